Source: an optimization exercise on an open RTL-to-GDS flow (aim: small area, a short achievable clock period and few clock cycles per item). Production flows keep margins and buffers that such runs may drop.
Only simulation tests tie the RTL to the original design; equivalence was not proved.
Order is by start time. A run may have started before the one above it ended, and the first run may already hold edits.
The series may have gaps, and a smaller design here may also do less where the tests do not look.
Power figures rest on the tool's default switching activity, not on a simulated workload.

<file path="flow/design.v">
module cp2_tally (
    input  wire         clk,
    input  wire         rst,
    input  wire         in_valid,
    output wire         in_ready,
    input  wire         in_meter,
    input  wire [255:0] in_rec,
    input  wire [63:0]  in_len,
    input  wire [1:0]   in_colour,
    input  wire [59:0]  in_now,
    output reg          out_valid,
    input  wire         out_ready,
    output reg  [255:0] out_rec,
    output reg  [1:0]   out_colour,
    output reg          out_bad
);
    localparam [23:0] DIVISOR = 24'd8000000;
    localparam [1:0] GREEN  = 2'd0;
    localparam [1:0] YELLOW = 2'd1;
    localparam [1:0] RED    = 2'd2;
    localparam [2:0] S_IDLE  = 3'd0;
    localparam [2:0] S_MUL   = 3'd1;
    localparam [2:0] S_DIV   = 3'd2;
    localparam [2:0] S_APPLY = 3'd3;
    localparam [2:0] S_OUT   = 3'd4;
    reg  [2:0]   state;
    reg  [1:0]   step;       
    reg  [6:0]   cnt;
    reg          meter;
    reg  [255:0] rec;
    reg  [63:0]  len;
    reg  [1:0]   colour;
    reg  [59:0]  now;
    reg  [91:0]  acc;        
    reg  [23:0]  rem;
    reg  [69:0]  qtmp;
    reg  [69:0]  c_cir;
    reg  [69:0]  c_pir;
    assign in_ready = (state == S_IDLE);
    wire [31:0] cir   = rec[31:0];
    wire [31:0] pir   = rec[63:32];
    wire [31:0] cbs   = rec[95:64];
    wire [31:0] pbs   = rec[127:96];
    wire [31:0] tc    = rec[159:128];
    wire [31:0] tp    = rec[191:160];
    wire [59:0] last  = rec[251:192];
    wire [1:0]  mode  = rec[253:252];
    wire        aware = rec[254];
    wire [59:0] mul_a   = step[0] ? last : now;
    wire [31:0] mul_r   = step[1] ? pir : cir;
    wire        mul_bit = mul_r[5'd31 - cnt[4:0]];
    wire [91:0] mul_nxt = {acc[90:0], 1'b0} + (mul_bit ? {32'd0, mul_a} : 92'd0);
    wire [23:0] div_sh  = {rem[22:0], acc[91]};
    wire        div_ge  = (div_sh >= DIVISOR);
    wire [23:0] div_rem = div_ge ? (div_sh - DIVISOR) : div_sh;
    wire [63:0] pk_sum = {1'b0, rec[62:0]} + 64'd1;
    wire [64:0] by_sum = {1'b0, rec[127:64]} + {1'b0, len};
    wire        pk_sat = pk_sum[63];
    wire        by_sat = by_sum[64];
    wire [62:0] pk_new = pk_sat ? {63{1'b1}} : pk_sum[62:0];
    wire [63:0] by_new = by_sat ? {64{1'b1}} : by_sum[63:0];
    wire        sat_new = rec[63] | pk_sat | by_sat;
    wire        late    = (last > now);
    wire [69:0] add_c   = late ? 70'd0 : c_cir;
    wire [69:0] add_p   = late ? 70'd0 : c_pir;
    wire        cin_green  = (colour == GREEN);
    wire        cin_yellow = (colour == YELLOW);
    wire        cin_red    = colour[1];            
    wire [70:0] sr_tc_sum = {1'b0, add_c} + {39'd0, tc};
    wire [70:0] sr_spill  = (sr_tc_sum > {39'd0, cbs}) ? (sr_tc_sum - {39'd0, cbs}) : 71'd0;
    wire [71:0] sr_tp_sum = {1'b0, sr_spill} + {40'd0, tp};
    wire [31:0] sr_tc     = (sr_tc_sum > {39'd0, cbs}) ? cbs : sr_tc_sum[31:0];
    wire [31:0] sr_tp     = (sr_tp_sum > {40'd0, pbs}) ? pbs : sr_tp_sum[31:0];
    wire [70:0] tr_tc_sum = {1'b0, add_c} + {39'd0, tc};
    wire [70:0] tr_tp_sum = {1'b0, add_p} + {39'd0, tp};
    wire [31:0] tr_tc     = (tr_tc_sum > {39'd0, cbs}) ? cbs : tr_tc_sum[31:0];
    wire [31:0] tr_tp     = (tr_tp_sum > {39'd0, pbs}) ? pbs : tr_tp_sum[31:0];
    reg  [31:0] tc_new;
    reg  [31:0] tp_new;
    reg  [1:0]  col_new;
    always @(*) begin
        if (mode[0] == 1'b0) begin
            tc_new  = sr_tc;
            tp_new  = sr_tp;
            if ((!aware || cin_green) && ({32'd0, sr_tc} >= len)) begin
                tc_new  = sr_tc - len[31:0];
                col_new = GREEN;
            end else if ((!aware || !cin_red) && ({32'd0, sr_tp} >= len)) begin
                tp_new  = sr_tp - len[31:0];
                col_new = YELLOW;
            end else begin
                col_new = RED;
            end
        end else begin
            tc_new  = tr_tc;
            tp_new  = tr_tp;
            if ((aware && cin_red) || ({32'd0, tr_tp} < len)) begin
                col_new = RED;
            end else begin
                tp_new = tr_tp - len[31:0];
                if ((aware && cin_yellow) || ({32'd0, tr_tc} < len)) begin
                    col_new = YELLOW;
                end else begin
                    tc_new  = tr_tc - len[31:0];
                    col_new = GREEN;
                end
            end
        end
    end
    always @(posedge clk) begin
        if (rst) begin
            state     <= S_IDLE;
            out_valid <= 1'b0;
        end else begin
            case (state)
                S_IDLE: begin
                    if (in_valid) begin
                        meter  <= in_meter;
                        rec    <= in_rec;
                        len    <= in_len;
                        colour <= in_colour;
                        now    <= in_now;
                        step   <= 2'd0;
                        cnt    <= 7'd0;
                        acc    <= 92'd0;
                        if (in_meter && !in_rec[253])
                            state <= S_MUL;
                        else
                            state <= S_APPLY;
                    end
                end
                S_MUL: begin
                    acc <= mul_nxt;
                    if (cnt == 7'd31) begin
                        cnt   <= 7'd0;
                        rem   <= 24'd0;
                        state <= S_DIV;
                    end else begin
                        cnt <= cnt + 7'd1;
                    end
                end
                S_DIV: begin
                    rem <= div_rem;
                    acc <= {acc[90:0], div_ge};
                    if (cnt == 7'd91) begin
                        cnt <= 7'd0;
                        case (step)
                            2'd0: qtmp  <= {acc[68:0], div_ge};
                            2'd1: c_cir <= qtmp - {acc[68:0], div_ge};
                            2'd2: qtmp  <= {acc[68:0], div_ge};
                            default: c_pir <= qtmp - {acc[68:0], div_ge};
                        endcase
                        acc  <= 92'd0;
                        step <= step + 2'd1;
                        if (step == 2'd3)
                            state <= S_APPLY;
                        else
                            state <= S_MUL;
                    end else begin
                        cnt <= cnt + 7'd1;
                    end
                end
                S_APPLY: begin
                    out_valid <= 1'b1;
                    if (!meter) begin
                        out_rec    <= {128'd0, by_new, sat_new, pk_new};
                        out_colour <= GREEN;
                        out_bad    <= 1'b0;
                    end else if (mode[1]) begin
                        out_rec    <= rec;
                        out_colour <= GREEN;
                        out_bad    <= 1'b1;
                    end else begin
                        out_rec    <= {1'b0, aware, mode, now, tp_new, tc_new,
                                       pbs, cbs, pir, cir};
                        out_colour <= col_new;
                        out_bad    <= 1'b0;
                    end
                    state <= S_OUT;
                end
                S_OUT: begin
                    if (out_ready) begin
                        out_valid <= 1'b0;
                        state     <= S_IDLE;
                    end
                end
                default: state <= S_IDLE;
            endcase
        end
    end
endmodule
</file>
<file path="flow/run.sh">
#!/bin/bash
# synth_recipe.tcl (not shown) runs the flow's synth.tcl, then flattens the netlist and writes it again
# the make line also repeats each setting of config.mk as NAME=value (left out here)
make -C /OpenROAD-flow-scripts/flow DESIGN_CONFIG=/design/flow/config.mk WORK_HOME=/design/flow/orfs CLKGATE_MAP_FILE= SYNTH_SCRIPT=/design/flow/synth_recipe.tcl finish
</file>
<file path="flow/config.mk">
export PLATFORM = sky130hd
export DESIGN_NAME = cp2_tally
export DESIGN_NICKNAME = cp2_tally
export VERILOG_FILES = /design/flow/design.v
export SDC_FILE = /design/flow/constraint.sdc
export NUM_CORES = 4
export LEC_CHECK = 0
export CAP_MARGIN = 20
export CORE_MARGIN = 2
export CORE_UTILIZATION = 40
export SLEW_MARGIN = 20
</file>
<file path="flow/constraint.sdc">
create_clock -name core_clock -period 22.0 [get_ports {clk}]
set_input_delay 4.4000 -clock core_clock [delete_from_list [all_inputs] [get_ports {clk}]]
set_output_delay 4.4000 -clock core_clock [all_outputs]
set_load 0.01 [all_outputs]
</file>
==> summary.txt, run 1 <==
synthesized net count ~7500; worst hold stages 2; clock power share a little over a quarter; ys flop type edfxtp_1; Initial Util 40.3%; top cell type by total area after synthesis edfxtp_1; Crit-path slowest cell or4_4; clock sinks about 980; post-cts resize count 0; final net count approximately 8200; GR Util All Layers 26.9%; Setup crit start kind register; setup slack, reg-to-reg ~1.6 ns; Max FO, Critical Path 87; Slowest Stage Delay on Critical Path approximately 0.72 ns; Die Ht just over 400 um; CTS buffer count approximately 110; Power Internal 4470 uW; Netlist Area Pre-Place between 60000 and 70000 um2; status timing/DRC/antenna clean; Hold Startpoint out_valid; Pwr per Cell Area 90.1 nW/um2; Async S/R FF share, synth 0%; max_cap viols 0; Post-DP HPWL around 190 mm; Critical Path Most Common Cell o21ai_0; unrepaired setup endpoints after global routing false; Detailed Route WL between 200 and 250 mm; area grow syn2layout 19.3%; drt drc 0; Final Hold Fails 0; CP Capture Type register; CTS clk-pin slew, worst paths approximately 0.060 ns; combinational share of power 39.6%; share of cells above drive strength 1 5.87%; clock latency at the later pin of the worst-skew pair between 0.7 and 0.8 ns; global route overflow 0; Sequential Power Share roughly 34%; initial antenna violation count 11; global-route wire length before repair 342 mm; Synth Register Bits between 900 and 1000; Reg-to-Reg Start rec[247]; Net Sw Power around 2700 uW; worst r2r path cells 86; synth top area cells edfxtp_1 (44%), ha_1 (10%), a21oi_1 (3.9%); Routed Antenna Nets 0; post-synth cell types between 100 and 150; worst-margin pin slew ~1.1 ns; dpl ws around 1.0 ns; Static Leak between 0.03 and 0.04 uW; Final Slew Violations 0; Critical Setup Path Class reg2reg; worst hold margin 0.485 ns; Final Cycle Share between 90% and 100%; Yosys warnings 1; placeable core area roughly 160000 um2; Wirelength per Cell around 25 um; Row Count roughly 150; postcts setup bufs 0; clock skew between 0.05 and 0.06 ns; Crit path required time between 20 and 25 ns; sequential area share after synthesis 44.1%; sw frac between 30% and 40%; most frequent cells in the layout edfxtp_1 (975), clkdlybuf4s50_1 (647), ha_1 (547); WP data arrival between 20 and 25 ns; DR vias/cell about 5.7; R2R Path End out_rec[164]; Die Wd just over 400 um; Final WS setup about 1.6 ns; Setup-failing EPs final 0; Detailed Routing Iterations Pass 1 6; Longest Clk Path Bufs 3; hold_buf cts 0; vias in the first global route 53400; Syn Area/Cell 10.1 um2; H-tree levels 3; Cells after Synth roughly 6600; most common cell after layout, fill and taps aside edfxtp_1; I/O Buffers around 650; Slew HR 24.7%; post-route setup TNS 0 ns; Die Footprint around 170000 um2; worst min path class reg2reg; clock root buffer clkbuf_16; Post-synth EDFFs between 900 and 1000; largest net degree at the start of global routing 91; Worst Hold End out_valid; Initial DRC Count between 4000 and 5000; post-synth top area share about 44%; DR vias roughly 55000; Final min period slightly above 20 ns; CTS tree built; f_max approximately 0.049 GHz; Peak VDD IR between 0.00006 and 0.00007 V; final estimated routing congestion in global placement roughly 0.96; io pins 648
[per-layer routing]
metal  part of all wire [%]  track usage, %
met5                  0.016               0
met4                    3.6            9.13
met3                    6.6            4.40
met2                     46            44.0
met1                     44            36.0
[cells in the mapped netlist, types with 52 or more instances]
| cell type | count |
|---|---|
| edfxtp_1 | 975 |
| ha_1 | 547 |
| nor2_1 | 545 |
| a21oi_1 | 517 |
| nand2_1 | 446 |
| inv_1 | 396 |
| o21ai_0 | 351 |
| xnor2_1 | 295 |
| nor3_1 | 201 |
| a21o_1 | 180 |
| xor2_1 | 180 |
| clkbuf_1 | 170 |
| nand3_1 | 166 |
| mux2i_1 | 142 |
| and2_1 | 111 |
| nand4_1 | 110 |
| nand2b_1 | 107 |
| and3_1 | 81 |
| nor2b_1 | 72 |
| o21a_1 | 68 |
| o21bai_1 | 63 |
| nor4_1 | 60 |
| a211oi_1 | 59 |
| o22ai_1 | 54 |
| a31oi_1 | 52 |
[sequential cells by signal, indices dropped and copies added (netlist names), 3 cells and up]
signal   cells
rem         23
qtmp        70
now         60
c_pir       70
rec        256
acc         92
c_cir       70
cnt          7
len         64
state        3
out_rec    256
[metrics by stage]
step	util [%]	instance area, um2	std cells	total power [uW]
final	48.1	79400	9520	7150
after global routing	48.1	79400	9516	7570
after CTS	48.1	79300	9513	7180
after detailed placement	45.8	75600	9307	5240
after global placement	45.8	75600	9305	5220
after floorplan	-	66500	6595	4390
[area by class of cell]
type	instances	area, um2
fill	15400	85600
tap	2189	2740
antenna	6	15.0
clock inverter	72	807
multi-input combinational	5023	35000
inverter	398	1500
timing repair buffer	719	7040
clock buffer	134	2890
sequential	979	29400
[worst max path at each step]
stage               startpoint           end  slack (ns)  cells past startpoint
floorplan                  rst        acc[0]        0.89                      2
finish                rec[247]  out_rec[164]        1.58                     86
global placement      rec[247]  out_rec[163]        1.44                     80
detailed placement    rec[247]  out_rec[164]        1.01                     80
CTS                   rec[247]  out_rec[168]        0.90                     80
global route          rec[247]  out_rec[163]        0.06                     89
[power by group through the flow]
stage / clock [uW] / combinational (uW) / sequential (uW)
floorplan: 0 / 1960 / 2440
global placement: 0 / 2780 / 2440
detailed placement: 0 / 2800 / 2440
CTS: 1950 / 2820 / 2410
global route: 2020 / 3130 / 2420
finish: 1910 / 2840 / 2410
[critical path, delay by kind of cell, from the launching register on]
| family | cells | cell delay, ns |
|---|---|---|
| mux | 1 | 0.36 |
| fa+ha+maj | 6 | 1.92 |
| flops | 1 | 0.42 |
| compound gates | 45 | 9.76 |
| simple gates | 27 | 6.50 |
| xor+xnor | 2 | 0.35 |
| buf+inv | 5 | 0.74 |
[kinds of logic (layout without fill, tap and decap cells)]
family | Yosys count | after routing | share of synthesized area [%]
AND/OR/NAND/NOR | 2093 | 2093 | 15.7
AO/OA/AOI/OAI | 1672 | 1672 | 15.9
XOR/XNOR | 475 | 475 | 6.25
multiplexers | 226 | 226 | 3.98
buffers and inverters | 593 | 1323 | 3.44
adder cells (fa/ha/maj) | 557 | 557 | 10.6
other | 0 | 6 | 0
flip-flops | 979 | 979 | 44.1
Testbench counts, summed over its fixed seeds: cycles 801,216, items 3,200.
==> run 2: changes to the inputs <==
==> flow/design.v (replaced) <==
module cp2_tally (
    input  wire         clk,
    input  wire         rst,
    input  wire         in_valid,
    output reg          in_ready,
    input  wire         in_meter,
    input  wire [255:0] in_rec,
    input  wire [63:0]  in_len,
    input  wire [1:0]   in_colour,
    input  wire [59:0]  in_now,
    output reg          out_valid,
    input  wire         out_ready,
    output reg  [255:0] out_rec,
    output reg  [1:0]   out_colour,
    output reg          out_bad
);
    localparam [22:0] DIVISOR = 23'd8000000;
    reg          meter;
    reg  [255:0] rec;
    reg  [63:0]  len;
    reg  [1:0]   colour;
    reg  [59:0]  now;
    reg  [23:0]  dlo;        
    always @(posedge clk) begin
        meter  <= in_meter;
        rec    <= in_rec;
        len    <= in_len;
        colour <= in_colour;
        now    <= in_now;
        dlo    <= in_now[23:0] - in_rec[215:192];
    end
    wire [31:0] cir   = rec[31:0];
    wire [31:0] pir   = rec[63:32];
    wire [31:0] cbs   = rec[95:64];
    wire [31:0] pbs   = rec[127:96];
    wire [31:0] tc    = rec[159:128];
    wire [31:0] tp    = rec[191:160];
    wire [59:0] last  = rec[251:192];
    wire [1:0]  mode  = rec[253:252];
    wire        aware = rec[254];
    wire        tr    = mode[0];
    reg         hv;          
    reg  [3:0]  st;          
    reg         slow;        
    reg         late;        
    wire        acc = in_valid & in_ready;
    wire        mvalid = meter & ~mode[1];
    wire [3:0]  fstep  = ~mvalid ? 4'd0 :
                         slow ? (tr ? 4'd11 : 4'd6) :
                                (tr ? 4'd5  : 4'd3);
    wire        hv_n  = in_valid & ~acc & ~rst;
    wire [3:0]  st_n  = (hv & hv_n) ? ((st == fstep) ? st : st + 4'd1) : 4'd0;
    wire        ov_n  = ~rst & (acc | (out_valid & ~out_ready));
    wire        new_mvalid = in_meter & ~in_rec[253];
    wire        rdy_n = hv_n & ~ov_n &
                        ((hv & hv_n) ? (st_n == fstep) : ~new_mvalid);
    always @(posedge clk) begin
        hv        <= hv_n;
        st        <= st_n;
        out_valid <= ov_n;
        in_ready  <= rdy_n;
    end
    reg  [2:0]  m_y;
    reg         m_p;         
    reg         m_acc;       
    reg         m_sat;       
    reg         d_l;         
    reg         w_rl, w_qc, w_fc, w_qp, w_fp, w_sc, w_sp;
    always @(*) begin
        m_y = 3'd0; m_p = 1'b0; m_acc = 1'b0; m_sat = 1'b0; d_l = 1'b0;
        w_rl = 1'b0; w_qc = 1'b0; w_fc = 1'b0; w_qp = 1'b0; w_fp = 1'b0;
        w_sc = 1'b0; w_sp = 1'b0;
        if (st == 4'd0) begin
            d_l = 1'b1; w_rl = 1'b1; m_y = 3'd0;
        end else if (!slow) begin
            case (st)
                4'd1: begin w_qc = 1'b1; m_y = 3'd1; end
                4'd2: begin w_fc = 1'b1; m_y = 3'd4; m_p = 1'b1; end
                4'd3: begin w_qp = 1'b1; m_y = 3'd1; m_p = 1'b1; end
                4'd4: begin w_fp = 1'b1; end
                default: ;
            endcase
        end else begin
            case (st)
                4'd1: begin m_y = 3'd2; end
                4'd2: begin m_y = 3'd3; m_acc = 1'b1; m_sat = 1'b1; w_sc = 1'b1; end
                4'd3: begin m_y = 3'd4; m_acc = 1'b1; m_sat = 1'b1; w_sc = 1'b1; end
                4'd4: begin w_qc = 1'b1; w_sc = 1'b1; m_y = 3'd1; end
                4'd5: begin w_fc = 1'b1; end
                4'd6: begin m_y = 3'd2; m_p = 1'b1; end
                4'd7: begin m_y = 3'd3; m_p = 1'b1; m_acc = 1'b1; m_sat = 1'b1; w_sp = 1'b1; end
                4'd8: begin m_y = 3'd4; m_p = 1'b1; m_acc = 1'b1; m_sat = 1'b1; w_sp = 1'b1; end
                4'd9: begin w_qp = 1'b1; w_sp = 1'b1; m_y = 3'd1; m_p = 1'b1; end
                4'd10: begin w_fp = 1'b1; end
                default: ;
            endcase
        end
    end
    reg  [57:0] x;           
    reg  [59:0] dt;
    reg  [22:0] rl;          
    reg  [34:0] qc, qp;      
    reg  [22:0] rc, rp;      
    reg  [22:0] fc, fp;      
    reg         satc, satp;
    reg  [23:0] my;
    always @(*) begin
        case (m_y)
            3'd0: my = dlo;
            3'd1: my = {1'b0, rl};
            3'd2: my = {12'd0, dt[59:48]};
            3'd3: my = dt[47:24];
            default: my = dt[23:0];
        endcase
    end
    wire [31:0] mr    = m_p ? pir : cir;
    wire [57:0] x_n   = (m_acc ? {x[33:0], 24'd0} : 58'd0) + my * mr;
    wire        x_big = |x[57:33];
    wire [59:0] dv_x  = d_l ? last : {2'b0, x};
    wire [50:0] dv_xp = dv_x[59:9];
    wire [87:0] xs0  = {37'd0, dv_xp};
    wire [43:0] t37 = (xs0 << 37) >> 47;
    wire [43:0] t33 = (xs0 << 33) >> 47;
    wire [43:0] t31 = (xs0 << 31) >> 47;
    wire [43:0] t28 = (xs0 << 28) >> 47;
    wire [43:0] t25 = (xs0 << 25) >> 47;
    wire [43:0] t20 = (xs0 << 20) >> 47;
    wire [43:0] t16 = (xs0 << 16) >> 47;
    wire [43:0] t14 = (xs0 << 14) >> 47;
    wire [43:0] t9  = (xs0 << 9)  >> 47;
    wire [43:0] t7  = (xs0 << 7)  >> 47;
    wire [43:0] t4  = (xs0 << 4)  >> 47;
    wire [43:0] t2  = (xs0 << 2)  >> 47;
    wire [43:0] t0  = xs0 >> 47;
    wire [43:0] dv_p = t37 + t33 + ~t31 + t28 + ~t25 + ~t20 + ~t16 + t14 + t9
                       + ~t7 + ~t4 + ~t2 + ~t0;
    wire [39:0] dv_qe = dv_p[43:4];
    wire [15:0] dv_r0 = dv_xp[15:0] - dv_qe[15:0] * 16'd15625;
    wire        dv_g2 = (dv_r0 >= 16'd31250);
    wire        dv_g1 = (dv_r0 >= 16'd15625);
    wire [1:0]  dv_inc = dv_g2 ? 2'd2 : (dv_g1 ? 2'd1 : 2'd0);
    wire [13:0] dv_r  = dv_g2 ? (dv_r0 - 16'd31250) : (dv_g1 ? (dv_r0 - 16'd15625) : dv_r0);
    wire [34:0] dv_q  = dv_qe[34:0] + {33'd0, dv_inc};
    wire [22:0] dv_rem = {dv_r, dv_x[8:0]};
    wire [60:0] dt_full = {1'b0, now} - {1'b0, last};
    always @(posedge clk) begin
        x <= x_n;
        if (st == 4'd0) begin
            dt   <= dt_full[59:0];
            late <= dt_full[60];
            slow <= ~dt_full[60] & (|dt_full[59:24]);
            satc <= 1'b0;
            satp <= 1'b0;
        end
        if (w_rl) rl <= dv_rem;
        if (w_qc) begin qc <= dv_q; rc <= dv_rem; end
        if (w_fc) fc <= dv_rem;
        if (w_qp) begin qp <= dv_q; rp <= dv_rem; end
        if (w_fp) fp <= dv_rem;
        if (w_sc && ((m_sat && x_big) || (w_qc && x[57]))) satc <= 1'b1;
        if (w_sp && ((m_sat && x_big) || (w_qp && x[57]))) satp <= 1'b1;
    end
    wire [63:0] pk_sum = {1'b0, rec[62:0]} + 64'd1;
    wire [64:0] by_sum = {1'b0, rec[127:64]} + {1'b0, len};
    wire        pk_sat = pk_sum[63];
    wire        by_sat = by_sum[64];
    wire [62:0] pk_new = pk_sat ? {63{1'b1}} : pk_sum[62:0];
    wire [63:0] by_new = by_sat ? {64{1'b1}} : by_sum[63:0];
    wire        sat_new = rec[63] | pk_sat | by_sat;
    wire [23:0] sum_c = {1'b0, rc} + {1'b0, fc};
    wire [23:0] sum_p = {1'b0, rp} + {1'b0, fp};
    wire        cy_c  = (sum_c >= {1'b0, DIVISOR});
    wire        cy_p  = (sum_p >= {1'b0, DIVISOR});
    wire [36:0] cr_c  = late ? 37'd0 : satc ? (37'd1 << 34) : ({2'b0, qc} + {36'd0, cy_c});
    wire [36:0] cr_p  = late ? 37'd0 : satp ? (37'd1 << 34) : ({2'b0, qp} + {36'd0, cy_p});
    wire        cin_green  = (colour == 2'd0);
    wire        cin_yellow = (colour == 2'd1);
    wire        cin_red    = colour[1];
    wire        len_hi     = |len[63:32];
    wire [31:0] len_lo     = len[31:0];
    wire [37:0] e_c   = {6'd0, tc} + {1'b0, cr_c} - {6'd0, cbs};    
    wire        over  = ~e_c[37] & (|e_c[36:0]);
    wire [31:0] s_c   = tc + cr_c[31:0];
    wire [31:0] tc1   = over ? cbs : s_c;
    wire [37:0] u     = tr ? ({6'd0, tp} + {1'b0, cr_p})
                           : ({6'd0, tp} + (over ? e_c : 38'd0));
    wire [37:0] u_pbs = u - {6'd0, pbs};
    wire        u_gt  = ~u_pbs[37] & (|u_pbs[36:0]);
    wire [31:0] tp1   = u_gt ? pbs : u[31:0];
    wire        tc_ge = ~len_hi & (tc1 >= len_lo);
    wire        tp_ge = ~len_hi & (tp1 >= len_lo);
    reg  [31:0] tc_new;
    reg  [31:0] tp_new;
    reg  [1:0]  col_new;
    always @(*) begin
        tc_new = tc1;
        tp_new = tp1;
        if (!tr) begin
            if ((!aware || cin_green) && tc_ge) begin
                tc_new  = tc1 - len_lo;
                col_new = 2'd0;
            end else if ((!aware || !cin_red) && tp_ge) begin
                tp_new  = tp1 - len_lo;
                col_new = 2'd1;
            end else begin
                col_new = 2'd2;
            end
        end else begin
            if ((aware && cin_red) || !tp_ge) begin
                col_new = 2'd2;
            end else begin
                tp_new = tp1 - len_lo;
                if ((aware && cin_yellow) || !tc_ge) begin
                    col_new = 2'd1;
                end else begin
                    tc_new  = tc1 - len_lo;
                    col_new = 2'd0;
                end
            end
        end
    end
    always @(posedge clk) begin
        if (acc) begin
            if (!meter) begin
                out_rec    <= {128'd0, by_new, sat_new, pk_new};
                out_colour <= 2'd0;
                out_bad    <= 1'b0;
            end else if (mode[1]) begin
                out_rec    <= rec;
                out_colour <= 2'd0;
                out_bad    <= 1'b1;
            end else begin
                out_rec    <= {1'b0, aware, mode, now, tp_new, tc_new,
                               pbs, cbs, pir, cir};
                out_colour <= col_new;
                out_bad    <= 1'b0;
            end
        end
    end
endmodule
==> run 2 against run 1 <==
  * Still clean on timing, DRC and antenna
  * Cell area grew 36%
  * Sequential share of layout area shrank 14 points
  * Register-to-register slack lost 0.14 ns
  * Global-route usage grew 2.1 points
  * Die area grew 39%
  * Synthesized area grew 40%
  * Synthesized cell count grew 49%
  * Cell count grew 43%
  * Clock-buffer cell count grew 26
  * Sequential cell count grew 11
==> summary.txt, run 2 <==
status timing/DRC/antenna clean (unchanged); H-tree levels 3 (unchanged); Syn Area/Cell 9.48 um2 (was 10.1 um2); drt drc 0 (unchanged); Max FO, Critical Path 28 (was 87); Area after DPL 103000 um2 (was 75600 um2); DR vias 76600 (was 54600); Row Count 177 (was 149); most frequent cells in the layout inv_1 (1411), nand2_1 (993), fa_1 (963) (was edfxtp_1 (975), clkdlybuf4s50_1 (647), ha_1 (547)); Final Cycle Share 93.4% (was 92.8%); post-synth cell types 101 (was 102); CTS buffer count 114 (was 111); f_max 0.0486 GHz (was 0.0490 GHz); CTS tree built (unchanged); CP bufs+invs 3 (was 5); Setup-failing EPs final 0 (unchanged); Final min period 20.56 ns (was 20.42 ns); Slowest Stage Delay on Critical Path 0.63 ns (was 0.72 ns); Detailed Route WL 349 mm (was 234 mm); area grow syn2layout 15.6% (was 19.3%); max_cap viols 0 (unchanged); Critical Path Most Common Cell a21o_1 (was o21ai_0); global route overflow 0 (unchanged); Largest regs out_rec: 256 flops, rec: 256 flops, len: 64 flops (was out_rec: 256 flops, rec: 256 flops, acc: 92 flops); fin area 108000 um2 (was 79400 um2); sequential area share after synthesis 26.7% (was 44.1%); Setup crit start kind register (unchanged); synth top area cells fa_1 (21%), edfxtp_1 (16%), ha_1 (11%) (was edfxtp_1 (44%), ha_1 (10%), a21oi_1 (3.9%)); Async S/R FF share, synth 0% (unchanged); Netlist Area Pre-Place 93000 um2 (was 66500 um2); Die Wd 486 um (was 412 um); io pins 648 (unchanged); top cells by count, synth inv_1 (1412), nand2_1 (995), fa_1 (963) (was edfxtp_1 (975), ha_1 (547), nor2_1 (545)); Top delay family on crit path compound AO/OA/AOI/OAI gates (unchanged); Die Footprint 236000 um2 (was 170000 um2); CTS clk-pin slew, worst paths 0.06 ns (about the same); Initial DRC Count 7423 (was 4448); DR vias/cell 5.64 (was 5.73); worst min path class reg2reg (unchanged); post-route setup TNS 0 ns (unchanged); unrepaired setup endpoints after global routing false (unchanged); Crit-path slowest cell nor2_2 (was or4_4); share of cells above drive strength 1 4.65% (was 5.87%); postcts setup bufs 0 (unchanged); WP data arrival 21.17 ns (was 21.02 ns); Worst Hold End satc (was out_valid); worst hold margin 0.484 ns (was 0.485 ns); I/O Buffers 647 (unchanged); clock latency at the later pin of the worst-skew pair 0.81 ns (was 0.79 ns); R2R Path End out_rec[135] (was out_rec[164]); Crit path required time 22.62 ns (was 22.60 ns); Slew HR 15.5% (was 24.7%); Critical Setup Path Class reg2reg (unchanged); Routed Antenna Nets 0 (unchanged); GR Util All Layers 28.9% (was 26.9%); worst r2r path cells 84 (was 86); worst hold stages 2 (unchanged); worst-margin pin slew 1.26 ns (was 1.12 ns); Reg-to-Reg Start rc[1] (was rec[247]); clock sinks 990 (was 979); final net count 12600 (was 8176); Post-DP HPWL 287 mm (was 186 mm); Initial Util 40.1% (was 40.3%); global-route wire length before repair 507 mm (was 342 mm); clock skew 0.0623 ns (was 0.0536 ns); post-synth top area share 20.7% (was 44.0%); most numerous cell in the Yosys netlist inv_1 (was edfxtp_1); Final Slew Violations 0 (unchanged); Cells after Synth 9816 (was 6595); most common cell after layout, fill and taps aside inv_1 (was edfxtp_1); initial antenna violation count 27 (was 11); top cell type by total area after synthesis fa_1 (was edfxtp_1); Final Hold Fails 0 (unchanged); final estimated routing congestion in global placement 0.980 (was 0.959); # fillers 21900 (was 15400); Post-synth EDFFs 505 (was 975); ys flop type edfxtp_1 (unchanged); synthesized net count 12000 (was 7539); largest net degree at the start of global routing 135 (was 91); setup slack, reg-to-reg 1.44 ns (was 1.58 ns); Detailed Routing Iterations Pass 1 8 (was 6); Longest Clk Path Bufs 3 (unchanged); Wirelength per Cell 25.7 um (was 24.6 um); Synth Register Bits 990 (was 979); Die Ht 486 um (was 412 um); clock root buffer clkbuf_16 (unchanged); CP Capture Type register (unchanged); placeable core area 232000 um2 (was 165000 um2); Yosys warnings 1 (unchanged); vias in the first global route 75900 (was 53400)
[run 2: worst min-delay path, cell delays in order, from the launching register on]
cell and delay, ns:
dfxtp_1 0.30, nand3_1 0.09, a21oi_1 0.07
[run 2: per-layer routing]
layer / vias up / GRT usage [%] / wire [um]
met3: 590 / 6.95 / 33900
met2: 3536 / 43.1 / 148000
met5: - / 0 / 126
li1: 34300 / - / -
met4: 18 / 10.8 / 14900
met1: 38200 / 40.7 / 152000
[run 2: worst max-delay path by stage]
stage | startpoint | to | slack [ns] | cells after the start
6_report | rc[1] | out_rec[135] | 1.44 | 84
5_1_grt | rc[1] | out_rec[191] | 0.008 | 85
4_1_cts | rc[1] | out_rec[161] | 0.74 | 82
3_5_place_dp | rc[1] | out_rec[161] | 0.82 | 82
3_3_place_gp | rc[1] | out_rec[161] | 1.11 | 81
2_1_floorplan | rc[1] | out_rec[191] | 3.96 | 88
[run 2: timing repair]
action                     CTS  global route
hold buffers                 0             0
resized for setup            0            11
setup endpoints to repair    0            66
[run 2: final cells by class]
class | count | area, um2 | share of cell area (%)
multi-input combinational | 7135 | 62100 | 57.7
sequential | 990 | 24900 | 23.1
timing repair buffer | 771 | 7440 | 6.92
inverter | 1414 | 5320 | 4.94
tap | 3043 | 3810 | 3.54
clock buffer | 160 | 3360 | 3.12
clock inverter | 57 | 648 | 0.602
antenna | 11 | 27.5 | 0.0256
[run 2: cell families (layout without fill, tap and decap cells)]
logic type / count (synthesis) / after routing / synth area share (%)
adder cells (fa/ha/maj): 1812 / 1812 / 32.1
buffers and inverters: 1691 / 2402 / 6.85
flip-flops: 990 / 990 / 26.7
other: 0 / 11 / 0
AO/OA/AOI/OAI: 1797 / 1797 / 12.7
XOR/XNOR: 569 / 569 / 5.37
AND/OR/NAND/NOR: 2713 / 2713 / 13.4
multiplexers: 244 / 244 / 2.79
[run 2: per-stage QoR]
| stage | utilization (%) | std cells | setup slack (ns) |
|---|---|---|---|
| 3_3_place_gp | 44.6 | 13400 | 1.11 |
| 2_1_floorplan | - | 9816 | 3.96 |
| 4_1_cts | 46.4 | 13600 | 0.737 |
| 6_report | 46.4 | 13600 | 1.44 |
| 5_1_grt | 46.4 | 13600 | 0.00840 |
| 3_5_place_dp | 44.6 | 13400 | 0.818 |
Testbench counts for the RTL of run 2, summed over its fixed seeds: cycles 12,790, items 3,200.
Power of run 2 is left out: the tool's default activity adds up to more than one toggle a clock period on the data nets, which glitch-free logic cannot reach.
## Run 3: large edit since run 2, in outline
flow/design.v: 240 -> 3407 lines; modules unchanged: 0
  cp2_tally: edited, 240 -> 3407 lines, shown in part
==> module cp2_tally, changes in run 3, first 40 of 3427 lines <==
@@ -15,5 +15,9 @@
     output reg          out_bad
 );
-    localparam [22:0] DIVISOR = 23'd8000000;
+    localparam [25:0] D1 = 26'd8000000;
+    localparam [25:0] D2 = 26'd16000000;
+    localparam [25:0] D3 = 26'd24000000;
+    localparam [25:0] D4 = 26'd32000000;
+    localparam [25:0] D5 = 26'd40000000;
     reg          meter;
     reg  [255:0] rec;
@@ -47,12 +51,12 @@
     wire        mvalid = meter & ~mode[1];
     wire [3:0]  fstep  = ~mvalid ? 4'd0 :
-                         slow ? (tr ? 4'd11 : 4'd6) :
-                                (tr ? 4'd5  : 4'd3);
+                         slow ? (tr ? 4'd12 : 4'd7) :
+                                (tr ? 4'd6  : 4'd4);
     wire        hv_n  = in_valid & ~acc & ~rst;
-    wire [3:0]  st_n  = (hv & hv_n) ? ((st == fstep) ? st : st + 4'd1) : 4'd0;
+    wire        same  = hv & hv_n;
+    wire [3:0]  st_n  = same ? ((st == fstep) ? st : st + 4'd1) : 4'd0;
     wire        ov_n  = ~rst & (acc | (out_valid & ~out_ready));
     wire        new_mvalid = in_meter & ~in_rec[253];
-    wire        rdy_n = hv_n & ~ov_n &
-                        ((hv & hv_n) ? (st_n == fstep) : ~new_mvalid);
+    wire        rdy_n = hv_n & ~ov_n & (same ? (st_n == fstep) : ~new_mvalid);
     always @(posedge clk) begin
         hv        <= hv_n;
@@ -65,100 +69,2189 @@
     reg         m_acc;       
     reg         m_sat;       
-    reg         d_l;         
-    reg         w_rl, w_qc, w_fc, w_qp, w_fp, w_sc, w_sp;
+    reg         f_p;         
+    reg         w_l, w_qc, w_fc, w_qp, w_fp, w_sc, w_sp, w_cc, w_cp;
+    reg  [2:0]  m_y_n;
+    reg         m_p_n, m_acc_n, m_sat_n, f_p_n;
+    reg         w_l_n, w_qc_n, w_fc_n, w_qp_n, w_fp_n, w_sc_n, w_sp_n, w_cc_n, w_cp_n;
+    wire [60:0] dt_full = {1'b0, now} - {1'b0, last};
==> run 3 against run 2 <==
  * Still clean
  * First-iteration DRC count increased by 6.2%
  * Sequential share of layout area decreased by 0.99 points
  * Sequential cell count increased by 85
  * Fmax increased by 100%
  * Register-to-register slack improved by 10 ns
  * Via count increased by 15%
  * Cell count increased by 16%
  * Hold slack got worse by 0.026 ns
==> summary.txt, run 3 <==
Syn Area/Cell 9.49 um2 (was 9.48 um2); status timing/DRC/antenna clean (unchanged); most frequent cells in the layout inv_1 (1963), fa_1 (1299), nor2_1 (1005) (was inv_1 (1411), nand2_1 (993), fa_1 (963)); Wirelength per Cell 27.3 um (was 25.7 um); worst hold margin 0.457 ns (was 0.484 ns); initial antenna violation count 42 (was 27); area grow syn2layout 14.4% (was 15.6%); Crit path required time 22.54 ns (was 22.62 ns); Detailed Route WL 429 mm (was 349 mm); Initial Util 40.3% (was 40.1%); Die Footprint 275000 um2 (was 236000 um2); post-synth cell types 97 (was 101); drt drc 0 (unchanged); CTS tree built (unchanged); worst min path class reg2reg (unchanged); max_cap viols 0 (unchanged); vias in the first global route 91200 (was 75900); Yosys warnings 1 (unchanged); H-tree levels 4 (was 3); Final Cycle Share 45.9% (was 93.4%); placeable core area 268000 um2 (was 232000 um2); top cell type by total area after synthesis fa_1 (unchanged); synth top area cells fa_1 (24%), edfxtp_1 (16%), ha_1 (11%) (was fa_1 (21%), edfxtp_1 (16%), ha_1 (11%)); Routed Antenna Nets 0 (unchanged); ys flop type edfxtp_1 (unchanged); f_max 0.0990 GHz (was 0.0486 GHz); Die Wd 524 um (was 486 um); DR vias 88200 (was 76600); post-route setup TNS 0 ns (unchanged); Netlist Area Pre-Place 108000 um2 (was 93000 um2); Detailed Routing Iterations Pass 1 6 (was 8); share of cells above drive strength 1 5.14% (was 4.65%); Die Ht 524 um (was 486 um); most common cell after layout, fill and taps aside inv_1 (unchanged); Post-synth EDFFs 584 (was 505); Initial DRC Count 7885 (was 7423); CP Capture Type register (unchanged); Max FO, Critical Path 10 (was 28); Post-DP HPWL 346 mm (was 287 mm); Row Count 190 (was 177); Longest Clk Path Bufs 4 (was 3); hold_buf cts 0 (unchanged); Cells after Synth 11400 (was 9816); io pins 648 (unchanged); post-synth top area share 24.0% (was 20.7%); Setup crit start kind register (unchanged); Critical Path Most Common Cell xnor2_1 (was a21o_1); Post-Layout Cell Count 15700 (was 13600); # fillers 25400 (was 21900); Critical Setup Path Class reg2reg (unchanged); clock root buffer clkbuf_16 (unchanged); sequential area share after synthesis 25.3% (was 26.7%); CP bufs+invs 6 (was 3); Top delay family on crit path adder cells (was compound AO/OA/AOI/OAI gates); Final Slew Violations 0 (unchanged); DR vias/cell 5.62 (was 5.64); WP data arrival 10.63 ns (was 21.17 ns); Final Hold Fails 0 (unchanged); global-route wire length before repair 616 mm (was 507 mm); unrepaired setup endpoints after global routing false (unchanged); Final Core Density 46.1% (was 46.4%); worst-margin pin slew 1.24 ns (was 1.26 ns); clock skew 0.0743 ns (was 0.0623 ns); Crit-path slowest cell dfxtp_1 (was nor2_2); Synth Register Bits 1075 (was 990); dpl cells 15400 (was 13400); post-cts resize count 0 (unchanged); Setup-failing EPs final 0 (unchanged); final net count 14600 (was 12600); Largest regs out_rec: 256 flops, rec: 256 flops, len: 64 flops (unchanged); final estimated routing congestion in global placement 0.988 (was 0.980); synthesized net count 14000 (was 12000); GR Util All Layers 30.8% (was 28.9%); clock sinks 1075 (was 990); Slew HR 15.5% (about the same); Slowest Stage Delay on Critical Path 0.60 ns (was 0.63 ns); Async S/R FF share, synth 0% (unchanged); Final min period 10.10 ns (was 20.56 ns); top cells by count, synth inv_1 (1965), fa_1 (1299), nor2_1 (1009) (was inv_1 (1412), nand2_1 (995), fa_1 (963)); CTS clk-pin slew, worst paths 0.06 ns (about the same); most numerous cell in the Yosys netlist inv_1 (unchanged); global route overflow 0 (unchanged); clock latency at the later pin of the worst-skew pair 0.84 ns (was 0.81 ns); postcts setup bufs 0 (unchanged); I/O Buffers 647 (unchanged); largest net degree at the start of global routing 107 (was 135); CTS buffer count 134 (was 114)
==> run 3: cell types whose count changed in the layout (fill, tap and decap cells not counted), moves of 70 or more <==
cell and delta:
inv_1 +552, fa_1 +336, nor2_1 +267, nand2_1 -185, a21oi_1 +176, nor2b_1 +84, edfxtp_1 +79, mux2_2 +70
==> run 3: layer usage <==
metal / up-vias / wire (um) / track usage (%)
met5: - / 185 / 0
met4: 26 / 33000 / 20.3
met2: 4321 / 199000 / 50.9
met3: 1118 / 33700 / 5.07
met1: 43800 / 163000 / 37.1
li1: 38900 / - / -
==> run 3: kinds of logic (layout without fill, tap and decap cells) <==
logic type	after synthesis	in the layout	share of synthesized area [%]
AO/OA/AOI/OAI	2131	2131	12.6
XOR/XNOR	569	569	4.61
adder cells (fa/ha/maj)	2212	2212	34.6
buffers and inverters	2314	3022	8.06
flip-flops	1075	1075	25.3
multiplexers	306	306	3.10
other	0	39	0
AND/OR/NAND/NOR	2791	2791	11.7
==> run 3: cell type report <==
type                    count  area, um2  area share, %
diodes                     39       97.6         0.0789
inverters                1976       7420           6.00
flip-flops and latches   1075      27400           22.1
clock buffers             172       3670           2.97
repair buffers            804       7700           6.22
multi-input cells        8009      72400           58.5
clock inverters            70        653          0.528
well taps                3552       4440           3.59
==> run 3: through the flow <==
stage          setup WS, ns  area, um2
5_1_grt               11.38     124000
3_3_place_gp          11.86     119000
3_5_place_dp          11.96     119000
6_report              11.90     124000
4_1_cts               11.93     124000
2_1_floorplan         11.93     108000
==> run 3: final timing paths <==
check | slack, ns | startpoint | depth (start not counted) | endpoint
min | 0.46 | w_sc | 1 | satc
min reg2reg | 0.46 | w_sc | 1 | satc
max reg2reg | 11.90 | x[59] | 36 | fc[24]
max | 11.90 | x[59] | 36 | fc[24]
Testbench counts for the RTL of run 3, summed over its fixed seeds: cycles 14,386, items 3,200.
Power of run 3 is left out for the same reason.
--- run 4: outline of the changes from run 3 ---
flow/design.v: 3407 -> 4355 lines; modules unchanged: 0
  cp2_tally: edited, 3407 -> 4355 lines, shown in part
==> module cp2_tally, changes in run 4, first 35 of 3227 lines <==
@@ -51,6 +51,6 @@
     wire        mvalid = meter & ~mode[1];
     wire [3:0]  fstep  = ~mvalid ? 4'd0 :
-                         slow ? (tr ? 4'd12 : 4'd7) :
-                                (tr ? 4'd6  : 4'd4);
+                         slow ? (tr ? 4'd11 : 4'd6) :
+                                (tr ? 4'd5  : 4'd3);
     wire        hv_n  = in_valid & ~acc & ~rst;
     wire        same  = hv & hv_n;
@@ -69,16 +69,15 @@
     reg         m_acc;       
     reg         m_sat;       
-    reg         f_p;         
-    reg         w_l, w_qc, w_fc, w_qp, w_fp, w_sc, w_sp, w_cc, w_cp;
+    reg         w_l, w_qc, w_fc, w_qp, w_fp, w_sc, w_sp;
     reg  [2:0]  m_y_n;
-    reg         m_p_n, m_acc_n, m_sat_n, f_p_n;
-    reg         w_l_n, w_qc_n, w_fc_n, w_qp_n, w_fp_n, w_sc_n, w_sp_n, w_cc_n, w_cp_n;
+    reg         m_p_n, m_acc_n, m_sat_n;
+    reg         w_l_n, w_qc_n, w_fc_n, w_qp_n, w_fp_n, w_sc_n, w_sp_n;
     wire [60:0] dt_full = {1'b0, now} - {1'b0, last};
     wire        slow_c  = ~dt_full[60] & (|dt_full[59:24]);
     wire        slow_n  = (st == 4'd0) ? slow_c : slow;
     always @(*) begin
-        m_y_n = 3'd0; m_p_n = 1'b0; m_acc_n = 1'b0; m_sat_n = 1'b0; f_p_n = 1'b0;
+        m_y_n = 3'd0; m_p_n = 1'b0; m_acc_n = 1'b0; m_sat_n = 1'b0;
         w_l_n = 1'b0; w_qc_n = 1'b0; w_fc_n = 1'b0; w_qp_n = 1'b0; w_fp_n = 1'b0;
-        w_sc_n = 1'b0; w_sp_n = 1'b0; w_cc_n = 1'b0; w_cp_n = 1'b0;
+        w_sc_n = 1'b0; w_sp_n = 1'b0;
         if (st_n == 4'd0) begin
             w_l_n = 1'b1; m_y_n = 3'd0;
@@ -87,7 +86,6 @@
                 4'd1: begin w_qc_n = 1'b1; m_y_n = 3'd1; end
                 4'd2: begin w_fc_n = 1'b1; m_y_n = 3'd4; m_p_n = 1'b1; end
-                4'd3: begin w_cc_n = 1'b1; w_qp_n = 1'b1; m_y_n = 3'd1; m_p_n = 1'b1; end
==> run 4 against run 3 <==
  * Still clean on timing, DRC and antenna
  * First-iteration DRC count is 3.8% lower
  * Critical path depth is 1 higher
  * Register-to-register slack worse by 1.7 ns
  * Core utilization is 0.14 points lower
  * Via count is 1.6% higher
  * Sequential cell count is 70 lower
  * Sequential share of layout area is 2.3 points lower
  * Non-clock buffer count is 7 lower
  * Cell count is 4.4% higher
  * Critical path type unchanged
==> summary.txt, run 4 <==
Die Footprint 283000 um2 (was 275000 um2); max_cap viols 0 (unchanged); Crit-path slowest cell nor4_2 (was dfxtp_1); clock root buffer clkbuf_16 (unchanged); sequential area share after synthesis 22.6% (was 25.3%); initial antenna violation count 45 (was 42); Longest Clk Path Bufs 4 (unchanged); Syn Area/Cell 9.33 um2 (was 9.49 um2); area grow syn2layout 14.0% (was 14.4%); register area 25300 um2 (was 27400 um2); I/O Buffers 647 (unchanged); ys flop type edfxtp_1 (unchanged); H-tree levels 3 (was 4); f_max 0.0847 GHz (was 0.0990 GHz); Die Ht 532 um (was 524 um); unrepaired setup endpoints after global routing false (unchanged); DR vias/cell 5.47 (was 5.62); R2R Path End out_rec[158] (was fc[24]); global-route wire length before repair 608 mm (was 616 mm); Top delay family on crit path compound AO/OA/AOI/OAI gates (was adder cells); placeable core area 277000 um2 (was 268000 um2); most numerous cell in the Yosys netlist inv_1 (unchanged); CP Capture Type register (unchanged); Die Wd 532 um (was 524 um); area of the multi-input gates 76900 um2 (was 72400 um2); io pins 648 (unchanged); # fillers 26900 (was 25400); synthesized net count 14900 (was 14000); beginning of the critical path rc[0] (was x[59]); Yosys warnings 1 (unchanged); synth top area cells fa_1 (25%), edfxtp_1 (14%), ha_1 (13%) (was fa_1 (24%), edfxtp_1 (16%), ha_1 (11%)); Synth Register Bits 1005 (was 1075); Slowest Stage Delay on Critical Path 0.84 ns (was 0.60 ns); Setup-failing EPs final 0 (unchanged); vias in the first global route 89500 (was 91200); Initial Util 40.3% (about the same); setup slack, reg-to-reg 10.19 ns (was 11.90 ns); Setup crit start kind register (unchanged); hold_buf cts 0 (unchanged); Post-synth EDFFs 516 (was 584); CTS tree built (unchanged); top cell type by total area after synthesis fa_1 (unchanged); Hold Startpoint w_sc (unchanged); Post-Layout Cell Count 16400 (was 15700); Crit path required time 22.60 ns (was 22.54 ns); Initial DRC Count 7585 (was 7885); post-cts resize count 0 (unchanged); final estimated routing congestion in global placement 0.966 (was 0.988); Final Slew Violations 0 (unchanged); Detailed Route WL 422 mm (was 429 mm); Final Cycle Share 53.7% (was 45.9%); dpl cells 16100 (was 15400); worst-margin pin slew 1.25 ns (was 1.24 ns); Slew HR 16.5% (was 15.5%); Wirelength per Cell 25.7 um (was 27.3 um); post-route setup TNS 0 ns (unchanged); DR vias 89600 (was 88200); largest net degree at the start of global routing 133 (was 107); Final min period 11.81 ns (was 10.10 ns); worst hold stages 1 (unchanged); final net count 15500 (was 14600); clock latency at the later pin of the worst-skew pair 0.89 ns (was 0.84 ns); Reg-to-Reg Start rc[0] (was x[59]); Critical Path Most Common Cell fa_1 (was xnor2_1); Detailed Routing Iterations Pass 1 6 (unchanged); Post-DP HPWL 341 mm (was 346 mm); CTS buffer count 122 (was 134); Critical Setup Path Class reg2reg (unchanged); Routed Antenna Nets 0 (unchanged); postcts setup bufs 0 (unchanged); status timing/DRC/antenna clean (unchanged); clock skew 0.0448 ns (was 0.0743 ns); Async S/R FF share, synth 0% (unchanged); clock sinks 1005 (was 1075); drt drc 0 (unchanged); Cells after Synth 12000 (was 11400); post-synth cell types 101 (was 97); WP data arrival 12.41 ns (was 10.63 ns); worst r2r path cells 37 (was 36); share of cells above drive strength 1 4.74% (was 5.14%); worst min path class reg2reg (unchanged); top cells by count, synth inv_1 (2339), fa_1 (1382), ha_1 (1190) (was inv_1 (1965), fa_1 (1299), nor2_1 (1009)); most common cell after layout, fill and taps aside inv_1 (unchanged); post-synth top area share 24.8% (was 24.0%); GR Util All Layers 29.3% (was 30.8%); Largest regs out_rec: 256 flops, rec: 256 flops, len: 64 flops (unchanged); most frequent cells in the layout inv_1 (2336), fa_1 (1382), ha_1 (1190) (was inv_1 (1963), fa_1 (1299), nor2_1 (1005)); Final Hold Fails 0 (unchanged); CP bufs+invs 4 (was 6); Netlist Area Pre-Place 112000 um2 (was 108000 um2); Worst Hold End satc (unchanged); global route overflow 0 (unchanged); CTS clk-pin slew, worst paths 0.06 ns (about the same); Row Count 193 (was 190); Max FO, Critical Path 52 (was 10)
## run 4: changes by cell type after synthesis, moves of 57 or more
cell / before / now
inv_1: 1965 / 2339
ha_1: 913 / 1190
nand2_1: 809 / 686
nor2_1: 1009 / 1114
fa_1: 1299 / 1382
a21o_1: 294 / 218
nor2b_1: 165 / 92
edfxtp_1: 584 / 516
mux2_2: 110 / 42
nand2b_1: 95 / 152
## run 4: worst max-delay path by stage
stage	to	slack, ns	depth (start not counted)
final	out_rec[158]	10.19	37
after global routing	out_rec[158]	9.60	38
after CTS	out_rec[158]	10.23	37
after detailed placement	out_rec[158]	10.29	37
after global placement	out_rec[159]	10.49	36
after floorplan	out_colour[0]	11.93	2
## run 4: area by class of cell
type | instances | share of cell area (%)
Antenna cell | 16 | 0.0314
Clock buffer | 172 | 2.83
Timing Repair Buffer | 797 | 5.98
Multi-Input combinational cell | 8293 | 60.4
Inverter | 2340 | 6.91
Sequential cell | 1005 | 19.9
Tap cell | 3705 | 3.64
Clock inverter | 53 | 0.359
## run 4: worst reg2reg max path, delay by kind of cell, from the launching register on
family	cells	cell delay, ns
flops	1	0.37
simple gates	10	2.75
buf+inv	4	1.25
xor+xnor	2	0.35
compound gates	15	4.38
fa+ha+maj	6	2.44
## run 4: kinds of logic (layout without fill, tap and decap cells)
| group | count (synthesis) | in the layout | share of synthesized area (%) |
|---|---|---|---|
| flip-flops | 1005 | 1005 | 22.6 |
| multiplexers | 197 | 197 | 1.96 |
| adder cells (fa/ha/maj) | 2573 | 2573 | 38.1 |
| other | 0 | 16 | 0 |
| AO/OA/AOI/OAI | 2105 | 2105 | 12.0 |
| buffers and inverters | 2667 | 3362 | 9.01 |
| AND/OR/NAND/NOR | 2849 | 2849 | 11.8 |
| XOR/XNOR | 569 | 569 | 4.46 |
## run 4: per-layer routing
metal,vias to the layer above,part of all wire [%],global-route usage (%)
met4,20,6.1,15.3
met2,4203,44,45.7
met3,871,9.3,6.14
li1,40300,-,-
met5,-,0.029,0
met1,44200,40,38.4
## run 4: metrics by stage
stage               setup slack, ns  area, um2  hold slack, ns  utilization (%)
floorplan                     11.93     112000           0.420                -
global placement              10.49     123000           0.424             44.5
detailed placement            10.29     123000           0.429             44.5
CTS                           10.23     127000           0.440             46.0
global route                   9.60     127000           0.469             46.0
finish                        10.19     127000           0.446             46.0
Testbench counts for the RTL of run 4, summed over its fixed seeds: cycles 12,790, items 3,200.
Power of run 4 is left out for the same reason.
## Run 5: large edit since run 4, in outline
flow/design.v: 4355 -> 2471 lines; modules unchanged: 0
  cp2_tally: edited, 4355 -> 2471 lines, shown in part
==> module cp2_tally, changes in run 5, first 44 of 5332 lines <==
@@ -15,9 +15,4 @@
     output reg          out_bad
 );
-    localparam [25:0] D1 = 26'd8000000;
-    localparam [25:0] D2 = 26'd16000000;
-    localparam [25:0] D3 = 26'd24000000;
-    localparam [25:0] D4 = 26'd32000000;
-    localparam [25:0] D5 = 26'd40000000;
     reg          meter;
     reg  [255:0] rec;
@@ -27,4 +22,5 @@
     reg  [23:0]  dlo;        
     always @(posedge clk) begin
+        if (acc) begin
         meter  <= in_meter;
         rec    <= in_rec;
@@ -33,4 +29,5 @@
         now    <= in_now;
         dlo    <= in_now[23:0] - in_rec[215:192];
+        end
     end
     wire [31:0] cir   = rec[31:0];
@@ -48,15 +45,17 @@
     reg         slow;        
     reg         late;        
-    wire        acc = in_valid & in_ready;
+    wire        acc = in_valid & in_ready & ~rst;
     wire        mvalid = meter & ~mode[1];
     wire [3:0]  fstep  = ~mvalid ? 4'd0 :
-                         slow ? (tr ? 4'd11 : 4'd6) :
+                         slow ? (tr ? 4'd12 : 4'd7) :
                                 (tr ? 4'd5  : 4'd3);
-    wire        hv_n  = in_valid & ~acc & ~rst;
-    wire        same  = hv & hv_n;
-    wire [3:0]  st_n  = same ? ((st == fstep) ? st : st + 4'd1) : 4'd0;
-    wire        ov_n  = ~rst & (acc | (out_valid & ~out_ready));
-    wire        new_mvalid = in_meter & ~in_rec[253];
-    wire        rdy_n = hv_n & ~ov_n & (same ? (st_n == fstep) : ~new_mvalid);
+    wire        out_free = ~out_valid | out_ready;
+    wire        leave  = hv & (st == fstep) & out_free;       
+    wire        in_mvalid = in_meter & ~in_rec[253];
+    wire        direct = acc & ~in_mvalid & out_free & ~leave;   
+    wire        hv_n   = ~rst & (acc ? ~direct : (hv & ~leave));
+    wire [3:0]  st_n   = (acc | ~hv) ? 4'd0 : (st == fstep) ? st : st + 4'd1;
==> run 5 against run 4 <==
  * Still clean
  * Core utilization down 0.36 points
  * Die area shrank 0.42%
  * Via count rose by 8.1%
  * Critical path depth down 15
  * Fmax is 12% higher
  * Clock skew rose by 0.031 ns
  * Setup slack better by 1.3 ns
  * Critical endpoint is now out_rec[108]
==> summary.txt, run 5 <==
Row Count 193 (unchanged); DR vias 96900 (was 89600); Initial DRC Count 9875 (was 7585); largest net degree at the start of global routing 179 (was 133); final net count 14600 (was 15500); Detailed Route WL 438 mm (was 422 mm); Cells after Synth 12300 (was 12000); final estimated routing congestion in global placement 1.03 (was 0.966); clock root buffer clkbuf_16 (unchanged); most numerous cell in the Yosys netlist inv_1 (unchanged); Async S/R FF share, synth 0% (unchanged); mux cell area share after synthesis 1.90% (was 1.96%); most frequent cells in the layout inv_1 (1245), ha_1 (965), nand2_1 (944) (was inv_1 (2336), fa_1 (1382), ha_1 (1190)); hold_buf cts 0 (unchanged); GR Util All Layers 30.2% (was 29.3%); max_cap viols 0 (unchanged); postcts setup bufs 0 (unchanged); Critical Setup Path Class in2reg (was reg2reg); Final Slew Violations 0 (unchanged); Initial Util 40.2% (was 40.3%); vias in the first global route 91600 (was 89500); clock latency at the later pin of the worst-skew pair 0.87 ns (was 0.89 ns); top cell type by total area after synthesis edfxtp_1 (was fa_1); most used routing layer met2 (unchanged); Post-DP HPWL 336 mm (was 341 mm); Crit-path slowest cell a211oi_1 (was nor4_2); CTS tree built (unchanged); unrepaired setup endpoints after global routing false (unchanged); global-route wire length before repair 630 mm (was 608 mm); Max FO, Critical Path 37 (was 52); post-synthesis adder-cell area fraction 23.7% (was 38.1%); top cells by count, synth inv_1 (1249), ha_1 (966), nand2_1 (947) (was inv_1 (2339), fa_1 (1382), ha_1 (1190)); GRT met1 Usage 38.4% (about the same); f_max 0.0949 GHz (was 0.0847 GHz); Die Ht 531 um (was 532 um); H-tree levels 4 (was 3); worst-margin pin slew 1.29 ns (was 1.25 ns); Detailed Routing Iterations Pass 1 7 (was 6); Final min period 10.54 ns (was 11.81 ns); CTS buffer count 145 (was 122); share of cells above drive strength 1 5.10% (was 4.74%); global route overflow 0 (unchanged); worst hold margin 0.475 ns (was 0.446 ns); Setup crit start kind input port (was register); Largest regs out_rec: 256 flops, rec: 256 flops, len: 64 flops (unchanged); Final Cycle Share 47.9% (was 53.7%); post-synth top area share 23.6% (was 24.8%); Wirelength per Cell 26.6 um (was 25.7 um); post-cts resize count 0 (unchanged); Crit path required time 22.69 ns (was 22.60 ns); post-synth cell types 118 (was 101); Post-synth EDFFs 875 (was 516); sequential area share after synthesis 28.4% (was 22.6%); compound-cell area share of the yosys netlist 21.1% (was 12.0%); placeable core area 276000 um2 (was 277000 um2); Final Core Density 45.6% (was 46.0%); WP data arrival 11.22 ns (was 12.41 ns); Final Hold Fails 0 (unchanged); Longest Clk Path Bufs 4 (unchanged); ys flop type edfxtp_1 (unchanged); synthesized net count 14400 (was 14900); largest family of logic cells by synthesized area adder cells (unchanged); area grow syn2layout 13.4% (was 14.0%); Setup-failing EPs final 0 (unchanged); Syn Area/Cell 9.01 um2 (was 9.33 um2); clock skew 0.0759 ns (was 0.0448 ns); Die Footprint 282000 um2 (was 283000 um2); clock sinks 1138 (was 1005); post-route setup TNS 0 ns (unchanged); initial antenna violation count 22 (was 45); most common cell after layout, fill and taps aside inv_1 (unchanged); XOR/XNOR Fraction of Synth Area 5.48% (was 4.46%); worst min path class reg2reg (unchanged); Slowest Stage Delay on Critical Path 0.62 ns (was 0.84 ns); status timing/DRC/antenna clean (unchanged); Netlist Area Pre-Place 111000 um2 (was 112000 um2); synth top area cells edfxtp_1 (24%), fa_1 (12%), ha_1 (11%) (was fa_1 (25%), edfxtp_1 (14%), ha_1 (13%)); met3 Use GR 4.04% (was 6.14%); Routed Antenna Nets 0 (unchanged); CP Capture Type register (unchanged); crit path cell chain clkdlybuf4s50_1 > ha_1 > inv_1 > fa_1 > nor2b_1 > o21a_1 > o21ai_0 > a211oi_1 > o2111ai_1 > a21boi_0 > o21ai_0 > o21a_1 > o31ai_1 > a21o_1 > a211oi_1 > a211oi_1 > a21oi_1 > a211o_1 > nand2_2 > buf_4 > o22ai_1 > o21ai_0; io pins 648 (unchanged); Die Wd 531 um (was 532 um); CTS clk-pin slew, worst paths 0.06 ns (about the same); I/O Buffers 647 (unchanged); drt drc 0 (unchanged); DR vias/cell 5.90 (was 5.47); Synth Register Bits 1138 (was 1005); Yosys warnings 3 (was 1); Slew HR 11.4% (was 16.5%); Simple-Gate Fraction of Synth Area 12.5% (was 11.8%); grt met2 use 49.0% (was 45.7%)
-- run 5: cell types whose count changed after synthesis, moves of 261 or more --
cell / change
edfxtp_1: +359
inv_1: -1090
nand2_1: +261
a22oi_1: +361
o22ai_1: +305
fa_1: -713
clkbuf_1: +309
-- run 5: layer usage --
layer	part of all wire, %	wire [um]
met1	40	174000
met2	46	201000
met3	7.6	33100
met4	6.8	29800
met5	0.016	72
-- run 5: cells by family after synthesis --
| logic type | Yosys count |
|---|---|
| and+or+nand+nor | 3013 |
| buffers and inverters | 1996 |
| DFF | 1138 |
| muxes | 202 |
| AOI/OAI and AO/OA | 3577 |
| adders and majority gates | 1726 |
| xor gates and xnor gates | 694 |
-- run 5: worst paths after layout --
| check | startpoint | to | depth (start not counted) | slack [ns] |
|---|---|---|---|---|
| setup / recovery | in_rec[64] | out_rec[108] | 22 | 11.46 |
| hold / removal | l[10] | l[10] | 2 | 0.47 |
| setup reg to reg | rp[5] | out_rec[134] | 37 | 11.78 |
| hold reg to reg | l[10] | l[10] | 2 | 0.47 |
-- run 5: stage by stage --
stage	cell area (um2)	worst slack [ns]	cells
floorplan	111000	4.50	12300
global placement	121000	10.83	16100
CTS	126000	11.63	16400
global route	126000	11.17	16400
detailed placement	121000	10.79	16100
finish	126000	11.46	16400
-- run 5: cell type report --
cell class	count	area (um2)
flip-flops and latches	1138	31600
clock buffers	166	3770
clock inverters	94	1090
diodes	20	50.0
repair buffers	838	7960
well taps	3705	4640
fillers	26700	150000
multi-input cells	9212	72300
inverters	1256	4730
-- run 5: worst max-delay path: cells and delay by family --
family | cells | cell delay, ns
buffers and inverters | 3 | 1.12
adder cells (fa/ha/maj) | 2 | 0.58
AO/OA/AOI/OAI | 15 | 4.34
AND/OR/NAND/NOR | 2 | 0.67
Testbench counts for the RTL of run 5, summed over its fixed seeds: cycles 10,409, items 3,200.
Power of run 5 is left out for the same reason.
==> run 6: changes to the inputs <==
==> flow/flow/run.sh (new file) <==
#!/bin/bash
# The standard layout, with timing repair aiming at a setup slack of 14 ns
# instead of 0 (the clock period and constraints are unchanged).
set -euo pipefail
bash standard.sh SETUP_SLACK_MARGIN=14 finish > layout.log 2>&1
==> flow/standard.sh (new file) <==
#!/bin/bash
# synth_recipe.tcl (not shown) runs the flow's synth.tcl, then flattens the netlist and writes it again
# the make line also repeats each setting of config.mk as NAME=value (left out here)
make -C /OpenROAD-flow-scripts/flow DESIGN_CONFIG=/design/flow/config.mk WORK_HOME=/design/flow/orfs CLKGATE_MAP_FILE= SYNTH_SCRIPT=/design/flow/synth_recipe.tcl "${@:-finish}"
removed: flow/run.sh
==> run 6 against run 5 <==
  * Still clean on timing, DRC and antenna
  * Core utilization rose by 2.7 points
  * Synthesized cell count did not move
  * Clock-buffer cell count rose by 21
  * Cell area rose by 5.8%
  * Cell count rose by 2.1%
  * Register-to-register slack improved by 2.0 ns
  * Largest cell class unchanged
==> summary.txt, run 6 <==
CTS buffer count 145 (unchanged); top cell type by total area after synthesis edfxtp_1 (unchanged); max_cap viols 0 (unchanged); Max FO, Critical Path 7 (was 37); hold_buf cts 0 (unchanged); DR vias 102000 (was 96900); area grow syn2layout 20.0% (was 13.4%); Die Ht 531 um (unchanged); io pins 648 (unchanged); # fillers 25800 (was 26700); Largest regs out_rec: 256 flops, rec: 256 flops, len: 64 flops (unchanged); Longest Clk Path Bufs 4 (unchanged); Critical Setup Path Class reg2reg (was in2reg); critical path depth 46 (was 22); Die Footprint 282000 um2 (unchanged); Final min period 8.27 ns (was 10.54 ns); most common cell after layout, fill and taps aside inv_1 (unchanged); Yosys warnings 3 (unchanged); clock root buffer clkbuf_16 (unchanged); Area after DPL 121000 um2 (about the same); Async S/R FF share, synth 0% (unchanged); I/O Buffers 647 (unchanged); final net count 15000 (was 14600); post-route setup TNS 0 ns (unchanged); R2R Path End out_rec[175] (was out_rec[134]); H-tree levels 4 (unchanged); Final WS setup 13.73 ns (was 11.46 ns); worst r2r path cells 46 (was 37); dpl ws 11.34 ns (was 10.79 ns); Post-synth EDFFs 875 (unchanged); Cells after Synth 12300 (unchanged); Worst Hold End l[6] (was l[10]); Die Wd 531 um (unchanged); synthesized net count 14400 (unchanged); Slew HR 20.4% (was 11.4%); f_max 0.121 GHz (was 0.0949 GHz); worst hold stages 1 (was 2); ys flop type edfxtp_1 (unchanged); fin area 133000 um2 (was 126000 um2); sequential area share after synthesis 28.4% (unchanged); Reg-to-Reg Start fp[0] (was rp[5]); Routed Antenna Nets 0 (unchanged); setup slack, reg-to-reg 13.73 ns (was 11.78 ns); clock sinks 1138 (unchanged); initial antenna violation count 36 (was 22); Post-DP HPWL 366 mm (was 336 mm); Syn Area/Cell 9.01 um2 (unchanged); Final Cycle Share 37.6% (was 47.9%); Hold Startpoint l[6] (was l[10]); clock skew 0.0828 ns (was 0.0759 ns); GR Util All Layers 33.5% (was 30.2%); Final Hold Fails 0 (unchanged); Crit-path slowest cell edfxtp_1 (was a211oi_1); Setup-failing EPs final 0 (unchanged); post-synth cell types 118 (unchanged); most frequent cells in the layout inv_1 (1198), nand2_1 (936), ha_1 (913) (was inv_1 (1245), ha_1 (965), nand2_1 (944)); Row Count 193 (unchanged); Crit path required time 22.55 ns (was 22.69 ns); Post-Layout Cell Count 16800 (was 16400); final estimated routing congestion in global placement 1.03 (about the same); Initial DRC Count 11400 (was 9875); global route overflow 0 (unchanged); DR vias/cell 6.09 (was 5.90); CP Capture Type register (unchanged); unrepaired setup endpoints after global routing true (was false); worst-margin pin slew 1.19 ns (was 1.29 ns); Initial Util 40.2% (unchanged); Synth Register Bits 1138 (unchanged); CP bufs+invs 12 (was 3); WP data arrival 8.81 ns (was 11.22 ns); vias in the first global route 99700 (was 91600); synth top area cells edfxtp_1 (24%), fa_1 (12%), ha_1 (11%) (unchanged); top cells by count, synth inv_1 (1249), ha_1 (966), nand2_1 (947) (unchanged); post-synth top area share 23.6% (unchanged); Slowest Stage Delay on Critical Path 0.39 ns (was 0.62 ns); clock latency at the later pin of the worst-skew pair 0.87 ns (about the same); Top delay family on crit path compound AO/OA/AOI/OAI gates (unchanged); status timing/DRC/antenna clean (unchanged); CTS clk-pin slew, worst paths 0.06 ns (about the same); Setup crit start kind register (was input port); largest net degree at the start of global routing 102 (was 179); dpl cells 16200 (was 16100); Netlist Area Pre-Place 111000 um2 (unchanged); most numerous cell in the Yosys netlist inv_1 (unchanged); drt drc 0 (unchanged); share of cells above drive strength 1 10.9% (was 5.10%); placeable core area 276000 um2 (unchanged); Wirelength per Cell 29.4 um (was 26.6 um); Final Slew Violations 0 (unchanged); global-route wire length before repair 696 mm (was 630 mm); Detailed Routing Iterations Pass 1 7 (unchanged); Detailed Route WL 492 mm (was 438 mm); worst min path class reg2reg (unchanged); CTS tree built (unchanged)
[run 6: worst max path at each step]
stage               start      endpoint
4_1_cts             fp[0]  out_rec[151]
3_3_place_gp   in_rec[64]   out_rec[98]
2_1_floorplan    in_valid       out_bad
5_1_grt             fp[0]  out_rec[175]
6_report            fp[0]  out_rec[175]
3_5_place_dp   in_rec[64]   out_rec[96]
[run 6: per-stage QoR]
| step | hold WS [ns] | util [%] |
|---|---|---|
| 2_1_floorplan | 0.401 | - |
| 5_1_grt | 0.495 | 48.3 |
| 3_3_place_gp | 0.454 | 43.9 |
| 3_5_place_dp | 0.464 | 43.9 |
| 4_1_cts | 0.478 | 47.2 |
| 6_report | 0.476 | 48.3 |
[run 6: logic make-up after synthesis]
kind of cell	Yosys count	synth area share, %
AOI/OAI and AO/OA	3577	21.1
DFF	1138	28.4
muxes	202	1.90
adders and majority gates	1726	23.7
buffers and inverters	1996	6.82
xor gates and xnor gates	694	5.48
and+or+nand+nor	3013	12.5
[run 6: layout make-up]
type,count,area [um2],area share (%)
timing repair buffer,1171,12500,9.36
inverter,1256,4800,3.60
timing repair inverter,1,5.00,0.00375
multi-input combinational,9222,74900,56.1
sequential,1138,31700,23.8
antenna,18,45.0,0.0338
clock inverter,71,853,0.639
tap,3705,4640,3.47
clock buffer,187,3950,2.96
[run 6: repair_timing]
action	in CTS	in global routing
resized for setup	510	389
cloned	33	20
endpoints found under the setup margin	330	199
setup buffers	157	113
pin swaps	132	176
[run 6: routing by layer]
layer	GRT usage, %	routed length, um
met1	40.7	186000
met2	54.2	222000
met3	5.53	41200
met4	23.6	42800
met5	0	228
[run 6: worst reg2reg max path, delay by kind of cell, from the launching register on]
kind,cells,cell delay (ns)
adder cells (fa/ha/maj),5,1.21
XOR/XNOR,2,0.32
buffers and inverters,12,1.50
flip-flops,1,0.39
AO/OA/AOI/OAI,15,2.81
AND/OR/NAND/NOR,12,1.77
Power of run 6 is left out for the same reason.
==> run 7: changes to the inputs <==
--- a/flow/design.v
+++ b/flow/design.v
@@ -2087,18 +2087,13 @@
     wire [1:0]  icm   = zc ? 2'd0 : ic;
     wire [1:0]  ipm   = zp ? 2'd0 : ip;
-    wire [63:0] pk_sum = {1'b0, rec[62:0]} + 64'd1;
-    wire [64:0] by_sum = {1'b0, rec[127:64]} + {1'b0, len};
+    wire [127:0] crec  = hv ? rec[127:0] : in_rec[127:0];
+    wire [63:0]  clen  = hv ? len : in_len;
+    wire [63:0] pk_sum = {1'b0, crec[62:0]} + 64'd1;
+    wire [64:0] by_sum = {1'b0, crec[127:64]} + {1'b0, clen};
     wire        pk_sat = pk_sum[63];
     wire        by_sat = by_sum[64];
     wire [62:0] pk_new = pk_sat ? {63{1'b1}} : pk_sum[62:0];
     wire [63:0] by_new = by_sat ? {64{1'b1}} : by_sum[63:0];
-    wire        sat_new = rec[63] | pk_sat | by_sat;
-    wire [63:0] ipk_sum = {1'b0, in_rec[62:0]} + 64'd1;
-    wire [64:0] iby_sum = {1'b0, in_rec[127:64]} + {1'b0, in_len};
-    wire        ipk_sat = ipk_sum[63];
-    wire        iby_sat = iby_sum[64];
-    wire [62:0] ipk_new = ipk_sat ? {63{1'b1}} : ipk_sum[62:0];
-    wire [63:0] iby_new = iby_sat ? {64{1'b1}} : iby_sum[63:0];
-    wire        isat_new = in_rec[63] | ipk_sat | iby_sat;
+    wire        sat_new = crec[63] | pk_sat | by_sat;
     wire        cin_green  = (colour == 2'd0);
     wire        cin_yellow = (colour == 2'd1);
@@ -2459,5 +2454,5 @@
         end else if (direct) begin
             if (!in_meter) begin
-                out_rec    <= {128'd0, iby_new, isat_new, ipk_new};
+                out_rec    <= {128'd0, by_new, sat_new, pk_new};
                 out_colour <= 2'd0;
                 out_bad    <= 1'b0;
==> run 7 against run 6 <==
  * Still clean
  * Synthesized cell count fell by 4.0%
  * Clock skew rose by 0.0018 ns
  * Routed wire length fell by 5.9%
  * Synthesized area fell by 1.6%
  * Cell area fell by 2.6%
  * Via count fell by 3.1%
  * Critical path type is now in2reg
==> summary.txt, run 7 <==
Reg-to-Reg Start x[45] (was fp[0]); global-route wire length before repair 653 mm (was 696 mm); Async S/R FF share, synth 0% (unchanged); most frequent cells in the layout inv_1 (1216), edfxtp_1 (875), ha_1 (864) (was inv_1 (1198), nand2_1 (936), ha_1 (913)); clock latency at the later pin of the worst-skew pair 0.87 ns (about the same); placeable core area 271000 um2 (was 276000 um2); Cells after Synth 11800 (was 12300); Post-synth EDFFs 875 (unchanged); unrepaired setup endpoints after global routing true (unchanged); area grow syn2layout 18.9% (was 20.0%); Die Ht 527 um (was 531 um); Setup crit start kind input port (was register); sequential area share after synthesis 28.8% (was 28.4%); Wirelength per Cell 28.9 um (was 29.4 um); H-tree levels 4 (unchanged); vias in the first global route 94300 (was 99700); post-synth cell types 109 (was 118); synth top area cells edfxtp_1 (24%), fa_1 (12%), ha_1 (10%) (was edfxtp_1 (24%), fa_1 (12%), ha_1 (11%)); GR Util All Layers 31.6% (was 33.5%); Slowest Stage Delay on Critical Path 0.45 ns (was 0.39 ns); crit path cell chain clkdlybuf4s50_1 > mux2_4 > ha_4 > nand4_1 > o221ai_2 > a311oi_4 > o31a_1 > o31a_1 > a2111o_1 > a31oi_4 > a21oi_4 > o41ai_4 > o211a_1 > a211oi_2 > o21bai_1 > a21oi_1 > xor2_1 > a21oi_2 > a221o_1; Setup-failing EPs final 0 (unchanged); Critical Setup Path Class in2reg (was reg2reg); I/O Buffers 647 (unchanged); Routed Antenna Nets 0 (unchanged); Crit path required time 22.60 ns (was 22.55 ns); Final min period 8.28 ns (was 8.27 ns); share of cells above drive strength 1 11.4% (was 10.9%); ys flop type edfxtp_1 (unchanged); Final Slew Violations 0 (unchanged); initial antenna violation count 62 (was 36); Crit-path slowest cell clkdlybuf4s50_1 (was edfxtp_1); Max FO, Critical Path 3 (was 7); clock sinks 1138 (unchanged); CP Capture Type register (unchanged); clock skew 0.0846 ns (was 0.0828 ns); Largest regs out_rec: 256 flops, rec: 256 flops, len: 64 flops (unchanged); most numerous cell in the Yosys netlist inv_1 (unchanged); drt drc 0 (unchanged); Slew HR 13.6% (was 20.4%); Syn Area/Cell 9.23 um2 (was 9.01 um2); Initial Util 40.3% (was 40.2%); status timing/DRC/antenna clean (unchanged); final estimated routing congestion in global placement 0.984 (was 1.03); synthesized net count 13800 (was 14400); beginning of the critical path in_rec[71] (was fp[0]); CTS buffer count 146 (was 145); worst-margin pin slew 1.29 ns (was 1.19 ns); Synth Register Bits 1138 (unchanged); Final Hold Fails 0 (unchanged); Critical Path Most Common Cell o31a_1; top cell type by total area after synthesis edfxtp_1 (unchanged); Netlist Area Pre-Place 109000 um2 (was 111000 um2); Longest Clk Path Bufs 4 (unchanged); worst min path class reg2reg (unchanged); DR vias 99000 (was 102000); CTS clk-pin slew, worst paths 0.06 ns (about the same); Hold Startpoint w_sp (was l[6]); Detailed Routing Iterations Pass 1 8 (was 7); Final Cycle Share 37.6% (about the same); # fillers 25300 (was 25800); Die Footprint 278000 um2 (was 282000 um2); post-synth top area share 24.0% (was 23.6%); Detailed Route WL 463 mm (was 492 mm); io pins 648 (unchanged); f_max 0.121 GHz (about the same); post-route setup TNS 0 ns (unchanged); Die Wd 527 um (was 531 um); Initial DRC Count 12000 (was 11400); WP data arrival 8.89 ns (was 8.81 ns); final net count 14300 (was 15000); max_cap viols 0 (unchanged); clock root buffer clkbuf_16 (unchanged); global route overflow 0 (unchanged); most common cell after layout, fill and taps aside inv_1 (unchanged); CTS tree built (unchanged); Post-DP HPWL 339 mm (was 366 mm); top cells by count, synth inv_1 (1254), ha_1 (901), a21oi_1 (881) (was inv_1 (1249), ha_1 (966), nand2_1 (947)); DR vias/cell 6.18 (was 6.09); Yosys warnings 3 (unchanged); Row Count 191 (was 193); largest net degree at the start of global routing 138 (was 102)
-- run 7: changes by cell type in the layout (fill, tap and decap cells not counted), moves of 78 or more --
| cell | change |
|---|---|
| a221o_1 | +119 |
| a22oi_1 | -133 |
| mux2_2 | +119 |
| nand2_1 | -179 |
| nor2_1 | -205 |
| o21ai_0 | -78 |
-- run 7: metal layers --
metal	track usage (%)	up-vias	wire length, um
met4	18.0	56	32900
met3	6.37	1118	45500
met5	0	-	354
met1	40.7	48500	181000
li1	-	43700	-
met2	49.3	5564	204000
-- run 7: layout make-up --
class,instances,area (um2),area share (%)
well taps,3570,4470,3.44
inverters,1261,4820,3.70
multi-input cells,8679,72900,56.0
repair buffers,1084,11200,8.61
diodes,20,50.0,0.0385
clock buffers,189,4080,3.14
flip-flops and latches,1138,31700,24.4
clock inverters,72,823,0.633
-- run 7: cells by family after synthesis --
family          synth area share (%)
xor+xnor                        4.78
buf+inv                         7.05
compound gates                  21.5
fa+ha+maj                       23.7
mux                             2.98
flops                           28.8
simple gates                    11.2
-- run 7: what timing repair did --
item,in CTS,in global routing
hold endpoints to repair,0,0
gates resized for setup,403,325
endpoints found under the setup margin,330,221
pin swaps,109,165
setup buffers,124,100
gates cloned,13,25
hold buffers,0,0
-- run 7: stage by stage --
step / cells / hold slack [ns] / setup WS (ns) / utilization [%] / cell area [um2]
floorplan: 11800 / 0.420 / 12.74 / - / 110000
global placement: 15500 / 0.427 / 11.26 / 44.0 / 119000
detailed placement: 15500 / 0.435 / 11.16 / 44.0 / 119000
CTS: 15900 / 0.446 / 13.73 / 46.9 / 127000
global route: 16000 / 0.462 / 13.60 / 47.9 / 130000
finish: 16000 / 0.446 / 13.72 / 47.9 / 130000
-- run 7: worst max-delay path: cells and delay by family --
family          cells  cell delay [ns]
mux                 1             0.30
compound gates     14             3.14
buf+inv             1             0.45
simple gates        1             0.11
xor+xnor            1             0.20
fa+ha+maj           1             0.28
-- run 7: worst paths after layout --
kind / endpoint / slack (ns) / cells after the start
setup / recovery: out_rec[125] / 13.72 / 19
hold / removal: satp / 0.45 / 1
setup reg to reg: fc[24] / 13.90 / 34
hold reg to reg: satp / 0.45 / 1
Testbench counts for the RTL of run 7, summed over its fixed seeds: cycles 10,409, items 3,200.
Power of run 7 is left out for the same reason.
==> run 8: changes to the inputs <==
==> flow/flow/run.sh (replaced) <==
#!/bin/bash
# The standard layout, with timing repair aiming at a setup slack of 13 ns
# instead of 0 (the clock period and constraints are unchanged).
set -euo pipefail
bash standard.sh SETUP_SLACK_MARGIN=13 finish > layout.log 2>&1
==> run 8 against run 7 <==
  * Synthesized cell count did not move
  * Still clean
  * Sequential cell count did not move
  * Via count fell by 2.3%
  * Register-to-register slack got worse by 0.74 ns
  * Sequential share of layout area rose by 0.90 points
  * Routed wire length fell by 7.4%
  * Highest routed layer unchanged
  * Clock-buffer cell count fell by 16
==> summary.txt, run 8 <==
ys flop type edfxtp_1 (unchanged); Post-synth EDFFs 875 (unchanged); area grow syn2layout 14.4% (was 18.9%); Slew HR 17.1% (was 13.6%); crit path cell chain clkdlybuf4s50_1 > mux2_2 > ha_1 > inv_1 > fa_2 > nor2b_2 > o21ai_2 > a21boi_4 > o2111ai_4 > o21ai_4 > o211ai_1 > a21oi_2 > a41oi_4 > o31ai_4 > o21ai_4 > o311ai_2 > o211ai_1 > buf_4 > o41ai_2 > xnor2_1 > a21oi_1 > a221o_1 (was clkdlybuf4s50_1 > mux2_4 > ha_4 > nand4_1 > o221ai_2 > a311oi_4 > o31a_1 > o31a_1 > a2111o_1 > a31oi_4 > a21oi_4 > o41ai_4 > o211a_1 > a211oi_2 > o21bai_1 > a21oi_1 > xor2_1 > a21oi_2 > a221o_1); top cell type by total area after synthesis edfxtp_1 (unchanged); Yosys warnings 3 (unchanged); worst-margin pin slew 1.23 ns (was 1.29 ns); Detailed Route WL 429 mm (was 463 mm); DR vias 96700 (was 99000); Crit-path slowest cell clkdlybuf4s50_1 (unchanged); max_cap viols 0 (unchanged); Syn Area/Cell 9.23 um2 (unchanged); clock skew 0.0779 ns (was 0.0846 ns); f_max 0.113 GHz (was 0.121 GHz); Row Count 191 (unchanged); most numerous cell in the Yosys netlist inv_1 (unchanged); Initial Util 40.3% (unchanged); Async S/R FF share, synth 0% (unchanged); vias in the first global route 93200 (was 94300); Wirelength per Cell 27.1 um (was 28.9 um); Routed Antenna Nets 0 (unchanged); status timing/DRC/antenna clean (unchanged); I/O Buffers 647 (unchanged); most common cell after layout, fill and taps aside inv_1 (unchanged); dpl cells 15500 (about the same); Final Slew Violations 0 (unchanged); Top delay family on crit path compound AO/OA/AOI/OAI gates (unchanged); drt drc 0 (unchanged); H-tree levels 4 (unchanged); final net count 14100 (was 14300); Max FO, Critical Path 4 (was 3); CTS buffer count 143 (was 146); post-route setup TNS 0 ns (unchanged); most frequent cells in the layout inv_1 (1241), ha_1 (898), edfxtp_1 (875) (was inv_1 (1216), edfxtp_1 (875), ha_1 (864)); Setup-failing EPs final 0 (unchanged); CP bufs+invs 3 (was 1); Slowest Stage Delay on Critical Path 0.49 ns (was 0.45 ns); Post-Layout Cell Count 15800 (was 16000); unrepaired setup endpoints after global routing true (unchanged); placeable core area 271000 um2 (unchanged); synth top area cells edfxtp_1 (24%), fa_1 (12%), ha_1 (10%) (unchanged); CP Capture Type register (unchanged); Largest regs out_rec: 256 flops, rec: 256 flops, len: 64 flops (unchanged); Cells after Synth 11800 (unchanged); top cells by count, synth inv_1 (1254), ha_1 (901), a21oi_1 (881) (unchanged); post-synth top area share 24.0% (unchanged); final estimated routing congestion in global placement 1.04 (was 0.984); sequential area share after synthesis 28.8% (unchanged); synthesized net count 13800 (unchanged); Initial DRC Count 11400 (was 12000); Die Ht 527 um (unchanged); Crit path required time 22.61 ns (was 22.60 ns); Critical Setup Path Class in2reg (unchanged); clock sinks 1138 (unchanged); Setup crit start kind input port (unchanged); WP data arrival 9.49 ns (was 8.89 ns); Final Cycle Share 40.3% (was 37.6%); GR Util All Layers 29.7% (was 31.6%); Longest Clk Path Bufs 4 (unchanged); clock root buffer clkbuf_16 (unchanged); initial antenna violation count 51 (was 62); Netlist Area Pre-Place 109000 um2 (unchanged); Die Footprint 278000 um2 (unchanged); Post-DP HPWL 328 mm (was 339 mm); hold_buf cts 0 (unchanged); share of cells above drive strength 1 7.42% (was 11.4%); DR vias/cell 6.11 (was 6.18); Final Hold Fails 0 (unchanged); CTS clk-pin slew, worst paths 0.06 ns (about the same); CTS tree built (unchanged); Die Wd 527 um (unchanged); post-synth cell types 109 (unchanged); largest net degree at the start of global routing 118 (was 138); Final min period 8.87 ns (was 8.28 ns); worst min path class reg2reg (unchanged); global route overflow 0 (unchanged); Synth Register Bits 1138 (unchanged); clock latency at the later pin of the worst-skew pair 0.87 ns (about the same); io pins 648 (unchanged); global-route wire length before repair 622 mm (was 653 mm); Detailed Routing Iterations Pass 1 11 (was 8)
==> run 8: changes by cell type in the layout (fill, tap and decap cells not counted), moves of 21 or more <==
| cell | delta |
|---|---|
| ha_4 | -29 |
| buf_4 | -84 |
| clkdlybuf4s50_1 | +25 |
| o21ai_0 | +34 |
| ha_1 | +34 |
| a21oi_2 | -67 |
| buf_6 | -41 |
| a21oi_1 | +75 |
| buf_12 | -33 |
| inv_1 | +25 |
| clkbuf_16 | -21 |
==> run 8: worst paths after layout <==
| check | start | endpoint | slack (ns) | cells past startpoint |
|---|---|---|---|---|
| worst max-delay path | in_rec[64] | out_rec[124] | 13.13 | 22 |
| worst max register to register | my[11] | x[55] | 13.16 | 24 |
| worst min register to register | w_sp | satp | 0.45 | 1 |
| worst min-delay path | w_sp | satp | 0.45 | 1 |
==> run 8: final cells by class <==
| cell class | count | area (um2) |
|---|---|---|
| clock inverter | 75 | 872 |
| clock buffer | 173 | 3800 |
| antenna | 36 | 90.1 |
| multi-input combinational | 8670 | 71000 |
| timing repair buffer | 886 | 8440 |
| sequential | 1138 | 31700 |
| tap | 3570 | 4470 |
| fill | 25600 | 146000 |
| inverter | 1261 | 4790 |
==> run 8: cells by family (layout without fill, tap and decap cells) <==
family                     Yosys count  count (layout)  share of synthesized area, %
other                                0              36                             0
AOI/OAI and AO/OA                 3479            3480                          21.5
buffers and inverters             2041            2395                          7.05
and+or+nand+nor                   2598            2599                          11.2
xor gates and xnor gates           597             597                          4.78
muxes                              303             303                          2.98
DFF                               1138            1138                          28.8
adders and majority gates         1691            1691                          23.7
==> run 8: layer usage <==
metal | GRT usage [%] | up-vias | wire, um
met3 | 5.48 | 998 | 37800
met1 | 36.9 | 47300 | 165000
met2 | 47.2 | 5037 | 193000
met5 | 0 | - | 139
met4 | 19.3 | 22 | 33000
li1 | - | 43300 | -
==> run 8: stage by stage <==
step	hold WS (ns)	setup WS [ns]	cell area, um2	utilization (%)
after floorplan	0.420	12.74	109000	-
after global placement	0.432	10.38	119000	43.9
after detailed placement	0.436	10.28	119000	43.9
after CTS	0.421	12.98	124000	45.8
after global routing	0.464	12.92	125000	46.1
final	0.446	13.13	125000	46.1
==> run 8: timing repair <==
action,4_1_cts,5_1_grt
pin swaps,12,22
setup buffers,18,34
setup endpoints to repair,172,207
cloned,2,1
resized for setup,75,109
Power of run 8 is left out for the same reason.
==> run 9: changes to the inputs <==
==> flow/flow/run.sh (replaced) <==
#!/bin/bash
# The standard layout, with timing repair aiming at a setup slack of 14 ns
# instead of 0 (the clock period and constraints are unchanged).
set -euo pipefail
bash standard.sh SETUP_SLACK_MARGIN=14 finish > layout.log 2>&1
--- a/flow/config.mk
+++ b/flow/config.mk
@@ -8,4 +8,4 @@
 export CAP_MARGIN = 20
 export CORE_MARGIN = 2
-export CORE_UTILIZATION = 40
+export CORE_UTILIZATION = 55
 export SLEW_MARGIN = 20
==> run 9 against run 8 <==
  * Cell area up 3.8%
  * Synthesized area unchanged
  * Cell count down 4.1%
  * Via count up 4.5%
  * Sequential share of layout area down 0.88 points
  * Clock-buffer cell count up 2
  * Clock skew down 0.0083 ns
  * Hold slack better by 0.0076 ns
  * Fmax up 4.9%
  * Sequential cell count unchanged
  * Routed wire length up 5.9%
  * Core utilization up 20 points
  * Critical path type unchanged
==> summary.txt, run 9 <==
Final WS setup 13.54 ns (was 13.13 ns); Syn Area/Cell 9.23 um2 (unchanged); Slew HR 18.3% (was 17.1%); Setup crit start kind input port (unchanged); clock skew 0.0695 ns (was 0.0779 ns); ys flop type edfxtp_1 (unchanged); Die Footprint 202000 um2 (was 278000 um2); status timing/DRC/antenna clean (unchanged); post-synth top area share 24.0% (unchanged); most common cell after layout, fill and taps aside inv_1 (unchanged); CTS buffer count 136 (was 143); placeable core area 197000 um2 (was 271000 um2); share of cells above drive strength 1 12.6% (was 7.42%); Die Wd 450 um (was 527 um); Yosys warnings 3 (unchanged); GR Util All Layers 42.8% (was 29.7%); final net count 14300 (was 14100); initial antenna violation count 44 (was 51); CP Capture Type register (unchanged); DR vias 101000 (was 96700); f_max 0.118 GHz (was 0.113 GHz); grt met2 use 65.7% (was 47.2%); post-synth cell types 109 (unchanged); synthesized net count 13800 (unchanged); hold_buf cts 0 (unchanged); Row Count 163 (was 191); Netlist Area Pre-Place 109000 um2 (unchanged); Synth Register Bits 1138 (unchanged); Longest Clk Path Bufs 3 (was 4); CP bufs+invs 7 (was 3); Wirelength per Cell 30.0 um (was 27.1 um); worst r2r path cells 34 (was 24); worst hold margin 0.454 ns (was 0.446 ns); Critical Setup Path Class in2reg (unchanged); CTS clk-pin slew, worst paths 0.06 ns (about the same); post-route setup TNS 0 ns (unchanged); H-tree levels 4 (unchanged); Detailed Route WL 454 mm (was 429 mm); worst-margin pin slew 1.22 ns (was 1.23 ns); drt drc 0 (unchanged); sequential area share after synthesis 28.8% (unchanged); area grow syn2layout 18.8% (was 14.4%); Routed Antenna Nets 0 (unchanged); Final Cycle Share 38.5% (was 40.3%); Slowest Stage Delay on Critical Path 0.43 ns (was 0.49 ns); Detailed Routing Iterations Pass 1 9 (was 11); Crit path required time 22.69 ns (was 22.61 ns); critical path depth 26 (was 22); Post-synth EDFFs 875 (unchanged); max_cap viols 0 (unchanged); I/O Buffers 647 (unchanged); top cells by count, synth inv_1 (1254), ha_1 (901), a21oi_1 (881) (unchanged); Initial Util 55.4% (was 40.3%); most frequent cells in the layout inv_1 (1214), edfxtp_1 (875), ha_1 (859) (was inv_1 (1241), ha_1 (898), edfxtp_1 (875)); Final Hold Fails 0 (unchanged); worst hold stages 1 (unchanged); Post-DP HPWL 327 mm (was 328 mm); Crit-path slowest cell o41ai_4 (was clkdlybuf4s50_1); unrepaired setup endpoints after global routing true (unchanged); global route overflow 0 (unchanged); GRT met1 Usage 51.4% (was 36.9%); DR vias/cell 6.66 (was 6.11); io pins 648 (unchanged); clock root buffer clkbuf_16 (unchanged); Initial DRC Count 12100 (was 11400); worst min path class reg2reg (unchanged); Largest regs out_rec: 256 flops, rec: 256 flops, len: 64 flops (unchanged); global-route wire length before repair 646 mm (was 622 mm); final estimated routing congestion in global placement 1.02 (was 1.04); largest net degree at the start of global routing 130 (was 118); Final min period 8.46 ns (was 8.87 ns); Final Slew Violations 0 (unchanged); CTS tree built (unchanged); # fillers 16000 (was 25600); vias in the first global route 97100 (was 93200); dpl ws 11.10 ns (was 10.28 ns); synth top area cells edfxtp_1 (24%), fa_1 (12%), ha_1 (10%) (unchanged); most used routing layer met2 (unchanged); clock sinks 1138 (unchanged); clock latency at the later pin of the worst-skew pair 0.85 ns (was 0.87 ns); Async S/R FF share, synth 0% (unchanged); Cells after Synth 11800 (unchanged); Top delay family on crit path compound AO/OA/AOI/OAI gates (unchanged); top cell type by total area after synthesis edfxtp_1 (unchanged); Setup-failing EPs final 0 (unchanged); met3 Use GR 10.1% (was 5.48%); WP data arrival 9.15 ns (was 9.49 ns); most numerous cell in the Yosys netlist inv_1 (unchanged); Max FO, Critical Path 9 (was 4); Die Ht 450 um (was 527 um)
[run 9: changes by cell type in the layout (fill, tap and decap cells not counted), moves of 39 or more]
cell | before | now
buf_4 | 219 | 354
a21oi_1 | 872 | 780
a21oi_2 | 9 | 92
buf_6 | 7 | 79
ha_1 | 898 | 859
[run 9: layer usage]
| metal | up-vias | routed length, um |
|---|---|---|
| met1 | 48900 | 161000 |
| met5 | - | 88 |
| met2 | 6529 | 199000 |
| li1 | 43900 | - |
| met4 | 14 | 46700 |
| met3 | 1725 | 47400 |
[run 9: path summary, 6_finish.rpt]
kind,start,endpoint,slack [ns]
max reg2reg,x[47],fc[24],13.63
min reg2reg,w_sp,satp,0.45
max,in_rec[64],out_rec[63],13.54
min,w_sp,satp,0.45
[run 9: per-stage QoR]
step / utilization (%) / area [um2] / std cells
6_report: 65.8 / 130000 / 15200
5_1_grt: 65.8 / 130000 / 15200
3_3_place_gp: 60.0 / 118000 / 14600
4_1_cts: 64.2 / 127000 / 15000
2_1_floorplan: - / 110000 / 11800
3_5_place_dp: 60.0 / 118000 / 14600
[run 9: cells by family (layout without fill, tap and decap cells)]
| kind of cell | count (synthesis) | count (layout) | synth area share, % |
|---|---|---|---|
| buffers and inverters | 2041 | 2676 | 7.05 |
| other | 0 | 40 | 0 |
| xor gates and xnor gates | 597 | 597 | 4.78 |
| DFF | 1138 | 1138 | 28.8 |
| adders and majority gates | 1691 | 1691 | 23.7 |
| AOI/OAI and AO/OA | 3479 | 3481 | 21.5 |
| and+or+nand+nor | 2598 | 2602 | 11.2 |
| muxes | 303 | 303 | 2.98 |
[run 9: timing repair]
action | 4_1_cts | 5_1_grt
pin swaps | 140 | 186
endpoints found under the setup margin | 387 | 361
setup buffers | 165 | 113
cloned | 17 | 28
resized for setup | 531 | 371
[run 9: final cells by class]
cell class	count	area, um2	area share [%]
Antenna cell	40	100	0.0770
Clock buffer	175	3670	2.83
Clock inverter	74	1050	0.810
Inverter	1261	4830	3.71
Multi-Input combinational cell	8674	73300	56.4
Sequential cell	1138	31700	24.4
Tap cell	2640	3300	2.54
Timing Repair Buffer	1165	11900	9.16
Timing Repair inverter	1	5.00	0.00385
Power of run 9 is left out for the same reason.
==> run 10: changes to the inputs <==
==> flow/flow/run.sh (replaced) <==
#!/bin/bash
# The standard layout, with timing repair aiming at a setup slack of 15 ns
# instead of 0 (the clock period and constraints are unchanged).
set -euo pipefail
bash standard.sh SETUP_SLACK_MARGIN=15 finish > layout.log 2>&1
--- a/flow/config.mk
+++ b/flow/config.mk
@@ -8,4 +8,4 @@
 export CAP_MARGIN = 20
 export CORE_MARGIN = 2
-export CORE_UTILIZATION = 55
+export CORE_UTILIZATION = 40
 export SLEW_MARGIN = 20
==> run 10 against run 9 <==
  * Still clean on timing, DRC and antenna
  * Hold slack lost 0.015 ns
  * Critical path depth grew 17
  * Core utilization shrank 15 points
  * Clock-buffer cell count shrank 3
  * Fmax grew 0.85%
  * Register-to-register slack lost 0.02 ns
  * Synthesized cell count is the same
  * Clock skew grew 0.0054 ns
  * Non-clock buffer count grew 257
  * Via count grew 0.40%
  * Critical path type is now reg2reg
  * Highest routed layer unchanged
==> summary.txt, run 10 <==
status timing/DRC/antenna clean (unchanged); worst-margin pin slew 1.29 ns (was 1.22 ns); Die Ht 527 um (was 450 um); top cells by count, synth inv_1 (1254), ha_1 (901), a21oi_1 (881) (unchanged); hold_buf cts 0 (unchanged); worst min path class reg2reg (unchanged); Setup-failing EPs final 0 (unchanged); Max FO, Critical Path 9 (unchanged); sequential area share after synthesis 28.8% (unchanged); Largest regs out_rec: 256 flops, rec: 256 flops, len: 64 flops (unchanged); Synth Register Bits 1138 (unchanged); CP Capture Type register (unchanged); most used routing layer met2 (unchanged); Final Cycle Share 38.1% (was 38.5%); GRT met1 Usage 41.6% (was 51.4%); ys flop type edfxtp_1 (unchanged); CTS clk-pin slew, worst paths 0.06 ns (about the same); drt drc 0 (unchanged); Initial DRC Count 12000 (was 12100); Final min period 8.39 ns (was 8.46 ns); area grow syn2layout 25.0% (was 18.8%); clock latency at the later pin of the worst-skew pair 0.88 ns (was 0.85 ns); GR Util All Layers 33.2% (was 42.8%); clock sinks 1138 (unchanged); # fillers 24600 (was 16000); global-route wire length before repair 684 mm (was 646 mm); clock root buffer clkbuf_16 (unchanged); CTS buffer count 145 (was 136); Critical Path Most Common Cell buf_4; most numerous cell in the Yosys netlist inv_1 (unchanged); Initial Util 40.3% (was 55.4%); Netlist Area Pre-Place 109000 um2 (unchanged); global route overflow 0 (unchanged); share of cells above drive strength 1 17.0% (was 12.6%); grt met2 use 51.8% (was 65.7%); Routed Antenna Nets 0 (unchanged); Post-DP HPWL 337 mm (was 327 mm); max_cap viols 0 (unchanged); vias in the first global route 98100 (was 97100); Row Count 191 (was 163); Setup crit start kind register (was input port); synthesized net count 13800 (unchanged); Detailed Routing Iterations Pass 1 8 (was 9); CTS tree built (unchanged); Die Footprint 278000 um2 (was 202000 um2); initial antenna violation count 62 (was 44); largest net degree at the start of global routing 120 (was 130); DR vias 101000 (about the same); I/O Buffers 647 (unchanged); DR vias/cell 6.20 (was 6.66); Critical Setup Path Class reg2reg (was in2reg); most frequent cells in the layout inv_1 (1178), edfxtp_1 (875), ha_1 (833) (was inv_1 (1214), edfxtp_1 (875), ha_1 (859)); Crit path required time 22.61 ns (was 22.69 ns); Slew HR 13.7% (was 18.3%); post-synth cell types 109 (unchanged); Final Slew Violations 0 (unchanged); WP data arrival 9.00 ns (was 9.15 ns); io pins 648 (unchanged); placeable core area 271000 um2 (was 197000 um2); Detailed Route WL 481 mm (was 454 mm); synth top area cells edfxtp_1 (24%), fa_1 (12%), ha_1 (10%) (unchanged); unrepaired setup endpoints after global routing true (unchanged); post-synth top area share 24.0% (unchanged); f_max 0.119 GHz (was 0.118 GHz); final net count 14600 (was 14300); Die Wd 527 um (was 450 um); most common cell after layout, fill and taps aside inv_1 (unchanged); top cell type by total area after synthesis edfxtp_1 (unchanged); Post-synth EDFFs 875 (unchanged); met3 Use GR 7.80% (was 10.1%); Crit-path slowest cell fa_1 (was o41ai_4); H-tree levels 4 (unchanged); Yosys warnings 3 (unchanged); Wirelength per Cell 29.4 um (was 30.0 um); Syn Area/Cell 9.23 um2 (unchanged); Final Hold Fails 0 (unchanged); Cells after Synth 11800 (unchanged); Longest Clk Path Bufs 4 (was 3); post-route setup TNS 0 ns (unchanged); clock skew 0.0749 ns (was 0.0695 ns); final estimated routing congestion in global placement 0.991 (was 1.02); Async S/R FF share, synth 0% (unchanged); Slowest Stage Delay on Critical Path 0.55 ns (was 0.43 ns)
[run 10: layout make-up]
cell class | count | area [um2] | share of cell area, %
Clock inverter | 92 | 993 | 0.727
Timing Repair inverter | 1 | 5.00 | 0.00366
Antenna cell | 33 | 82.6 | 0.0604
Timing Repair Buffer | 1422 | 15100 | 11.0
Sequential cell | 1138 | 31800 | 23.2
Inverter | 1261 | 4880 | 3.57
Tap cell | 3570 | 4470 | 3.27
Multi-Input combinational cell | 8686 | 75600 | 55.3
Clock buffer | 172 | 3790 | 2.77
[run 10: kinds of logic (layout without fill, tap and decap cells)]
kind of cell,count (synthesis),in the layout,synth area share [%]
other,0,33,0
adders and majority gates,1691,1691,23.7
buffers and inverters,2041,2948,7.05
DFF,1138,1138,28.8
AOI/OAI and AO/OA,3479,3482,21.5
xor gates and xnor gates,597,597,4.78
muxes,303,303,2.98
and+or+nand+nor,2598,2613,11.2
[run 10: metrics by stage]
step | instance area [um2] | setup WS (ns) | instances | utilization (%) | hold slack (ns)
6_report | 137000 | 13.61 | 16400 | 50.3 | 0.439
5_1_grt | 137000 | 13.47 | 16400 | 50.3 | 0.451
2_1_floorplan | 110000 | 12.74 | 11800 | - | 0.420
4_1_cts | 134000 | 13.77 | 16200 | 49.3 | 0.439
3_5_place_dp | 120000 | 11.31 | 15500 | 44.2 | 0.426
3_3_place_gp | 120000 | 11.34 | 15500 | 44.2 | 0.425
[run 10: final timing paths]
kind,start,cells after the start,slack [ns],to
max,x[59],43,13.61,qc[11]
min,w_sp,1,0.44,satp
max reg2reg,x[59],43,13.61,qc[11]
min reg2reg,w_sp,1,0.44,satp
[run 10: layer usage]
layer | part of all wire, % | up-vias
met4 | 7.8 | 46
met3 | 10 | 1293
li1 | - | 44400
met5 | 0.062 | -
met2 | 44 | 5800
met1 | 38 | 49900
[run 10: timing repair]
action / in CTS / in global routing
setup buffers: 412 / 124
resized for setup: 1037 / 434
endpoints found under the setup margin: 692 / 385
gates cloned: 60 / 9
pin swaps: 369 / 258
[run 10: worst max-delay path, delay by kind of cell (launching register included)]
kind	cells	cell delay, ns
AOI/OAI and AO/OA	2	0.49
adders and majority gates	6	2.78
buffers and inverters	32	3.78
xor gates and xnor gates	1	0.30
and+or+nand+nor	2	0.38
DFF	1	0.38
Power of run 10 is left out for the same reason.

-- port drivers added, routing unchanged --
How much do the figures lean on ideal ports? The routed layouts below were timed once more, with nothing changed but the port constraints. Step 1 sets driving cells, clkbuf_16 on the clock port and buf_2 on the other inputs (assumed; they add their load-dependent delay and slew). Step 2 times the ports against the registers' clock, not the clock port: input delays grow and output delays shrink by t, the midpoint of the rising clock arrivals with the driver on. Three values: no drivers, after step 1, after step 2; two values: the first two.
run | shift t [ns] | setup WS [ns] | latest minus earliest clock arrival (ns) | slew at the worst register clock pin (ns) | worst slew at a driven data input, ns
run 1 | 0.847 | 1.584 / 1.584 / 1.584 | 0.056 / 0.056 | 0.09 / 0.09 | 0.11
run 2 | 0.870 | 1.443 / 1.443 / 1.443 | 0.066 / 0.066 | 0.07 / 0.07 | 0.13
run 3 | 0.885 | 11.901 / 11.901 / 11.901 | 0.074 / 0.075 | 0.09 / 0.09 | 0.08
run 4 | 0.980 | 10.190 / 10.190 / 10.190 | 0.053 / 0.053 | 0.08 / 0.08 | 0.22
run 5 | 0.940 | 11.464 / 11.552 / 10.612 | 0.077 / 0.078 | 0.09 / 0.09 | 0.24
run 6 | 0.932 | 13.734 / 13.734 / 13.113 | 0.085 / 0.085 | 0.07 / 0.07 | 0.18
run 7 | 0.933 | 13.719 / 13.781 / 12.848 | 0.086 / 0.086 | 0.07 / 0.07 | 0.24
run 8 | 0.924 | 13.126 / 13.159 / 12.273 | 0.080 / 0.080 | 0.07 / 0.07 | 0.22
run 9 | 0.915 | 13.538 / 13.584 / 12.669 | 0.070 / 0.070 | 0.08 / 0.08 | 0.24
run 10 | 0.947 | 13.610 / 13.610 / 12.820 | 0.076 / 0.075 | 0.08 / 0.08 | 0.23
After both steps every run listed still meets setup and hold. The setup slack of run 7, which loses most, moves by +0.062 ns with the drivers and by -0.871 ns with both steps.
